Context: an optimization exercise on an open-source flow, tuned for small area, a short achievable clock period and few clock cycles. The choices shown serve that exercise and are no tape-out recipe. RTL that was checked went through simulation tests only; none was proved equivalent to the original. Runs are listed by start time; runs that overlapped did not see each other's results, and the first one shown may already differ from the original design. The series may have gaps, and a smaller design here may also do less where the tests do not look. The RTL of runs 3 and 4 was laid out without a check of its function. Power and IR drop assume default switching activity.

### flow/constraint.sdc
create_clock -name core_clock -period 22.0 [get_ports {clk}]
set_input_delay 4.4000 -clock core_clock [delete_from_list [all_inputs] [get_ports {clk}]]
set_output_delay 4.4000 -clock core_clock [all_outputs]
set_load 0.01 [all_outputs]
### flow/design.v
module weave_agen (
    input  wire         clk,
    input  wire         rst,
    input  wire         start,
    input  wire [511:0] prog,
    input  wire [15:0]  m_elems,
    output wire         busy,
    output reg          valid,
    input  wire         ready,
    output reg  [21:0]  idx,
    output reg          last
);
    reg  [6:0]  S;
    reg         flip;           
    reg  [2:0]  L;
    reg  [12:0] n  [0:3];       
    reg  [15:0] t  [0:3];       
    reg  [15:0] M;
    reg         running;
    reg  [6:0]  s;
    reg  [15:0] c  [0:3];
    reg  [21:0] remaining;      
    wire [3:0]  mode = prog[11:8];
    integer l;
    reg  [31:0] pos;
    reg  [21:0] base;
    reg  [6:0]  plane;
    always @(*) begin
        pos = 32'd0;
        for (l = 0; l < 4; l = l + 1)
            if (l < L)
                pos = pos + c[l] * t[l];
        plane = flip ? (S - 7'd1 - s) : s;
        base  = plane * M;
    end
    wire advance = running && (!valid || ready);
    reg  [15:0] c_next [0:3];
    reg         carry;
    always @(*) begin
        carry = 1'b1;
        for (l = 0; l < 4; l = l + 1) begin
            c_next[l] = c[l];
            if (carry && l < L) begin
                if (l == L - 1 || c[l] != {3'd0, n[l]} - 16'd1) begin
                    c_next[l] = c[l] + 16'd1;
                    carry     = 1'b0;
                end else begin
                    c_next[l] = 16'd0;
                end
            end
        end
    end
    assign busy = running || valid;
    always @(posedge clk) begin
        if (rst) begin
            running   <= 1'b0;
            valid     <= 1'b0;
            last      <= 1'b0;
            idx       <= 22'd0;
            s         <= 7'd0;
            remaining <= 22'd0;
            for (l = 0; l < 4; l = l + 1)
                c[l] <= 16'd0;
        end else begin
            if (valid && ready)
                valid <= 1'b0;
            if (start && !busy) begin
                S    <= prog[30:24];
                flip <= prog[12] && (mode == 4'h2 || mode == 4'h3);
                L    <= prog[34:32];
                for (l = 0; l < 4; l = l + 1) begin
                    n[l] <= prog[64 + 64*l +: 13];
                    t[l] <= prog[96 + 64*l +: 16];
                    c[l] <= 16'd0;
                end
                M         <= m_elems;
                s         <= 7'd0;
                remaining <= prog[30:24] * m_elems;
                running   <= 1'b1;
            end else if (advance) begin
                valid     <= 1'b1;
                idx       <= base + pos[21:0];
                last      <= (remaining == 22'd1);
                remaining <= remaining - 22'd1;
                if (remaining == 22'd1)
                    running <= 1'b0;
                if (s == S - 7'd1) begin
                    s <= 7'd0;
                    for (l = 0; l < 4; l = l + 1)
                        c[l] <= c_next[l];
                end else begin
                    s <= s + 7'd1;
                end
            end
        end
    end
endmodule
### flow/config.mk
export PLATFORM = sky130hd
export DESIGN_NAME = weave_agen
export DESIGN_NICKNAME = weave_agen
export VERILOG_FILES = /design/flow/design.v
export SDC_FILE = /design/flow/constraint.sdc
export NUM_CORES = 4
export LEC_CHECK = 0
export CAP_MARGIN = 20
export CORE_MARGIN = 2
export CORE_UTILIZATION = 40
export SLEW_MARGIN = 20
### flow/run.sh
#!/bin/bash
# synth_recipe.tcl (not shown) runs the flow's synth.tcl, then flattens the netlist and writes it again
# the make line also repeats each setting of config.mk as NAME=value (left out here)
make -C /OpenROAD-flow-scripts/flow DESIGN_CONFIG=/design/flow/config.mk WORK_HOME=/design/flow/orfs CLKGATE_MAP_FILE= SYNTH_SCRIPT=/design/flow/synth_recipe.tcl finish
==> results of run 1 <==
logic make-up after synthesis:
logic type / Yosys count / share of synthesized area, %
XOR/XNOR: 329 / 6.33
adder cells (fa/ha/maj): 1179 / 45.3
flip-flops: 261 / 14.4
AND/OR/NAND/NOR: 1721 / 17.6
buffers and inverters: 1230 / 10.0
multiplexers: 20 / 0.464
AO/OA/AOI/OAI: 428 / 5.89
cells in the mapped netlist (11+ instances only):
cell      instances  area (um2)
a21o_1           31         233
inv_1          1003        3760
o21ai_0          89         445
buf_1            12        45.0
and3_1           27         169
mux2_2           11         124
fa_1            822       16500
dfxtp_1         118        2360
edfxtp_1        143        4290
ha_1            357        4470
a211oi_1         25         188
or3_1            33         206
nand2_1         866        3250
xor2_1          110         963
a21oi_1         131         656
nor3_1           50         250
nor2_1          196         736
nand4_1          21         131
xnor2_1         216        1890
nand2b_1         30         188
nand3_1          39         195
o21a_1           16         120
and2_1          328        2050
nor2b_1          64         400
nor4_1           13        81.3
clkbuf_1        210         788
a31oi_1          22         138
worst min-delay path, delay by kind of cell (launching register included):
kind	cells	cell delay (ps)
AO/OA/AOI/OAI	1	50
flip-flops	1	310
AND/OR/NAND/NOR	1	50
final cells by class:
cell class | count | area, um2 | share of cell area [%]
Tap cell | 1512 | 1890 | 3.76
Clock inverter | 21 | 165 | 0.328
Clock buffer | 42 | 902 | 1.79
Antenna cell | 1 | 2.50 | 0.00497
Inverter | 1004 | 3770 | 7.48
Sequential cell | 261 | 6660 | 13.2
Timing Repair Buffer | 219 | 2080 | 4.13
Multi-Input combinational cell | 3677 | 34900 | 69.3
routing by layer:
layer | GRT usage, % | share of wire [%] | vias to the layer above
li1 | - | - | 15900
met1 | 28.4 | 46 | 17100
met2 | 33.8 | 47 | 837
met3 | 2.41 | 5.0 | 147
met4 | 5.37 | 2.4 | 2
met5 | 0 | 0.011 | -
state kept, by name (all words and copies together) (netlist names):
| signal | flops |
|---|---|
| last | 1 |
| idx | 22 |
| valid | 1 |
| t | 64 |
| running | 1 |
| remaining | 22 |
| L | 3 |
| n | 52 |
| M | 16 |
| flip | 1 |
| c | 64 |
| s | 7 |
| S | 7 |
worst max path at each step:
stage | from | endpoint | slack [ps]
final | c[0][5]$_SDFFE_PP0P_ | idx[21]$_SDFFE_PP0P_ | 1620
after global routing | c[0][5]$_SDFFE_PP0P_ | idx[21]$_SDFFE_PP0P_ | 490
after CTS | c[0][5]$_SDFFE_PP0P_ | idx[21]$_SDFFE_PP0P_ | 1540
after detailed placement | c[0][5]$_SDFFE_PP0P_ | idx[21]$_SDFFE_PP0P_ | 1630
after global placement | c[0][5]$_SDFFE_PP0P_ | idx[21]$_SDFFE_PP0P_ | 1730
after floorplan | c[0][4]$_SDFFE_PP0P_ | idx[21]$_SDFFE_PP0P_ | 3940
power groups by stage:
stage / clock network, uW / registers (uW) / logic, uW
after floorplan: 0 / 593 / 528
after global placement: 0 / 614 / 718
after detailed placement: 0 / 614 / 724
after CTS: 569 / 605 / 733
after global routing: 587 / 611 / 828
final: 547 / 606 / 724
through the flow:
step / instances / util (%) / total power (uW) / cell area, um2 / setup slack [ps]
after floorplan: 5168 / - / 1120 / 46200 / 3940
after global placement: 6672 / 43.1 / 1330 / 49300 / 1730
after detailed placement: 6673 / 43.1 / 1340 / 49300 / 1630
after CTS: 6736 / 44.0 / 1910 / 50400 / 1540
after global routing: 6736 / 44.1 / 2030 / 50400 / 491
final: 6737 / 44.1 / 1880 / 50400 / 1620
==> impl_metrics.py, run 1 <==
metrics = {
    "logic_synthesis": {
        "synthesis.area_um2": 46200,
        "ys_seq_area_share_pct": 14.4,
        "syn_nets": 6879,
        "synth-seq-cells": 261,
        "synth-edff-count": 143,
        "async_reset_ff_share_pct": 0,
        "syn_avg_cell_area_um2": 8.93,
        "ys.flop_type": "edfxtp_1",
        "synth_cells": 5168,
        "yosysUniqueCellTypes": 78,
        "ys_warn_count": 5,
    },
    "final_layout": {
        "mostFrequentLayoutCell": "inv_1",
        "area_delta_synth_final_pct": 9.13,
        "drive_gt1_share_pct": 2.39,
        "fill_cells": 11200,
        "final_cell_mix": "inv_1, nand2_1, fa_1, ha_1, and2_1",
        "fin_nets": 6909,
    },
    "critical_path": {
        "rr_endpoint": "idx[21]$_SDFFE_PP0P_",
        "cp.depth": 68,
        "crit_family": "adder cells",
        "reg2reg_depth": 68,
        "critPathKind": "reg -> reg",
        "worstPathArrival_ps": 20910,
        "path_buf_inv": 9,
        "start_kind": "flop",
        "ff2ff_setup_slack_ps": 1620,
        "crit_required_ps": 22530,
        "cp-end-kind": "flop",
        "critPathMostFrequentCell": "fa_1",
        "r2r-start": "c[0][5]$_SDFFE_PP0P_",
        "cpPeakStageDelay_ps": 970,
        "slowest_stage": "dfxtp_1",
        "worstPathMaxFanout": 23,
    },
    "floorplanning": {
        "io_pins": 557,
        "core.rowCount": 124,
        "start_util_pct": 40.4,
        "die_y_um": 344,
        "dieArea_um2": 118000,
        "coreArea_um2": 114000,
        "die_w_um": 344,
    },
    "clock_tree": {
        "insertion_delay_ps": 610,
        "clock-root-buffer": "clkbuf_16",
        "clockBufferDepth": 3,
        "cts_setup_buffers": 0,
        "clk_pin_slew_worst_paths_ps": 70,
        "cts_tree": "built",
        "hold_buffers": 0,
        "ctsResizeCount": 0,
        "clock_sinks": 261,
        "cts_buffers": 35,
        "htree_num_levels": 2,
    },
    "min_path": {
        "hold_path.class": "reg -> reg",
        "min_path_cells": 2,
        "min-delay-start": "idx[11]$_SDFFE_PP0P_",
        "hold_path_end": "idx[11]$_SDFFE_PP0P_",
    },
    "sta": {
        "maxSlewHeadroom_pct": 26.2,
        "post-route-min-period_ps": 20380,
        "finalSetupViolCount": 0,
        "rsz0062_at_grt": "false",
        "slew_violations": 0,
        "fin_crit_sh_pct": 92.6,
        "skew_ps": 36.0,
        "setup-tns-final_ps": 0,
        "worst_slew_pin_slew_ps": 1100,
        "holdWs_ps": 457,
        "finalHoldViolations": 0,
        "max_freq_mhz": 49.1,
    },
    "power_and_ir_drop": {
        "swShare_pct": 37.0,
        "p_per_area_nw_per_um2": 37.3,
        "seqPwrFrac_pct": 32.3,
        "clkPwrFrac_pct": 29.1,
        "peakVddDrop_mv": 0.0566,
        "p_int_uw": 1180,
        "comb_power_share_pct": 38.6,
        "p_switching_uw": 695,
        "p_leak_uw": 0.0217,
    },
    "placed_design": {
        "hpwl_um": 92200,
        "gp_congestion": 0.863,
        "port_buffers": 174,
    },
    "route": {
        "via_count": 33900,
        "antenna_left": 0,
        "first_pass_iters": 5,
        "drcViolationCount": 0,
        "finalWirelength_um": 117000,
        "drt_iter0_markers": 1869,
        "viasPerCell": 5.04,
        "wl_per_cell_um": 17.4,
    },
    "grt": {
        "grt_pass1_wl_um": 192000,
        "grt.total_usage_pct": 20.4,
        "antenna_found_initial": 2,
        "grt_max_degree": 64,
        "grt_pass1_vias": 35700,
        "grt_overflow": 0,
    },
    "run_status": {
        "status": "complete, no violations",
    },
    "run": {
        "drv_cap": 0,
    },
}
Testbench counts, summed over its fixed seeds: cycles 1,133,950.
==> run 2, diff against run 1 <==
==> flow/design.v (replaced) <==
module weave_agen (
    input  wire         clk,
    input  wire         rst,
    input  wire         start,
    input  wire [511:0] prog,
    input  wire [15:0]  m_elems,
    output wire         busy,
    output reg          valid,
    input  wire         ready,
    output reg  [21:0]  idx,
    output reg          last
);
    reg  [6:0]  S;
    reg  [15:0] M;
    reg  [2:0]  act;            
    reg  [11:0] nrl [0:2];      
    reg  [15:0] R   [0:3];      
    reg  [3:0]  f;              
    reg         run;
    reg         mul;            
    reg  [2:0]  mcnt;
    reg  [21:0] Q;
    reg  [6:0]  sc;             
    reg         wr;             
    reg         fin;            
    reg  [15:0] pos;            
    reg  [11:0] cnt [0:2];      
    integer l;
    assign busy = run;
    wire [2:0] w;
    assign w[0] = act[0] && cnt[0] == 12'd1;
    assign w[1] = act[1] && cnt[1] == 12'd1;
    assign w[2] = act[2] && cnt[2] == 12'd1;
    wire [1:0] k = !w[0] ? 2'd0 : !w[1] ? 2'd1 : !w[2] ? 2'd2 : 2'd3;
    wire       known = (k == 2'd0) || f[k];
    wire [15:0] Rk = R[k];
    wire [15:0] psum = Rk + (known ? pos : ~pos) + {15'd0, !known};
    reg         flp;
    wire [5:0]  sm1 = S[5:0] - 6'd1;
    wire        mbit = sm1[mcnt];
    wire        step = run && !mul && !(valid && (!ready || last));
    wire        wrap = !valid || wr;        
    reg  [21:0] a, b;
    reg         cin;
    always @(*) begin
        if (mul) begin
            a = {Q[20:0], 1'b0};
            b = mbit ? {6'd0, M} : 22'd0;
            cin = 1'b0;
        end else if (wrap) begin
            a = Q;
            b = {6'd0, pos};
            cin = 1'b0;
        end else begin
            a = idx;
            b = flp ? ~{6'd0, M} : {6'd0, M};
            cin = flp;
        end
    end
    wire [21:0] sum = a + b + {21'd0, cin};
    wire pos_end = (pos == M - 16'd1);
    always @(posedge clk) begin
        if (rst) begin
            run   <= 1'b0;
            mul   <= 1'b0;
            valid <= 1'b0;
        end else if (!run) begin
            valid <= 1'b0;
            if (start) begin
                run  <= 1'b1;
                mul  <= prog[12];
            end
        end else begin
            if (valid && ready && last) begin
                valid <= 1'b0;
                run   <= 1'b0;
            end else if (step) begin
                valid <= 1'b1;
            end
            if (mul && mcnt == 3'd0)
                mul <= 1'b0;
        end
    end
    always @(posedge clk) begin
        if (!run) begin
            S    <= prog[30:24];
            flp  <= prog[12];
            M    <= m_elems;
            act  <= {prog[34], prog[34] | (prog[33] & prog[32]), prog[34] | prog[33]};
            for (l = 0; l < 3; l = l + 1) begin
                nrl[l] <= prog[64 + 64*l +: 12];
                cnt[l] <= prog[64 + 64*l +: 12];
            end
            for (l = 0; l < 4; l = l + 1)
                R[l] <= prog[96 + 64*l +: 16];
            f    <= 4'd0;
            pos  <= 16'd0;
            Q    <= 22'd0;
            mcnt <= 3'd5;
        end else if (mul) begin
            Q    <= sum;
            mcnt <= mcnt - 3'd1;
        end else if (step) begin
            idx <= sum;
            if (wrap) begin
                sc   <= S;
                wr   <= (S == 7'd1);
                fin  <= pos_end;
                last <= (S == 7'd1) && pos_end;
                pos <= known ? psum : Rk;
                for (l = 1; l < 4; l = l + 1)
                    if (!known && l == k) begin
                        R[l] <= psum;
                        f[l] <= 1'b1;
                    end
                for (l = 0; l < 3; l = l + 1)
                    if (l < k)
                        cnt[l] <= nrl[l];
                    else if (l == k)
                        cnt[l] <= cnt[l] - 12'd1;
            end else begin
                sc   <= sc - 7'd1;
                wr   <= (sc == 7'd2);
                last <= (sc == 7'd2) && fin;
            end
        end
    end
endmodule
==> run 2 against run 1 <==
Clock power fell by 15%. Sequential power shrank 1%. Worst setup slack better by 14000 ps. Combinational power decreased by 65%. Non-clock buffer count fell by 48. Core utilization up 5.2 points. Clock skew is 16 ps lower. Sequential cell count fell by 19. Cell count down 71%. Critical path type is now reg -> out. Critical endpoint is now busy.
==> impl_metrics.py, run 2 <==
metrics = {
    "run_status": {
        "status": "complete, no violations",
    },
    "clock_tree": {
        "clockBufferDepth": 3,
        "clock-root-buffer": "clkbuf_16",
        "hold_buffers": 0,
        "clock_sinks": 242,
        "clk_pin_slew_worst_paths_ps": 60,
        "htree_num_levels": 1,
        "cts_tree": "built",
        "insertion_delay_ps": 550,
        "cts_setup_buffers": 0,
        "ctsResizeCount": 0,
        "cts_buffers": 30,
    },
    "route": {
        "wl_per_cell_um": 16.7,
        "drt_iter0_markers": 626,
        "drcViolationCount": 0,
        "via_count": 10200,
        "antenna_left": 0,
        "first_pass_iters": 5,
        "viasPerCell": 5.18,
        "finalWirelength_um": 32800,
    },
    "critical_path": {
        "reg2reg_depth": 21,
        "path_cells": "clkdlybuf4s50_1",
        "cp.depth": 1,
        "worstPathMaxFanout": 55,
        "crit_family": "flip-flops",
        "start_kind": "flop",
        "critPathKind": "reg -> out",
        "r2r-start": "S[2]$_DFFE_PN_",
        "cp-end-kind": "output pin",
        "crit_required_ps": 17600,
        "worstPathArrival_ps": 2030,
        "slowest_stage": "dfxtp_4",
        "critPathLaunch": "run$_SDFF_PP0_",
        "path_buf_inv": 1,
        "ff2ff_setup_slack_ps": 16360,
        "cpPeakStageDelay_ps": 810,
    },
    "final_layout": {
        "final_core_util_pct": 49.2,
        "mostFrequentLayoutCell": "edfxtp_1",
        "regMostFlops": "R",
        "final-seq-area_um2": 6800,
        "fin_nets": 2074,
        "reg_top3": "R (64), cnt (36), nrl (36)",
        "final_cell_mix": "edfxtp_1, clkdlybuf4s50_1, nand2_1, o21ai_0, nor2_1",
        "drive_gt1_share_pct": 7.20,
        "multi_input_area_um2": 6320,
        "diodes": 0,
        "area_delta_synth_final_pct": 21.2,
        "largest_reg_flops": 64,
        "finalInstanceArea_um2": 16600,
        "fill_cells": 3097,
        "instances_no_fill": 1962,
    },
    "logic_synthesis": {
        "synthesis.area_um2": 13700,
        "synth_largest_area_cell": "edfxtp_1",
        "ys_warn_count": 4,
        "synth-edff-count": 195,
        "syn_avg_cell_area_um2": 10.1,
        "ys.flop_type": "edfxtp_1",
        "syn_nets": 1940,
        "synth_cells": 1358,
        "yosysUniqueCellTypes": 74,
        "synth_top_cell_area_share_pct": 42.9,
        "ys_seq_area_share_pct": 49.8,
        "synth-seq-cells": 242,
        "synth.area.top_cells": "edfxtp_1, dfxtp_1, o21ai_0, xnor2_1, mux2i_1",
        "async_reset_ff_share_pct": 0,
        "ys_top_cells_by_count": "edfxtp_1, nand2_1, o21ai_0",
        "synth_most_common_cell": "edfxtp_1",
    },
    "floorplanning": {
        "die_w_um": 189,
        "core.rowCount": 67,
        "coreArea_um2": 33600,
        "die_y_um": 189,
        "start_util_pct": 40.6,
        "dieArea_um2": 35600,
        "io_pins": 557,
    },
    "sta": {
        "rsz0062_at_grt": "false",
        "fin_crit_sh_pct": 29.2,
        "max_freq_mhz": 156,
        "finalSetupViolCount": 0,
        "finalHoldViolations": 0,
        "post-route-min-period_ps": 6430,
        "setup-tns-final_ps": 0,
        "skew_ps": 19.7,
        "slew_violations": 0,
        "maxSlewHeadroom_pct": 36.6,
        "worst_slew_pin_slew_ps": 951,
    },
    "min_path": {
        "hold_path.class": "reg -> reg",
        "min_path_cells": 2,
        "min-delay-start": "f[2]$_SDFFE_PN0P_",
    },
    "grt": {
        "grt_overflow": 0,
        "antenna_found_initial": 0,
        "grt_pass1_vias": 9962,
        "grt_max_degree": 73,
        "grt_pass1_wl_um": 52200,
        "grt.total_usage_pct": 18.2,
    },
    "placed_design": {
        "hpwl_um": 22800,
        "gp_congestion": 0.813,
        "port_buffers": 155,
        "dp.cells": 1908,
        "placed_cell_area_um2": 15600,
    },
    "power_and_ir_drop": {
        "peakVddDrop_mv": 0.0701,
        "p_leak_uw": 0.00637,
        "p_per_area_nw_per_um2": 79.5,
    },
    "run": {
        "drv_cap": 0,
    },
}
[run 2: changes by cell type after synthesis, moves of 54 or more]
cell / previous run / this run
inv_1: 1003 / 71
fa_1: 822 / 3
nand2_1: 866 / 143
and2_1: 328 / 1
ha_1: 357 / 47
clkbuf_1: 210 / 53
xnor2_1: 216 / 76
xor2_1: 110 / 31
dfxtp_1: 118 / 47
nor2_1: 196 / 133
nor2b_1: 64 / 4
o21ai_0: 89 / 143
[run 2: worst paths after layout]
kind / to
worst max-delay path: busy
worst min-delay path: f[2]$_SDFFE_PN0P_
worst max register to register: idx[19]$_DFFE_PP_
worst min register to register: f[2]$_SDFFE_PN0P_
[run 2: cell families (layout without fill, tap and decap cells)]
logic type / Yosys count / count (layout) / synth area share, %
compound gates: 333 / 333 / 14.4
xor+xnor: 107 / 107 / 6.86
fa+ha+maj: 50 / 50 / 4.75
buf+inv: 140 / 296 / 4.15
flops: 242 / 242 / 49.8
mux: 87 / 87 / 6.69
simple gates: 399 / 399 / 13.4
[run 2: cell type report]
class	instances	area share [%]
repair buffers	171	10.1
inverters	71	1.63
multi-input cells	976	38.2
flip-flops and latches	242	41.1
clock inverters	15	0.612
well taps	448	3.39
clock buffers	39	4.99
[run 2: metrics by stage]
stage / hold WS, ps / power [uW] / setup WS (ps)
global placement: 453 / 858 / 15100
CTS: 485 / 1330 / 15520
floorplan: 436 / 773 / 12300
global route: 506 / 1380 / 15450
finish: 481 / 1320 / 15570
detailed placement: 472 / 863 / 15100
[run 2: per-layer routing]
layer | routed length (um) | vias up | track usage (%)
met5 | 0 | - | 0
met3 | 912 | 38 | 2.22
met1 | 15000 | 4819 | 23.5
met4 | 602 | 0 | 4.42
li1 | - | 5162 | -
met2 | 16300 | 143 | 32.3
[run 2: power by group]
part / internal (uW) / switching [uW] / leakage, uW
combinational: 121 / 134 / 0.00358
clock: 274 / 190 / 0.000457
sequential: 557 / 40.3 / 0.00234
Testbench counts for the RTL of run 2, summed over its fixed seeds: cycles 1,135,492.
==> run 3, diff against run 2 <==
--- a/flow/design.v
+++ b/flow/design.v
@@ -18,4 +18,5 @@
     reg  [3:0]  f;              
     reg         run;
+    reg         bsy;            
     reg         mul;            
     reg  [2:0]  mcnt;
@@ -27,5 +28,5 @@
     reg  [11:0] cnt [0:2];      
     integer l;
-    assign busy = run;
+    assign busy = bsy;
     wire [2:0] w;
     assign w[0] = act[0] && cnt[0] == 12'd1;
@@ -37,6 +38,6 @@
     wire [15:0] psum = Rk + (known ? pos : ~pos) + {15'd0, !known};
     reg         flp;
-    wire [5:0]  sm1 = S[5:0] - 6'd1;
-    wire        mbit = sm1[mcnt];
+    wire        mbit = sc[6];
+    wire        mlast = (mcnt == 3'd0);
     wire        step = run && !mul && !(valid && (!ready || last));
     wire        wrap = !valid || wr;        
@@ -46,6 +47,11 @@
         if (mul) begin
             a = {Q[20:0], 1'b0};
-            b = mbit ? {6'd0, M} : 22'd0;
-            cin = 1'b0;
+            if (!mlast) begin
+                b = mbit ? {6'd0, M} : 22'd0;
+                cin = 1'b0;
+            end else begin
+                b = mbit ? 22'd0 : ~{6'd0, M};
+                cin = !mbit;
+            end
         end else if (wrap) begin
             a = Q;
@@ -78,7 +84,15 @@
                 valid <= 1'b1;
             end
-            if (mul && mcnt == 3'd0)
+            if (mul && mlast)
                 mul <= 1'b0;
         end
+    end
+    always @(posedge clk) begin
+        if (rst)
+            bsy <= 1'b0;
+        else if (!bsy)
+            bsy <= start;
+        else if (valid && ready && last)
+            bsy <= 1'b0;
     end
     always @(posedge clk) begin
@@ -97,8 +111,10 @@
             pos  <= 16'd0;
             Q    <= 22'd0;
-            mcnt <= 3'd5;
+            mcnt <= 3'd6;
+            sc   <= prog[30:24];
         end else if (mul) begin
             Q    <= sum;
             mcnt <= mcnt - 3'd1;
+            sc   <= {sc[5:0], 1'b0};
         end else if (step) begin
             idx <= sum;
==> run 3 against run 2 <==
Still clean on timing, DRC and antenna. Clock-buffer cell count shrank 1. Sequential share of layout area shrank 0.84 points. Hold slack lost 16 ps. Register-to-register slack better by 520 ps. Clock skew is essentially flat. Critical endpoint is now R[1][1]$_DFFE_PP_.
==> impl_metrics.py, run 3 <==
metrics = {
    "run_status": {
        "status": "complete, no violations",
    },
    "critical_path": {
        "path_buf_inv": 3,
        "cpPeakStageDelay_ps": 680,
        "cp.depth": 7,
        "crit_required_ps": 22260,
        "slowest_stage": "nor2_4",
        "cp-end-kind": "flop",
        "worstPathArrival_ps": 6990,
        "path_cells": "clkdlybuf4s50_1 -> a21oi_1 -> nor2_4 -> nand2_1 -> buf_4 -> o41ai_2 -> buf_4",
        "worstPathMaxFanout": 37,
        "critPathKind": "in -> reg",
        "critPathMostFrequentCell": "buf_4",
        "start_kind": "primary input",
        "crit_family": "buffers and inverters",
        "reg2reg_depth": 16,
    },
    "route": {
        "antenna_left": 0,
        "drt_iter0_markers": 559,
        "via_count": 10600,
        "m1WireLength_um": 15700,
        "wl_per_cell_um": 16.8,
        "routed.top_layer": "met4",
        "wl_met2_um": 15900,
        "finalWirelength_um": 34000,
        "viasPerCell": 5.28,
        "wl_met3_um": 1610,
        "first_pass_iters": 5,
        "drcViolationCount": 0,
    },
    "final_layout": {
        "reg_top3": "R (64), cnt (36), nrl (36)",
        "mostFrequentLayoutCell": "edfxtp_1",
        "final_cell_mix": "edfxtp_1, clkdlybuf4s50_1, nand2_1, nor2_1, o21ai_0",
        "largest_reg_flops": 64,
        "fin_nets": 2121,
        "finalInstanceArea_um2": 17000,
        "regMostFlops": "R",
        "drive_gt1_share_pct": 7.55,
        "diodes": 0,
        "area_delta_synth_final_pct": 20.6,
        "fill_cells": 3273,
    },
    "floorplanning": {
        "io_pins": 557,
        "dieArea_um2": 36700,
        "coreArea_um2": 34500,
        "die_y_um": 192,
        "core.rowCount": 68,
        "start_util_pct": 40.7,
        "die_w_um": 192,
    },
    "sta": {
        "skew_ps": 19.5,
        "slew_violations": 0,
        "post-route-min-period_ps": 6730,
        "max_freq_mhz": 149,
        "setup-tns-final_ps": 0,
        "maxSlewHeadroom_pct": 32.0,
        "finalSetupViolCount": 0,
        "fin_crit_sh_pct": 30.6,
        "finalHoldViolations": 0,
        "worst_slew_pin_slew_ps": 1020,
        "rsz0062_at_grt": "false",
    },
    "logic_synthesis": {
        "synth_most_common_cell": "edfxtp_1",
        "synthesis.area_um2": 14100,
        "synth_cells": 1425,
        "async_reset_ff_share_pct": 0,
        "ys_top_cells_by_count": "edfxtp_1, nand2_1, nor2_1",
        "syn_avg_cell_area_um2": 9.87,
        "yosysUniqueCellTypes": 69,
        "synth-edff-count": 195,
        "synth.area.top_cells": "edfxtp_1, dfxtp_1, xnor2_1, o21ai_0, ha_1",
        "ys_warn_count": 4,
        "synth-seq-cells": 243,
        "synth_largest_area_cell": "edfxtp_1",
        "ys.flop_type": "edfxtp_1",
        "syn_nets": 2005,
        "synth_top_cell_area_share_pct": 41.6,
        "ys_seq_area_share_pct": 48.5,
    },
    "clock_tree": {
        "ctsResizeCount": 0,
        "clock_sinks": 243,
        "cts_tree": "built",
        "clk_pin_slew_worst_paths_ps": 60,
        "hold_buffers": 0,
        "cts_setup_buffers": 0,
        "htree_num_levels": 1,
        "clockBufferDepth": 3,
        "insertion_delay_ps": 570,
        "clock-root-buffer": "clkbuf_16",
        "cts_buffers": 29,
    },
    "grt": {
        "grt_max_degree": 83,
        "grt_overflow": 0,
        "grt_pass1_vias": 10200,
        "grt_pass1_wl_um": 54100,
        "grt.total_usage_pct": 18.5,
        "antenna_found_initial": 0,
    },
    "placed_design": {
        "placed_cell_area_um2": 16000,
        "gp_congestion": 0.861,
        "hpwl_um": 23700,
        "port_buffers": 155,
    },
    "min_path": {
        "hold_path.class": "reg -> reg",
        "min_path_cells": 2,
    },
    "power_and_ir_drop": {
        "p_leak_uw": 0.00651,
        "p_per_area_nw_per_um2": 79.3,
        "peakVddDrop_mv": 0.0682,
        "power_uw": 1340,
    },
    "run": {
        "drv_cap": 0,
    },
}
-- run 3: cell count changes in the layout (fill, tap and decap cells not counted), moves of 13 or more --
| cell | change |
|---|---|
| o21ai_0 | -27 |
| a211oi_1 | +13 |
| a21oi_1 | +25 |
| mux2i_1 | -15 |
| xnor2_1 | +20 |
-- run 3: area by class of cell --
class / count / area (um2) / area share (%)
Multi-Input combinational cell: 1025 / 6690 / 39.5
Inverter: 71 / 269 / 1.59
Sequential cell: 243 / 6820 / 40.2
Tap cell: 455 / 569 / 3.36
Timing Repair Buffer: 171 / 1670 / 9.86
Clock inverter: 15 / 141 / 0.834
Clock buffer: 38 / 790 / 4.66
-- run 3: stage by stage --
stage / hold WS, ps / cells / util, % / setup slack [ps]
after floorplan: 432 / 1425 / - / 13600
after global placement: 446 / 1965 / 46.4 / 14650
after CTS: 466 / 2018 / 49.1 / 15260
after detailed placement: 454 / 1965 / 46.4 / 14670
after global routing: 511 / 2018 / 49.1 / 15130
final: 464 / 2018 / 49.1 / 15270
-- run 3: cell families (layout without fill, tap and decap cells) --
kind of cell | after synthesis | count (layout) | synth area share, %
and+or+nand+nor | 425 | 425 | 14.4
adders and majority gates | 48 | 48 | 4.43
AOI/OAI and AO/OA | 352 | 352 | 15.1
xor gates and xnor gates | 121 | 121 | 7.54
DFF | 243 | 243 | 48.5
buffers and inverters | 157 | 295 | 4.19
muxes | 79 | 79 | 5.91
-- run 3: layer usage --
metal,GRT usage (%),up-vias
li1,-,5378
met1,25.7,4967
met2,30.6,257
met3,2.20,43
met4,4.88,0
met5,0,-
-- run 3: tightest hold or removal path, cell delays in order, from the launching register on --
cell and delay, ps:
dfxtp_1 320, nor2_1 50, nor2_1 70
-- run 3: final timing paths --
path         slack (ps)            endpoint                 from
max               15270   R[1][1]$_DFFE_PP_                ready
min                 460   f[3]$_SDFFE_PN0P_    f[3]$_SDFFE_PN0P_
max reg2reg       16880  R[1][14]$_DFFE_PP_  cnt[2][2]$_DFFE_PP_
min reg2reg         460   f[3]$_SDFFE_PN0P_    f[3]$_SDFFE_PN0P_
-- run 3: power breakdown --
group,total (uW),leakage [uW],switching (uW),internal [uW]
Sequential,604,0.00235,44.1,560
Combinational,272,0.00370,141,131
Clock,468,0.000458,192,276
Total,1340,0.00651,377,967
==> run 4, diff against run 3 <==
==> flow/flow/run.sh (new file) <==
#!/bin/bash
set -euo pipefail
export BUFFER_PORTS_ARGS="-buffer_cell sky130_fd_sc_hd__buf_1"
bash standard.sh > standard_flow.log 2>&1
==> flow/standard.sh (new file) <==
#!/bin/bash
# synth_recipe.tcl (not shown) runs the flow's synth.tcl, then flattens the netlist and writes it again
# the make line also repeats each setting of config.mk as NAME=value (left out here)
make -C /OpenROAD-flow-scripts/flow DESIGN_CONFIG=/design/flow/config.mk WORK_HOME=/design/flow/orfs CLKGATE_MAP_FILE= SYNTH_SCRIPT=/design/flow/synth_recipe.tcl "${@:-finish}"
removed: flow/run.sh
==> run 4 against run 3 <==
Core utilization fell by 2.9 points. Largest cell class unchanged. Design area fell by 5.8%. Critical path depth did not move. Die area did not move. Area after synthesis did not move. Hold slack improved by 3.6 ps. Power fell by 2.7%. Register-to-register slack got worse by 20 ps. Worst setup slack improved by 440 ps. Clock power fell by 4%.
==> impl_metrics.py, run 4 <==
metrics = {
    "grt": {
        "grt_pass1_wl_um": 54500,
        "grt_overflow": 0,
        "grt.total_usage_pct": 18.6,
        "grt_pass1_vias": 10200,
        "grt_max_degree": 91,
        "antenna_found_initial": 2,
    },
    "logic_synthesis": {
        "synth_cells": 1425,
        "synth-seq-cells": 243,
        "ys_seq_area_share_pct": 48.5,
        "synth_most_common_cell": "edfxtp_1",
        "ys.flop_type": "edfxtp_1",
        "async_reset_ff_share_pct": 0,
        "ys_top_cells_by_count": "edfxtp_1, nand2_1, nor2_1",
        "synth.area.top_cells": "edfxtp_1, dfxtp_1, xnor2_1, o21ai_0, ha_1",
        "synth_top_cell_area_share_pct": 41.6,
        "synth_largest_area_cell": "edfxtp_1",
        "syn_avg_cell_area_um2": 9.87,
        "synth-edff-count": 195,
        "synthesis.area_um2": 14100,
        "syn_nets": 2005,
        "yosysUniqueCellTypes": 69,
        "ys_warn_count": 4,
    },
    "sta": {
        "setup-tns-final_ps": 0,
        "max_freq_mhz": 159,
        "worst_slew_pin_slew_ps": 1020,
        "skew_ps": 12.7,
        "postLayoutSetupSlackWorst_ps": 15710,
        "slew_violations": 0,
        "finalSetupViolCount": 0,
        "finalHoldViolations": 0,
        "post-route-min-period_ps": 6290,
        "maxSlewHeadroom_pct": 32.1,
        "fin_crit_sh_pct": 28.6,
        "rsz0062_at_grt": "false",
    },
    "floorplanning": {
        "die_y_um": 192,
        "die_w_um": 192,
        "dieArea_um2": 36700,
        "core.rowCount": 68,
        "coreArea_um2": 34500,
        "io_pins": 557,
        "start_util_pct": 40.7,
    },
    "final_layout": {
        "reg_top3": "R (64), cnt (36), nrl (36)",
        "fin_nets": 2123,
        "final_cell_mix": "edfxtp_1, buf_1, nand2_1, nor2_1, o21ai_0",
        "largest_reg_flops": 64,
        "drive_gt1_share_pct": 7.48,
        "fill_cells": 3353,
        "area_delta_synth_final_pct": 13.5,
        "regMostFlops": "R",
        "multi_input_area_um2": 6690,
        "final-seq-area_um2": 6820,
        "mostFrequentLayoutCell": "edfxtp_1",
    },
    "critical_path": {
        "start_kind": "primary input",
        "critPathKind": "in -> reg",
        "worstPathMaxFanout": 37,
        "cp-end-kind": "flop",
        "worstPathArrival_ps": 6530,
        "crit_required_ps": 22240,
    },
    "clock_tree": {
        "hold_buffers": 0,
        "ctsResizeCount": 0,
        "cts_buffers": 29,
        "clockBufferDepth": 3,
        "insertion_delay_ps": 560,
        "htree_num_levels": 1,
        "cts_setup_buffers": 0,
        "clk_pin_slew_worst_paths_ps": 60,
        "clock-root-buffer": "clkbuf_16",
        "cts_tree": "built",
        "clock_sinks": 243,
    },
    "placed_design": {
        "gp_congestion": 0.846,
        "port_buffers": 155,
        "place_ws_ps": 15070,
        "hpwl_um": 23800,
    },
    "route": {
        "routed.top_layer": "met4",
        "wl_met3_um": 1560,
        "drcViolationCount": 0,
        "viasPerCell": 5.29,
        "first_pass_iters": 5,
        "via_count": 10700,
        "drt_iter0_markers": 572,
        "m1WireLength_um": 15700,
        "wl_per_cell_um": 16.8,
        "finalWirelength_um": 34000,
        "antenna_left": 0,
        "wl_met2_um": 16100,
    },
    "power_and_ir_drop": {
        "p_per_area_nw_per_um2": 81.9,
        "peakVddDrop_mv": 0.0630,
        "p_leak_uw": 0.00608,
    },
    "run": {
        "drv_cap": 0,
    },
    "min_path": {
        "hold_path.class": "reg -> reg",
    },
    "run_status": {
        "status": "complete, no violations",
    },
}
==> run 4: cell families (layout without fill, tap and decap cells) <==
logic type	count (synthesis)	after routing	share of synthesized area, %
simple gates	425	425	14.4
compound gates	352	352	15.1
flops	243	243	48.5
buf+inv	157	297	4.19
xor+xnor	121	121	7.54
mux	79	79	5.91
fa+ha+maj	48	48	4.43
other cells	0	2	0
==> run 4: worst max-delay path, stage by stage <==
cell and delay, ps:
buf_1 190, a21oi_1 160, nor2_4 680, nand2_1 110, buf_4 280, o41ai_2 340, buf_4 330
==> run 4: routing by layer <==
| metal | GRT usage [%] | up-vias |
|---|---|---|
| met1 | 25.6 | 5030 |
| met2 | 31.0 | 244 |
| met3 | 2.37 | 38 |
| li1 | - | 5376 |
| met4 | 4.35 | 0 |
| met5 | 0 | - |
==> run 4: layout make-up <==
type	instances	area share [%]
repair buffers	173	4.49
multi-input cells	1025	41.9
inverters	71	1.68
clock inverters	14	0.674
well taps	455	3.57
diodes	2	0.0313
clock buffers	39	4.91
flip-flops and latches	243	42.7
==> run 4: final timing paths <==
path         depth (start not counted)  slack (ps)                 from                  to
min reg2reg                          1         470       bsy$_SDFF_PP0_      bsy$_SDFF_PP0_
max reg2reg                         18       16860  cnt[2][1]$_DFFE_PP_  R[3][14]$_DFFE_PP_
max                                  7       15710                ready   R[1][1]$_DFFE_PP_
min                                  1         470       bsy$_SDFF_PP0_      bsy$_SDFF_PP0_
==> run 4: where the power goes <==
group	switching, uW	internal (uW)	leakage (uW)
clock network	190	261	0.000441
logic	144	110	0.00329
registers	42.7	560	0.00235
total	377	932	0.00608
==> run 4: through the flow <==
stage,util (%),total power (uW),hold WS [ps],instance area (um2),std cells
after global routing,46.2,1380,506,16000,2022
after detailed placement,43.6,866,461,15100,1967
after CTS,46.2,1320,476,16000,2020
after global placement,43.6,859,445,15100,1967
after floorplan,-,793,432,14100,1425
final,46.2,1310,468,16000,2022
==> run 5, diff against run 4 <==
--- a/flow/design.v
+++ b/flow/design.v
@@ -13,10 +13,11 @@
     reg  [6:0]  S;
     reg  [15:0] M;
+    reg         flp;            
     reg  [2:0]  act;            
     reg  [11:0] nrl [0:2];      
     reg  [15:0] R   [0:3];      
     reg  [3:0]  f;              
-    reg         run;
     reg         bsy;            
+    reg         run;            
     reg         mul;            
     reg  [2:0]  mcnt;
@@ -27,4 +28,7 @@
     reg  [15:0] pos;            
     reg  [11:0] cnt [0:2];      
+    reg  [21:0] sidx;
+    reg         slast;
+    reg         sfull;
     integer l;
     assign busy = bsy;
@@ -37,9 +41,6 @@
     wire [15:0] Rk = R[k];
     wire [15:0] psum = Rk + (known ? pos : ~pos) + {15'd0, !known};
-    reg         flp;
     wire        mbit = sc[6];
     wire        mlast = (mcnt == 3'd0);
-    wire        step = run && !mul && !(valid && (!ready || last));
-    wire        wrap = !valid || wr;        
     reg  [21:0] a, b;
     reg         cin;
@@ -54,5 +55,5 @@
                 cin = !mbit;
             end
-        end else if (wrap) begin
+        end else if (wr) begin
             a = Q;
             b = {6'd0, pos};
@@ -66,22 +67,23 @@
     wire [21:0] sum = a + b + {21'd0, cin};
     wire pos_end = (pos == M - 16'd1);
+    wire gl = wr ? (S == 7'd1) && pos_end : (sc == 7'd2) && fin;
+    wire fire = run && !mul && !sfull;
     always @(posedge clk) begin
         if (rst) begin
-            run   <= 1'b0;
-            mul   <= 1'b0;
-            valid <= 1'b0;
-        end else if (!run) begin
-            valid <= 1'b0;
-            if (start) begin
-                run  <= 1'b1;
-                mul  <= prog[12];
+            bsy <= 1'b0;
+            run <= 1'b0;
+            mul <= 1'b0;
+        end else begin
+            if (!bsy) begin
+                if (start) begin
+                    bsy <= 1'b1;
+                    run <= 1'b1;
+                    mul <= prog[12];
+                end
+            end else if (valid && ready && last) begin
+                bsy <= 1'b0;
             end
-        end else begin
-            if (valid && ready && last) begin
-                valid <= 1'b0;
-                run   <= 1'b0;
-            end else if (step) begin
-                valid <= 1'b1;
-            end
+            if (fire && gl)
+                run <= 1'b0;
             if (mul && mlast)
                 mul <= 1'b0;
@@ -89,10 +91,31 @@
     end
     always @(posedge clk) begin
-        if (rst)
-            bsy <= 1'b0;
-        else if (!bsy)
-            bsy <= start;
-        else if (valid && ready && last)
-            bsy <= 1'b0;
+        if (rst) begin
+            valid <= 1'b0;
+            sfull <= 1'b0;
+        end else if (!valid || ready) begin
+            if (sfull) begin
+                valid <= 1'b1;
+                sfull <= 1'b0;
+            end else begin
+                valid <= fire;
+            end
+        end else if (fire) begin
+            sfull <= 1'b1;
+        end
+    end
+    always @(posedge clk) begin
+        if (!valid || ready) begin
+            if (sfull) begin
+                idx  <= sidx;
+                last <= slast;
+            end else if (fire) begin
+                idx  <= sum;
+                last <= gl;
+            end
+        end else if (fire) begin
+            sidx  <= sum;
+            slast <= gl;
+        end
     end
     always @(posedge clk) begin
@@ -113,15 +136,14 @@
             mcnt <= 3'd6;
             sc   <= prog[30:24];
+            wr   <= 1'b1;
         end else if (mul) begin
             Q    <= sum;
             mcnt <= mcnt - 3'd1;
             sc   <= {sc[5:0], 1'b0};
-        end else if (step) begin
-            idx <= sum;
-            if (wrap) begin
+        end else if (fire) begin
+            if (wr) begin
                 sc   <= S;
                 wr   <= (S == 7'd1);
                 fin  <= pos_end;
-                last <= (S == 7'd1) && pos_end;
                 pos <= known ? psum : Rk;
                 for (l = 1; l < 4; l = l + 1)
@@ -138,5 +160,4 @@
                 sc   <= sc - 7'd1;
                 wr   <= (sc == 7'd2);
-                last <= (sc == 7'd2) && fin;
             end
         end
==> run 5 against run 4 <==
Clock-buffer cell count rose by 3. Design area rose by 6.8%. Non-clock buffer count rose by 3. Sequential share of layout area rose by 1.4 points. Highest routed layer unchanged. Still clean on timing, DRC and antenna.
==> impl_metrics.py, run 5 <==
metrics = {
    "run_status": {
        "status": "complete, no violations",
    },
    "run": {
        "drv_cap": 0,
    },
    "sta": {
        "setup-tns-final_ps": 0,
        "worst_slew_pin_slew_ps": 938,
        "skew_ps": 22.4,
        "fin_crit_sh_pct": 25.4,
        "finalSetupViolCount": 0,
        "holdWs_ps": 468,
        "finalHoldViolations": 0,
        "post-route-min-period_ps": 5590,
        "max_freq_mhz": 179,
        "maxSlewHeadroom_pct": 37.5,
        "slew_violations": 0,
        "rsz0062_at_grt": "false",
    },
    "critical_path": {
        "cp-end-kind": "flop",
        "critPathMostFrequentCell": "a21oi_1",
        "start_kind": "flop",
        "worstPathArrival_ps": 5860,
        "r2r-start": "cnt[2][7]$_DFFE_PP_",
        "cpPeakStageDelay_ps": 560,
        "ff2ff_setup_slack_ps": 16410,
        "crit_required_ps": 22260,
        "critPathKind": "reg -> reg",
        "slowest_stage": "nor4_1",
        "worstPathMaxFanout": 42,
        "reg2reg_depth": 19,
        "path_cells": "nor4_1 -> nand4_1 -> buf_4 -> a221o_1 -> a21oi_4 -> buf_4 -> xor2_1 -> fa_1 -> a21o_1 -> a21oi_1 -> o21bai_1 -> a21o_1 -> a21oi_1 -> o21ai_0 -> a21oi_1 -> o21bai_1 -> a2111o_1 -> nand4b_1 -> nand3_1",
        "rr_endpoint": "R[1][14]$_DFFE_PP_",
    },
    "logic_synthesis": {
        "synth.area.top_cells": "edfxtp_1, dfxtp_1, o21ai_0, mux2i_1, xnor2_1",
        "synth_comb_area_leader": "simple AND/OR/NAND/NOR gates",
        "syn_nets": 2058,
        "synth_cells": 1478,
        "ys_top_cells_by_count": "edfxtp_1, nor2_1, o21ai_0",
        "synth_top_cell_area_share_pct": 43.5,
        "synthesis.area_um2": 15000,
        "ys_seq_area_share_pct": 50.2,
        "synth-edff-count": 217,
        "synth-seq-cells": 267,
        "synth-xor-area-share_pct": 7.02,
        "synthMuxAreaShare_pct": 8.21,
        "ys_warn_count": 4,
        "synth_compound_area_share_pct": 13.2,
        "synth-simple-area-share_pct": 13.2,
        "synth_largest_area_cell": "edfxtp_1",
        "synth_most_common_cell": "edfxtp_1",
        "async_reset_ff_share_pct": 0,
        "synth-adder-area-share_pct": 4.16,
        "ys.flop_type": "edfxtp_1",
        "syn_avg_cell_area_um2": 10.1,
        "yosysUniqueCellTypes": 69,
    },
    "route": {
        "drt_iter0_markers": 682,
        "antenna_left": 0,
        "wl_per_cell_um": 17.2,
        "first_pass_iters": 6,
        "finalWirelength_um": 36100,
        "via_count": 11000,
        "viasPerCell": 5.25,
        "drcViolationCount": 0,
    },
    "final_layout": {
        "largest_reg_flops": 64,
        "regMostFlops": "R",
        "fill_cells": 3451,
        "fin_nets": 2182,
        "instances_no_fill": 2096,
        "area_delta_synth_final_pct": 13.9,
        "final_cell_mix": "edfxtp_1, buf_1, o21ai_0, nor2_1, nand2_1",
        "drive_gt1_share_pct": 8.12,
        "reg_top3": "R (64), cnt (36), nrl (36)",
        "mostFrequentLayoutCell": "edfxtp_1",
        "finalInstanceArea_um2": 17100,
    },
    "min_path": {
        "min-delay-start": "f[3]$_SDFFE_PN0P_",
        "min_path_cells": 2,
        "hold_path.class": "reg -> reg",
        "hold_path_end": "f[3]$_SDFFE_PN0P_",
    },
    "floorplanning": {
        "die_w_um": 197,
        "core.rowCount": 70,
        "start_util_pct": 40.8,
        "coreArea_um2": 36700,
        "io_pins": 557,
        "die_y_um": 197,
        "dieArea_um2": 39000,
    },
    "placed_design": {
        "placed_cell_area_um2": 16000,
        "hpwl_um": 24900,
        "dp.cells": 2033,
        "gp_congestion": 0.815,
        "port_buffers": 155,
    },
    "clock_tree": {
        "htree_num_levels": 2,
        "ctsResizeCount": 0,
        "cts_buffers": 34,
        "clock_sinks": 267,
        "hold_buffers": 0,
        "cts_tree": "built",
        "clockBufferDepth": 3,
        "insertion_delay_ps": 520,
        "cts_setup_buffers": 0,
        "clk_pin_slew_worst_paths_ps": 60,
        "clock-root-buffer": "clkbuf_16",
    },
    "power_and_ir_drop": {
        "peakVddDrop_mv": 0.0435,
        "p_per_area_nw_per_um2": 85.0,
        "p_leak_uw": 0.00649,
        "power_uw": 1450,
    },
    "grt": {
        "grt_pass1_wl_um": 57000,
        "grt_overflow": 0,
        "grt_max_degree": 74,
        "grt.total_usage_pct": 18.5,
        "antenna_found_initial": 1,
        "grt_pass1_vias": 10800,
    },
}
[run 5: cell count changes after synthesis, sizes merged, moves of 10 or more]
cell / change
edfxtp: +22
nor2: +16
xor2: +21
a21oi: -23
nand2: -10
mux2i: +24
xnor2: -22
mux2: +14
o21ai: +28
nand3: +13
[run 5: logic make-up after synthesis]
| kind of cell | Yosys count |
|---|---|
| AO/OA/AOI/OAI | 335 |
| XOR/XNOR | 120 |
| adder cells (fa/ha/maj) | 48 |
| buffers and inverters | 158 |
| flip-flops | 267 |
| multiplexers | 117 |
| AND/OR/NAND/NOR | 433 |
[run 5: worst max-delay path: cells and delay by family (launching register included)]
| family | cells | cell delay, ps |
|---|---|---|
| xor+xnor | 1 | 200 |
| simple gates | 4 | 960 |
| flops | 1 | 420 |
| compound gates | 11 | 2490 |
| buf+inv | 2 | 770 |
| fa+ha+maj | 1 | 470 |
[run 5: worst max-delay path by stage]
stage,start,to,cells past startpoint
floorplan,ready,idx[0]$_DFFE_PP_,2
global placement,ready,sidx[9]$_DFFE_PP_,4
detailed placement,cnt[2][7]$_DFFE_PP_,R[1][14]$_DFFE_PP_,19
CTS,cnt[2][7]$_DFFE_PP_,R[1][14]$_DFFE_PP_,19
global route,mul$_SDFFE_PP0P_,idx[20]$_DFFE_PP_,18
finish,cnt[2][7]$_DFFE_PP_,R[1][14]$_DFFE_PP_,19
[run 5: area by class of cell]
cell class | count | area [um2] | share of cell area (%)
flip-flops and latches | 267 | 7530 | 44.1
multi-input cells | 1053 | 6880 | 40.3
clock buffers | 42 | 912 | 5.35
repair buffers | 176 | 743 | 4.36
well taps | 468 | 586 | 3.43
inverters | 70 | 265 | 1.56
clock inverters | 18 | 139 | 0.814
diodes | 2 | 5.00 | 0.0293
[run 5: through the flow]
stage	setup WS, ps	util (%)
final	16410	46.5
after floorplan	16160	-
after global placement	16420	43.6
after detailed placement	16390	43.6
after global routing	15830	46.5
after CTS	16360	46.4
[run 5: power by group]
group	internal, uW	switching, uW	leakage [uW]
Clock	317	214	0.000513
Combinational	112	151	0.00340
Sequential	616	41.0	0.00258
[run 5: routing by layer]
layer	GRT usage, %	share of wire, %	routed length, um	vias up
met5	0	0	0	-
met4	6.15	2.4	874	0
met3	2.95	4.2	1510	53
met2	30.5	47	16800	212
met1	24.9	47	16900	5177
li1	-	-	-	5557
Testbench counts for the RTL of run 5, summed over its fixed seeds: cycles 1,135,749.
==> run 6, diff against run 5 <==
--- a/flow/config.mk
+++ b/flow/config.mk
@@ -9,3 +9,6 @@
 export CORE_MARGIN = 2
 export CORE_UTILIZATION = 40
+export CTS_BUF_LIST = sky130_fd_sc_hd__clkbuf_16
+export CTS_CLUSTER_DIAMETER = 100
+export CTS_CLUSTER_SIZE = 25
 export SLEW_MARGIN = 20
==> run 6 against run 5 <==
Via count down 1.5%. Maximum frequency up 0.42%. Synthesized cell count unchanged. Hold slack better by 7.3 ps. Largest cell class unchanged.
==> impl_metrics.py, run 6 <==
metrics = {
    "route": {
        "wl_per_cell_um": 17.3,
        "viasPerCell": 5.26,
        "antenna_left": 0,
        "finalWirelength_um": 35600,
        "drcViolationCount": 0,
        "via_count": 10800,
        "first_pass_iters": 8,
        "drt_iter0_markers": 601,
    },
    "logic_synthesis": {
        "syn_nets": 2058,
        "synth_cells": 1478,
        "ys.flop_type": "edfxtp_1",
        "synth_top_cell_area_share_pct": 43.5,
        "async_reset_ff_share_pct": 0,
        "synth_largest_area_cell": "edfxtp_1",
        "synth-edff-count": 217,
        "syn_avg_cell_area_um2": 10.1,
        "ys_warn_count": 4,
        "ys_top_cells_by_count": "edfxtp_1, nor2_1, o21ai_0",
        "yosysUniqueCellTypes": 69,
        "synth_most_common_cell": "edfxtp_1",
        "synthesis.area_um2": 15000,
        "synth-seq-cells": 267,
        "ys_seq_area_share_pct": 50.2,
        "synth.area.top_cells": "edfxtp_1, dfxtp_1, o21ai_0, mux2i_1, xnor2_1",
    },
    "floorplanning": {
        "die_y_um": 197,
        "coreArea_um2": 36700,
        "dieArea_um2": 39000,
        "die_w_um": 197,
        "start_util_pct": 40.8,
        "io_pins": 557,
        "core.rowCount": 70,
    },
    "critical_path": {
        "worstPathArrival_ps": 5810,
        "crit_required_ps": 22240,
        "critPathKind": "reg -> reg",
        "worstPathMaxFanout": 70,
        "start_kind": "flop",
        "cp-end-kind": "flop",
        "reg2reg_depth": 18,
    },
    "final_layout": {
        "area_delta_synth_final_pct": 9.81,
        "regMostFlops": "R",
        "finalInstanceArea_um2": 16400,
        "largest_reg_flops": 64,
        "fin_nets": 2163,
        "final_cell_mix": "edfxtp_1, buf_1, o21ai_0, nor2_1, nand2_1",
        "final-seq-area_um2": 7530,
        "reg_top3": "R (64), cnt (36), nrl (36)",
        "fill_cells": 3503,
        "drive_gt1_share_pct": 6.73,
        "mostFrequentLayoutCell": "edfxtp_1",
        "instances_no_fill": 2061,
        "multi_input_area_um2": 6880,
    },
    "grt": {
        "grt.total_usage_pct": 18.1,
        "grt_max_degree": 74,
        "grt_pass1_vias": 10600,
        "grt_overflow": 0,
        "antenna_found_initial": 1,
        "grt_pass1_wl_um": 56200,
    },
    "clock_tree": {
        "clock-root-buffer": "clkbuf_16",
        "ctsResizeCount": 0,
        "clk_pin_slew_worst_paths_ps": 100,
        "cts_setup_buffers": 0,
        "clockBufferDepth": 3,
        "cts_tree": "built",
        "clock_sinks": 267,
        "htree_num_levels": 1,
        "insertion_delay_ps": 500,
        "hold_buffers": 0,
        "cts_buffers": 15,
    },
    "sta": {
        "setup-tns-final_ps": 0,
        "slew_violations": 0,
        "finalSetupViolCount": 0,
        "post-route-min-period_ps": 5570,
        "max_freq_mhz": 180,
        "fin_crit_sh_pct": 25.3,
        "worst_slew_pin_slew_ps": 951,
        "finalHoldViolations": 0,
        "skew_ps": 15.1,
        "holdWs_ps": 475,
        "maxSlewHeadroom_pct": 36.6,
        "rsz0062_at_grt": "false",
    },
    "placed_design": {
        "port_buffers": 155,
        "hpwl_um": 24900,
        "gp_congestion": 0.815,
        "placed_cell_area_um2": 16000,
        "dp.cells": 2033,
    },
    "power_and_ir_drop": {
        "power_uw": 1220,
        "p_leak_uw": 0.00621,
        "p_per_area_nw_per_um2": 74.0,
        "peakVddDrop_mv": 0.0369,
    },
    "run_status": {
        "status": "complete, no violations",
    },
    "run": {
        "drv_cap": 0,
    },
    "min_path": {
        "min_path_cells": 2,
        "hold_path.class": "reg -> reg",
    },
}
==> run 6: worst paths after layout <==
| kind | startpoint | endpoint | slack, ps |
|---|---|---|---|
| max | mul$_SDFFE_PP0P_ | idx[20]$_DFFE_PP_ | 16430 |
| min | f[3]$_SDFFE_PN0P_ | f[3]$_SDFFE_PN0P_ | 470 |
| max reg2reg | mul$_SDFFE_PP0P_ | idx[20]$_DFFE_PP_ | 16430 |
| min reg2reg | f[3]$_SDFFE_PN0P_ | f[3]$_SDFFE_PN0P_ | 470 |
==> run 6: layer usage <==
| layer | global-route usage, % | share of wire (%) | vias up |
|---|---|---|---|
| met3 | 2.12 | 3.6 | 41 |
| met5 | 0 | 0 | - |
| met2 | 30.3 | 47 | 166 |
| li1 | - | - | 5498 |
| met1 | 24.9 | 48 | 5134 |
| met4 | 4.26 | 1.6 | 0 |
==> run 6: layout make-up <==
| cell class | count | area share, % |
|---|---|---|
| repair buffers | 176 | 4.52 |
| diodes | 2 | 0.0304 |
| well taps | 468 | 3.56 |
| inverters | 70 | 1.61 |
| clock inverters | 10 | 0.365 |
| clock buffers | 15 | 2.28 |
| multi-input cells | 1053 | 41.9 |
| flip-flops and latches | 267 | 45.8 |
==> run 6: worst max-delay path, stage by stage, from the launching register on <==
cell and delay, ps:
dfxtp_4 730, buf_4 690, nor2_1 110, a22oi_1 270, inv_1 230, fa_1 490, inv_1 80, fa_1 200
nor2b_1 60, o21ai_0 250, a21boi_0 200, o21ai_0 310, a31oi_1 220, a41oi_1 340, a21oi_1 160, a211o_1 320
o31ai_1 240, xor2_1 280, o21ai_0 110
==> run 6: report_power, final <==
group	internal, uW	leakage [uW]	total [uW]	switching, uW
sequential	614	0.00258	655	40.9
combinational	112	0.00340	262	150
clock	129	0.000232	300	172
==> run 6: cell families after synthesis <==
kind of cell | share of synthesized area (%)
flops | 50.2
mux | 8.21
compound gates | 13.2
fa+ha+maj | 4.16
buf+inv | 3.98
simple gates | 13.2
xor+xnor | 7.02
==> run 6: through the flow <==
step / setup slack, ps / util [%]
after floorplan: 16160 / -
after global placement: 16420 / 43.6
after detailed placement: 16390 / 43.6
after CTS: 16360 / 44.8
after global routing: 15840 / 44.8
final: 16430 / 44.8
==> run 7, diff against run 6 <==
--- a/flow/design.v
+++ b/flow/design.v
@@ -20,4 +20,5 @@
     reg         bsy;            
     reg         run;            
+    reg         ini;            
     reg         mul;            
     reg  [2:0]  mcnt;
@@ -38,7 +39,7 @@
     assign w[2] = act[2] && cnt[2] == 12'd1;
     wire [1:0] k = !w[0] ? 2'd0 : !w[1] ? 2'd1 : !w[2] ? 2'd2 : 2'd3;
-    wire       known = (k == 2'd0) || f[k];
+    wire       known = f[k];
     wire [15:0] Rk = R[k];
-    wire [15:0] psum = Rk + (known ? pos : ~pos) + {15'd0, !known};
+    wire [15:0] psum = Rk + pos;
     wire        mbit = sc[6];
     wire        mlast = (mcnt == 3'd0);
@@ -68,9 +69,12 @@
     wire pos_end = (pos == M - 16'd1);
     wire gl = wr ? (S == 7'd1) && pos_end : (sc == 7'd2) && fin;
-    wire fire = run && !mul && !sfull;
+    wire gen  = run && !ini && !mul && !sfull;
+    wire learn = gen && wr && !known;
+    wire fire = gen && !(wr && !known);
     always @(posedge clk) begin
         if (rst) begin
             bsy <= 1'b0;
             run <= 1'b0;
+            ini <= 1'b0;
             mul <= 1'b0;
         end else begin
@@ -79,5 +83,5 @@
                     bsy <= 1'b1;
                     run <= 1'b1;
-                    mul <= prog[12];
+                    ini <= 1'b1;
                 end
             end else if (valid && ready && last) begin
@@ -86,4 +90,8 @@
             if (fire && gl)
                 run <= 1'b0;
+            if (ini) begin
+                ini <= 1'b0;
+                mul <= flp;
+            end
             if (mul && mlast)
                 mul <= 1'b0;
@@ -125,20 +133,27 @@
             M    <= m_elems;
             act  <= {prog[34], prog[34] | (prog[33] & prog[32]), prog[34] | prog[33]};
-            for (l = 0; l < 3; l = l + 1) begin
+            for (l = 0; l < 3; l = l + 1)
                 nrl[l] <= prog[64 + 64*l +: 12];
-                cnt[l] <= prog[64 + 64*l +: 12];
-            end
             for (l = 0; l < 4; l = l + 1)
-                R[l] <= prog[96 + 64*l +: 16];
+                R[l] <= ~prog[96 + 64*l +: 16];
             f    <= 4'd0;
             pos  <= 16'd0;
             Q    <= 22'd0;
             mcnt <= 3'd6;
-            sc   <= prog[30:24];
             wr   <= 1'b1;
+        end else if (ini) begin
+            for (l = 0; l < 3; l = l + 1)
+                cnt[l] <= nrl[l];
+            sc   <= S;
         end else if (mul) begin
             Q    <= sum;
             mcnt <= mcnt - 3'd1;
             sc   <= {sc[5:0], 1'b0};
+        end else if (learn) begin
+            for (l = 0; l < 4; l = l + 1)
+                if (l == k) begin
+                    R[l] <= ~psum;
+                    f[l] <= 1'b1;
+                end
         end else if (fire) begin
             if (wr) begin
@@ -146,10 +161,5 @@
                 wr   <= (S == 7'd1);
                 fin  <= pos_end;
-                pos <= known ? psum : Rk;
-                for (l = 1; l < 4; l = l + 1)
-                    if (!known && l == k) begin
-                        R[l] <= psum;
-                        f[l] <= 1'b1;
-                    end
+                pos <= psum;
                 for (l = 0; l < 3; l = l + 1)
                     if (l < k)
==> run 7 against run 6 <==
Clock power grew 5%. Routed wire length is 4.9% higher. Still clean. Register-to-register slack better by 440 ps. Highest routed layer unchanged. Sequential power is 7.8% lower. Die area decreased by 2.0%. Critical path type is now reg -> out.
==> impl_metrics.py, run 7 <==
metrics = {
    "grt": {
        "grt_max_degree": 84,
        "grt_overflow": 0,
        "antenna_found_initial": 2,
        "grt_pass1_wl_um": 57500,
        "grt.total_usage_pct": 19.1,
        "grt_pass1_vias": 10400,
    },
    "clock_tree": {
        "clock-root-buffer": "clkbuf_16",
        "cts_setup_buffers": 0,
        "clockBufferDepth": 3,
        "clock_sinks": 269,
        "cts_tree": "built",
        "ctsResizeCount": 0,
        "hold_buffers": 0,
        "htree_num_levels": 1,
        "clk_pin_slew_worst_paths_ps": 90,
        "cts_buffers": 15,
        "insertion_delay_ps": 520,
    },
    "logic_synthesis": {
        "ys.flop_type": "edfxtp_1",
        "yosysUniqueCellTypes": 73,
        "ys_warn_count": 4,
        "synth_cells": 1438,
        "synthesis.area_um2": 14700,
        "synth_most_common_cell": "edfxtp_1",
        "synth.area.top_cells": "edfxtp_1, dfxtp_1, a21oi_1, nand2_1, ha_1",
        "synth_top_cell_area_share_pct": 44.4,
        "syn_nets": 2023,
        "synth_largest_area_cell": "edfxtp_1",
        "ys_seq_area_share_pct": 51.5,
        "async_reset_ff_share_pct": 0,
        "syn_avg_cell_area_um2": 10.2,
        "synth-edff-count": 217,
        "synth-seq-cells": 269,
        "ys_top_cells_by_count": "edfxtp_1, nand2_1, a21oi_1",
    },
    "route": {
        "drt_iter0_markers": 749,
        "wl_per_cell_um": 18.4,
        "antenna_left": 0,
        "drcViolationCount": 0,
        "finalWirelength_um": 37300,
        "viasPerCell": 5.42,
        "via_count": 11000,
        "first_pass_iters": 9,
    },
    "power_and_ir_drop": {
        "swShare_pct": 25.9,
        "p_switching_uw": 271,
        "p_per_area_nw_per_um2": 65.0,
        "clkPwrFrac_pct": 30.3,
        "peakVddDrop_mv": 0.0568,
        "p_leak_uw": 0.00589,
        "seqPwrFrac_pct": 57.8,
        "p_int_uw": 774,
        "comb_power_share_pct": 11.9,
    },
    "sta": {
        "worst_slew_pin_slew_ps": 1070,
        "holdWs_ps": 475,
        "finalSetupViolCount": 0,
        "postLayoutSetupSlackWorst_ps": 16420,
        "slew_violations": 0,
        "setup-tns-final_ps": 0,
        "rsz0062_at_grt": "false",
        "post-route-min-period_ps": 5580,
        "max_freq_mhz": 179,
        "fin_crit_sh_pct": 25.3,
        "maxSlewHeadroom_pct": 28.6,
        "skew_ps": 20.8,
        "finalHoldViolations": 0,
    },
    "placed_design": {
        "place_ws_ps": 16140,
        "gp_congestion": 0.890,
        "hpwl_um": 26400,
        "port_buffers": 155,
        "placed_cell_area_um2": 15600,
    },
    "final_layout": {
        "fill_cells": 3496,
        "fin_nets": 2129,
        "reg_top3": "R (64), cnt (36), nrl (36)",
        "regMostFlops": "R",
        "final_cell_mix": "edfxtp_1, nand2_1, buf_1, a21oi_1, nor2_1",
        "mostFrequentLayoutCell": "edfxtp_1",
        "area_delta_synth_final_pct": 9.79,
        "largest_reg_flops": 64,
        "finalInstanceArea_um2": 16100,
        "drive_gt1_share_pct": 5.80,
    },
    "floorplanning": {
        "die_w_um": 195,
        "core.rowCount": 70,
        "die_y_um": 195,
        "io_pins": 557,
        "coreArea_um2": 36300,
        "start_util_pct": 40.3,
        "dieArea_um2": 38200,
    },
    "critical_path": {
        "crit_required_ps": 17600,
        "critPathKind": "reg -> out",
        "worstPathMaxFanout": 4,
        "crit_family": "flip-flops",
        "slowest_stage": "dfxtp_1",
        "cpPeakStageDelay_ps": 480,
        "cp-end-kind": "output pin",
        "worstPathArrival_ps": 1180,
        "start_kind": "flop",
        "path_cells": "buf_1",
        "path_buf_inv": 1,
    },
    "run": {
        "drv_cap": 0,
    },
    "min_path": {
        "hold_path.class": "reg -> reg",
    },
    "run_status": {
        "status": "complete, no violations",
    },
}
run 7: changes by cell type after synthesis, sizes merged, moves of 17 or more:
| cell | before | now |
|---|---|---|
| mux2i | 71 | 54 |
| xor2 | 46 | 28 |
| nand3 | 49 | 26 |
| inv | 70 | 47 |
| mux2 | 46 | 15 |
| nand2 | 131 | 180 |
| nor2 | 143 | 102 |
| a21oi | 83 | 140 |
run 7: power groups by stage:
stage	Combinational (uW)	Sequential, uW	Clock, uW
2_1_floorplan	92.3	607	0
3_3_place_gp	122	615	0
3_5_place_dp	125	616	0
4_1_cts	126	605	327
5_1_grt	139	608	341
6_report	125	604	316
run 7: cell families after synthesis:
| kind of cell | Yosys count | synth area share, % |
|---|---|---|
| AO/OA/AOI/OAI | 380 | 15.1 |
| XOR/XNOR | 99 | 5.97 |
| adder cells (fa/ha/maj) | 53 | 4.68 |
| buffers and inverters | 130 | 3.71 |
| flip-flops | 269 | 51.5 |
| multiplexers | 69 | 4.84 |
| AND/OR/NAND/NOR | 438 | 14.2 |
run 7: final timing paths:
kind	start	to	slack, ps	cells after the start
setup / recovery	valid$_SDFFE_PP0P_	valid	16420	1
setup reg to reg	cnt[0][6]$_DFFE_PP_	R[0][15]$_DFFE_PP_	16870	14
hold / removal	Q[6]$_SDFFE_PN0P_	Q[6]$_SDFFE_PN0P_	480	2
hold reg to reg	Q[6]$_SDFFE_PN0P_	Q[6]$_SDFFE_PN0P_	480	2
run 7: tightest hold or removal path, cell delays in order, from the launching register on:
cell     delay (ps)
dfxtp_1         330
nand2_1          50
a21oi_1          50
run 7: layout make-up:
type	count	area, um2	share of cell area (%)
clock inverters	11	93.8	0.583
flip-flops and latches	269	7560	47.0
multi-input cells	1039	6590	40.9
diodes	2	5.00	0.0311
clock buffers	15	375	2.33
inverters	47	179	1.11
well taps	468	586	3.64
repair buffers	172	709	4.41
run 7: stage by stage:
stage | power, uW | util (%) | instances
after floorplan | 699 | - | 1438
after global placement | 738 | 43.0 | 1995
after detailed placement | 741 | 43.0 | 1995
after CTS | 1060 | 44.3 | 2021
after global routing | 1090 | 44.3 | 2023
final | 1050 | 44.3 | 2023
run 7: per-layer routing:
metal  share of wire, %  global-route usage [%]  wire [um]  up-vias
li1                   -                       -          -     5412
met1                 46                    26.0      17200     5251
met2                 47                    32.1      17600      244
met3                3.8                    2.06       1410       48
met4                3.0                    6.02       1120        0
met5                  0                       0          0        -
Testbench counts for the RTL of run 7, summed over its fixed seeds: cycles 1,141,731.
==> run 8, diff against run 7 <==
--- a/flow/design.v
+++ b/flow/design.v
@@ -12,5 +12,5 @@
 );
     reg  [6:0]  S;
-    reg  [15:0] M;
+    reg  [15:0] M;              
     reg         flp;            
     reg  [2:0]  act;            
@@ -47,12 +47,16 @@
     reg         cin;
     always @(*) begin
-        if (mul) begin
+        if (ini) begin
+            a = Q;
+            b = ~{6'd0, M};
+            cin = 1'b1;
+        end else if (mul) begin
             a = {Q[20:0], 1'b0};
             if (!mlast) begin
                 b = mbit ? {6'd0, M} : 22'd0;
-                cin = 1'b0;
+                cin = mbit;
             end else begin
                 b = mbit ? 22'd0 : ~{6'd0, M};
-                cin = !mbit;
+                cin = 1'b0;
             end
         end else if (wr) begin
@@ -63,9 +67,9 @@
             a = idx;
             b = flp ? ~{6'd0, M} : {6'd0, M};
-            cin = flp;
+            cin = !flp;
         end
     end
     wire [21:0] sum = a + b + {21'd0, cin};
-    wire pos_end = (pos == M - 16'd1);
+    wire pos_end = (pos == M);
     wire gl = wr ? (S == 7'd1) && pos_end : (sc == 7'd2) && fin;
     wire gen  = run && !ini && !mul && !sfull;
@@ -143,4 +147,5 @@
             wr   <= 1'b1;
         end else if (ini) begin
+            M    <= ~sum[15:0];
             for (l = 0; l < 3; l = l + 1)
                 cnt[l] <= nrl[l];
==> run 8 against run 7 <==
Power up 4.4%. Critical path depth is the same. Area after synthesis down 3.2%. Design area shrank 2.7%. Critical endpoint is now idx[0]. First-iteration DRC count fell by 7.3%. Via count shrank 2.2%. Clock power down 6.6%. Cell count decreased by 4.9%. Global-route usage increased by 0.48 points. Sequential power grew 1%. Clock-buffer cell count is 1 higher.
==> impl_metrics.py, run 8 <==
metrics = {
    "run_status": {
        "status": "complete, no violations",
    },
    "clock_tree": {
        "hold_buffers": 0,
        "htree_num_levels": 1,
        "clk_pin_slew_worst_paths_ps": 110,
        "clock-root-buffer": "clkbuf_16",
        "cts_buffers": 14,
        "clock_sinks": 269,
        "cts_setup_buffers": 0,
        "insertion_delay_ps": 510,
        "ctsResizeCount": 0,
        "clockBufferDepth": 3,
        "cts_tree": "built",
    },
    "critical_path": {
        "critPathKind": "reg -> out",
        "start_kind": "flop",
        "rr_endpoint": "M[14]$_DFFE_PN_",
        "reg2reg_depth": 12,
        "path_buf_inv": 1,
        "worstPathMaxFanout": 2,
        "cp-end-kind": "output pin",
        "slowest_stage": "edfxtp_1",
        "path_cells": "buf_1",
        "ff2ff_setup_slack_ps": 16730,
        "worstPathArrival_ps": 1200,
        "crit_family": "flip-flops",
        "r2r-start": "wr$_SDFFE_PN1P_",
        "crit_required_ps": 17600,
        "cpPeakStageDelay_ps": 510,
    },
    "logic_synthesis": {
        "synth_most_common_cell": "edfxtp_1",
        "syn_nets": 1921,
        "synth_largest_area_cell": "edfxtp_1",
        "ys_top_cells_by_count": "edfxtp_1, nand2_1, a21oi_1",
        "ys.flop_type": "edfxtp_1",
        "ys_warn_count": 4,
        "synthesis.area_um2": 14200,
        "synth-seq-cells": 269,
        "ys_seq_area_share_pct": 53.3,
        "synth_top_cell_area_share_pct": 45.9,
        "yosysUniqueCellTypes": 74,
        "synth_cells": 1338,
        "syn_avg_cell_area_um2": 10.6,
        "synth.area.top_cells": "edfxtp_1, dfxtp_1, a21oi_1, ha_1, nand2_1",
        "synth-edff-count": 217,
        "async_reset_ff_share_pct": 0,
    },
    "route": {
        "drt_iter0_markers": 694,
        "viasPerCell": 5.57,
        "wl_per_cell_um": 19.2,
        "first_pass_iters": 6,
        "via_count": 10700,
        "drcViolationCount": 0,
        "finalWirelength_um": 36900,
        "antenna_left": 0,
    },
    "min_path": {
        "min-delay-start": "mcnt[0]$_SDFFE_PN0P_",
        "hold_path_end": "mcnt[0]$_SDFFE_PN0P_",
        "min_path_cells": 2,
        "hold_path.class": "reg -> reg",
    },
    "final_layout": {
        "largest_reg_flops": 64,
        "area_delta_synth_final_pct": 10.4,
        "final-seq-area_um2": 7560,
        "regMostFlops": "R",
        "mostFrequentLayoutCell": "edfxtp_1",
        "fin_nets": 2044,
        "reg_top3": "R (64), cnt (36), nrl (36)",
        "multi_input_area_um2": 6240,
        "fill_cells": 3334,
        "final_cell_mix": "edfxtp_1, nand2_1, buf_1, a21oi_1, nor2_1",
        "drive_gt1_share_pct": 6.74,
    },
    "sta": {
        "finalSetupViolCount": 0,
        "rsz0062_at_grt": "false",
        "fin_crit_sh_pct": 25.4,
        "skew_ps": 25.9,
        "setup-tns-final_ps": 0,
        "finalHoldViolations": 0,
        "maxSlewHeadroom_pct": 31.7,
        "slew_violations": 0,
        "post-route-min-period_ps": 5600,
        "max_freq_mhz": 179,
        "worst_slew_pin_slew_ps": 1020,
    },
    "power_and_ir_drop": {
        "p_leak_uw": 0.00568,
        "peakVddDrop_mv": 0.0648,
        "power_uw": 1090,
        "p_per_area_nw_per_um2": 69.7,
    },
    "placed_design": {
        "hpwl_um": 25900,
        "port_buffers": 155,
        "gp_congestion": 0.863,
    },
    "grt": {
        "grt_overflow": 0,
        "grt.total_usage_pct": 19.6,
        "grt_pass1_wl_um": 56500,
        "grt_max_degree": 81,
        "antenna_found_initial": 1,
        "grt_pass1_vias": 10400,
    },
    "floorplanning": {
        "dieArea_um2": 37000,
        "core.rowCount": 68,
        "coreArea_um2": 34700,
        "die_y_um": 192,
        "die_w_um": 192,
        "start_util_pct": 40.9,
        "io_pins": 557,
    },
    "run": {
        "drv_cap": 0,
    },
}
## run 8: cell count changes after synthesis, sizes merged, moves of 12 or more
cell and change:
o221a +16, xnor2 -20, nor3 -12, o21ai -53
o22ai +24, nand2 -25, mux2i -15, a2bb2oi +25
clkbuf -17, a211oi -20
## run 8: where the power goes
part	total (uW)	internal, uW	switching [uW]
sequential	613	595	17.8
combinational	184	71.3	113
clock	295	132	163
total	1090	798	293
## run 8: logic make-up after synthesis
| kind of cell | count (synthesis) | share of synthesized area [%] |
|---|---|---|
| mux | 55 | 4.02 |
| compound gates | 390 | 17.6 |
| xor+xnor | 70 | 4.32 |
| simple gates | 399 | 13.3 |
| buf+inv | 104 | 2.89 |
| flops | 269 | 53.3 |
| fa+ha+maj | 51 | 4.66 |
## run 8: final cells by class
class / instances / area share, %
repair buffers: 175 / 4.67
flip-flops and latches: 269 / 48.3
well taps: 455 / 3.63
inverters: 36 / 0.879
multi-input cells: 965 / 39.8
clock buffers: 16 / 2.56
clock inverters: 7 / 0.168
diodes: 1 / 0.0160
## run 8: metrics by stage
stage	instance area, um2	hold slack [ps]	util (%)	setup slack [ps]	std cells
detailed placement	15200	445	43.9	16470	1900
global route	15700	488	45.1	16400	1924
global placement	15200	438	43.9	16480	1900
floorplan	14200	432	-	15950	1338
CTS	15700	459	45.1	16400	1923
finish	15700	454	45.1	16400	1924
## run 8: worst min-delay path, cell delays in order (launching register included)
cell and delay (ps):
dfxtp_1 320, nand2_1 50, a21oi_1 50
## run 8: how the worst max path moves through the flow
stage	startpoint	end	slack [ps]	cells after the start
detailed placement	ready	sidx[11]$_DFFE_PP_	16470	4
floorplan	ready	sidx[0]$_DFFE_PP_	15950	2
global placement	ready	idx[15]$_DFFE_PP_	16480	4
finish	idx[0]$_DFFE_PP_	idx[0]	16400	1
global route	idx[0]$_DFFE_PP_	idx[0]	16400	1
CTS	idx[0]$_DFFE_PP_	idx[0]	16400	1
## run 8: per-layer routing
metal  wire (um)  global-route usage (%)
met5           0                       0
met4        1170                    6.90
met3        1680                    2.18
met2       18200                    33.5
met1       15900                    25.7
Testbench counts for the RTL of run 8, summed over its fixed seeds: cycles 1,141,731.
==> run 9, diff against run 8 <==
--- a/flow/design.v
+++ b/flow/design.v
@@ -16,6 +16,6 @@
     reg  [2:0]  act;            
     reg  [11:0] nrl [0:2];      
-    reg  [15:0] R   [0:3];      
-    reg  [3:0]  f;              
+    reg  [15:0] R   [0:2];      
+    reg  [2:0]  f;              
     reg         bsy;            
     reg         run;            
@@ -39,6 +39,18 @@
     assign w[2] = act[2] && cnt[2] == 12'd1;
     wire [1:0] k = !w[0] ? 2'd0 : !w[1] ? 2'd1 : !w[2] ? 2'd2 : 2'd3;
-    wire       known = f[k];
-    wire [15:0] Rk = R[k];
+    reg         klast, known;
+    reg  [15:0] Rk;
+    always @(*) begin
+        case (k)
+            2'd0: begin klast = !act[0]; known = f[0]; Rk = R[0]; end
+            2'd1: begin klast = !act[1]; known = f[1]; Rk = R[1]; end
+            2'd2: begin klast = !act[2]; known = f[2]; Rk = R[2]; end
+            default: begin klast = 1'b1; known = 1'b1; Rk = 16'd1; end
+        endcase
+        if (klast) begin
+            known = 1'b1;
+            Rk    = 16'd1;
+        end
+    end
     wire [15:0] psum = Rk + pos;
     wire        mbit = sc[6];
@@ -139,7 +151,7 @@
             for (l = 0; l < 3; l = l + 1)
                 nrl[l] <= prog[64 + 64*l +: 12];
-            for (l = 0; l < 4; l = l + 1)
+            for (l = 0; l < 3; l = l + 1)
                 R[l] <= ~prog[96 + 64*l +: 16];
-            f    <= 4'd0;
+            f    <= 3'd0;
             pos  <= 16'd0;
             Q    <= 22'd0;
@@ -156,5 +168,5 @@
             sc   <= {sc[5:0], 1'b0};
         end else if (learn) begin
-            for (l = 0; l < 4; l = l + 1)
+            for (l = 0; l < 3; l = l + 1)
                 if (l == k) begin
                     R[l] <= ~psum;
==> run 9 against run 8 <==
Still clean on timing, DRC and antenna. Core utilization is 0.37 points lower. Sequential share of layout area grew 0.35 points. Clock power fell by 4%. Worst setup slack worse by 6.8 ps. Clock skew is 4.8 ps higher. Die area fell by 7.3%. Combinational power is 17% lower. Power is 7.6% lower. Global-route usage decreased by 0.88 points.
==> impl_metrics.py, run 9 <==
metrics = {
    "floorplanning": {
        "core.rowCount": 66,
        "die_w_um": 185,
        "dieArea_um2": 34300,
        "die_y_um": 185,
        "start_util_pct": 40.5,
        "io_pins": 557,
        "coreArea_um2": 32500,
    },
    "sta": {
        "slew_violations": 0,
        "setup-tns-final_ps": 0,
        "maxSlewHeadroom_pct": 35.1,
        "worst_slew_pin_slew_ps": 970,
        "holdWs_ps": 451,
        "postLayoutSetupSlackWorst_ps": 16400,
        "finalSetupViolCount": 0,
        "max_freq_mhz": 178,
        "fin_crit_sh_pct": 25.5,
        "rsz0062_at_grt": "false",
        "finalHoldViolations": 0,
        "post-route-min-period_ps": 5600,
        "skew_ps": 30.6,
    },
    "clock_tree": {
        "cts_tree": "built",
        "ctsResizeCount": 0,
        "cts_buffers": 14,
        "clock-root-buffer": "clkbuf_16",
        "clockBufferDepth": 3,
        "hold_buffers": 0,
        "htree_num_levels": 1,
        "clk_pin_slew_worst_paths_ps": 100,
        "clock_sinks": 252,
        "insertion_delay_ps": 500,
        "cts_setup_buffers": 0,
    },
    "critical_path": {
        "reg2reg_depth": 17,
        "worstPathMaxFanout": 12,
        "cp-end-kind": "flop",
        "crit_required_ps": 22200,
        "rr_endpoint": "R[2][15]$_DFFE_PP_",
        "critPathKind": "in -> reg",
        "worstPathArrival_ps": 5800,
        "r2r-start": "cnt[0][1]$_DFFE_PP_",
        "start_kind": "primary input",
        "ff2ff_setup_slack_ps": 16780,
    },
    "final_layout": {
        "fill_cells": 3107,
        "final_cell_mix": "edfxtp_1, nand2_1, buf_1, a21oi_1, nor2_1",
        "reg_top3": "R (48), cnt (36), nrl (36)",
        "final_core_util_pct": 44.7,
        "largest_reg_flops": 48,
        "instances_no_fill": 1794,
        "fin_nets": 1924,
        "mostFrequentLayoutCell": "edfxtp_1",
        "area_delta_synth_final_pct": 10.6,
        "drive_gt1_share_pct": 7.55,
        "regMostFlops": "R",
    },
    "placed_design": {
        "port_buffers": 139,
        "gp_congestion": 0.828,
        "dp.cells": 1770,
        "hpwl_um": 22900,
        "place_ws_ps": 15890,
    },
    "logic_synthesis": {
        "synth.area.top_cells": "edfxtp_1, dfxtp_1, nand2_1, a21oi_1, ha_1",
        "synth-edff-count": 201,
        "syn_avg_cell_area_um2": 10.7,
        "synth_largest_area_cell": "edfxtp_1",
        "synth_most_common_cell": "edfxtp_1",
        "ys_top_cells_by_count": "edfxtp_1, nand2_1, a21oi_1",
        "async_reset_ff_share_pct": 0,
        "synthesis.area_um2": 13100,
        "synth_cells": 1231,
        "synth_top_cell_area_share_pct": 46.0,
        "ys_seq_area_share_pct": 53.8,
        "ys_warn_count": 4,
        "ys.flop_type": "edfxtp_1",
        "yosysUniqueCellTypes": 72,
        "synth-seq-cells": 252,
        "syn_nets": 1811,
    },
    "route": {
        "finalWirelength_um": 32700,
        "drcViolationCount": 0,
        "via_count": 9723,
        "first_pass_iters": 5,
        "drt_iter0_markers": 724,
        "viasPerCell": 5.42,
        "antenna_left": 0,
        "wl_per_cell_um": 18.2,
    },
    "power_and_ir_drop": {
        "peakVddDrop_mv": 0.0512,
        "swShare_pct": 26.8,
        "clkPwrFrac_pct": 28.1,
        "p_int_uw": 739,
        "p_per_area_nw_per_um2": 69.5,
        "p_leak_uw": 0.00502,
        "seqPwrFrac_pct": 56.7,
        "p_switching_uw": 270,
        "comb_power_share_pct": 15.2,
    },
    "grt": {
        "grt_pass1_wl_um": 50300,
        "grt_pass1_vias": 9131,
        "antenna_found_initial": 1,
        "grt_max_degree": 75,
        "grt.total_usage_pct": 18.7,
        "grt_overflow": 0,
    },
    "run": {
        "drv_cap": 0,
    },
    "run_status": {
        "status": "complete, no violations",
    },
    "min_path": {
        "hold_path_end": "f[2]$_SDFFE_PN0P_",
        "min-delay-start": "f[2]$_SDFFE_PN0P_",
        "hold_path.class": "reg -> reg",
        "min_path_cells": 2,
    },
}
==> run 9: changes by cell type after synthesis, sizes merged, moves of 11 or more <==
cell     change
buf         -16
mux2i       -27
nor3        +18
nand3       -11
o21ai       +11
edfxtp      -16
o22ai       -23
a22oi       +29
a222oi      +15
a21oi       -26
a2bb2oi     -25
==> run 9: area by class of cell <==
cell class	instances	area, um2	share of cell area [%]
diodes	1	2.50	0.0172
clock buffers	15	375	2.58
clock inverters	8	46.3	0.319
inverters	28	113	0.775
multi-input cells	894	5740	39.5
flip-flops and latches	252	7060	48.6
well taps	442	553	3.81
repair buffers	154	634	4.37
==> run 9: per-stage QoR <==
step	instance area [um2]	total power [uW]
2_1_floorplan	13100	685
3_3_place_gp	14100	733
3_5_place_dp	14100	736
4_1_cts	14500	1020
5_1_grt	14500	1060
6_report	14500	1010
==> run 9: worst max path at each step <==
| stage | startpoint | endpoint | cells after the start |
|---|---|---|---|
| after global placement | ready | last$_DFFE_PP_ | 4 |
| after global routing | cnt[0][1]$_DFFE_PP_ | R[2][15]$_DFFE_PP_ | 17 |
| final | ready | last$_DFFE_PP_ | 4 |
| after floorplan | ready | sidx[0]$_DFFE_PP_ | 2 |
| after detailed placement | ready | last$_DFFE_PP_ | 4 |
| after CTS | ready | last$_DFFE_PP_ | 4 |
==> run 9: layer usage <==
layer  wire length [um]  global-route usage (%)  up-vias
met5                  0                       0        -
met4                679                    4.63        0
met3               1670                    2.65       37
met2              15300                    30.4      243
met1              15100                    26.4     4642
li1                   -                       -     4801
==> run 9: worst max-delay path, stage by stage <==
cell and delay [ps]:
buf_1 210, nand2b_1 250, o21a_1 580, buf_4 350
==> run 9: logic make-up after synthesis <==
logic type | Yosys count | synth area share (%)
AOI/OAI and AO/OA | 350 | 17.1
xor gates and xnor gates | 76 | 5.07
adders and majority gates | 48 | 4.75
buffers and inverters | 85 | 2.69
DFF | 252 | 53.8
muxes | 35 | 2.89
and+or+nand+nor | 385 | 13.8
==> run 9: power by group through the flow <==
| stage | clock network, uW | registers, uW | logic (uW) |
|---|---|---|---|
| 2_1_floorplan | 0 | 578 | 107 |
| 3_3_place_gp | 0 | 582 | 150 |
| 3_5_place_dp | 0 | 583 | 153 |
| 4_1_cts | 295 | 572 | 154 |
| 5_1_grt | 310 | 576 | 170 |
| 6_report | 283 | 572 | 153 |
Testbench counts for the RTL of run 9, summed over its fixed seeds: cycles 1,139,931.
==> run 10, diff against run 9 <==
--- a/flow/design.v
+++ b/flow/design.v
@@ -29,13 +29,19 @@
     reg  [15:0] pos;            
     reg  [11:0] cnt [0:2];      
-    reg  [21:0] sidx;
-    reg         slast;
-    reg         sfull;
+    reg         jgo;            
+    reg  [1:0]  kp;             
     integer l;
     assign busy = bsy;
-    wire [2:0] w;
-    assign w[0] = act[0] && cnt[0] == 12'd1;
-    assign w[1] = act[1] && cnt[1] == 12'd1;
-    assign w[2] = act[2] && cnt[2] == 12'd1;
+    reg  [2:0] w;
+    integer lw;
+    always @(*) begin
+        for (lw = 0; lw < 3; lw = lw + 1)
+            if (jgo && lw < kp)
+                w[lw] = 1'b0;
+            else if (jgo && lw == kp)
+                w[lw] = act[lw] && cnt[lw] == 12'd2;
+            else
+                w[lw] = act[lw] && cnt[lw] == 12'd1;
+    end
     wire [1:0] k = !w[0] ? 2'd0 : !w[1] ? 2'd1 : !w[2] ? 2'd2 : 2'd3;
     reg         klast, known;
@@ -85,7 +91,7 @@
     wire pos_end = (pos == M);
     wire gl = wr ? (S == 7'd1) && pos_end : (sc == 7'd2) && fin;
-    wire gen  = run && !ini && !mul && !sfull;
+    wire gen  = run && !ini && !mul;
     wire learn = gen && wr && !known;
-    wire fire = gen && !(wr && !known);
+    wire fire = gen && !(wr && !known) && (!valid || ready);
     always @(posedge clk) begin
         if (rst) begin
@@ -115,30 +121,13 @@
     end
     always @(posedge clk) begin
-        if (rst) begin
+        if (rst)
             valid <= 1'b0;
-            sfull <= 1'b0;
-        end else if (!valid || ready) begin
-            if (sfull) begin
-                valid <= 1'b1;
-                sfull <= 1'b0;
-            end else begin
-                valid <= fire;
-            end
-        end else if (fire) begin
-            sfull <= 1'b1;
-        end
+        else if (!valid || ready)
+            valid <= fire;
     end
     always @(posedge clk) begin
-        if (!valid || ready) begin
-            if (sfull) begin
-                idx  <= sidx;
-                last <= slast;
-            end else if (fire) begin
-                idx  <= sum;
-                last <= gl;
-            end
-        end else if (fire) begin
-            sidx  <= sum;
-            slast <= gl;
+        if (fire) begin
+            idx  <= sum;
+            last <= gl;
         end
     end
@@ -160,6 +149,4 @@
         end else if (ini) begin
             M    <= ~sum[15:0];
-            for (l = 0; l < 3; l = l + 1)
-                cnt[l] <= nrl[l];
             sc   <= S;
         end else if (mul) begin
@@ -179,9 +166,4 @@
                 fin  <= pos_end;
                 pos <= psum;
-                for (l = 0; l < 3; l = l + 1)
-                    if (l < k)
-                        cnt[l] <= nrl[l];
-                    else if (l == k)
-                        cnt[l] <= cnt[l] - 12'd1;
             end else begin
                 sc   <= sc - 7'd1;
@@ -190,3 +172,23 @@
         end
     end
+    integer lc;
+    always @(posedge clk) begin
+        if (!run) begin
+            jgo <= 1'b0;
+        end else if (ini) begin
+            for (lc = 0; lc < 3; lc = lc + 1)
+                cnt[lc] <= nrl[lc];
+            jgo <= 1'b0;
+        end else begin
+            if (jgo)
+                for (lc = 0; lc < 3; lc = lc + 1)
+                    if (lc < kp)
+                        cnt[lc] <= nrl[lc];
+                    else if (lc == kp)
+                        cnt[lc] <= cnt[lc] - 12'd1;
+            jgo <= fire && wr;
+            if (fire && wr)
+                kp <= k;
+        end
+    end
 endmodule
==> run 10 against run 9 <==
Combinational power barely moved. Power decreased by 6.4%. Synthesized cell count decreased by 1.3%. Sequential cell count fell by 21. Clock power down 8.1%. Sequential share of layout area decreased by 2.2 points. Design area decreased by 4.6%. Clock skew fell by 10 ps. Critical endpoint is now valid.
==> impl_metrics.py, run 10 <==
metrics = {
    "run_status": {
        "status": "complete, no violations",
    },
    "power_and_ir_drop": {
        "swShare_pct": 28.1,
        "p_leak_uw": 0.00487,
        "seqPwrFrac_pct": 56.3,
        "clkPwrFrac_pct": 27.5,
        "p_switching_uw": 265,
        "comb_power_share_pct": 16.2,
        "power_uw": 944,
        "peakVddDrop_mv": 0.0611,
        "p_per_area_nw_per_um2": 68.1,
        "p_int_uw": 679,
    },
    "sta": {
        "holdWs_ps": 469,
        "finalSetupViolCount": 0,
        "skew_ps": 20.6,
        "maxSlewHeadroom_pct": 32.8,
        "setup-tns-final_ps": 0,
        "slew_violations": 0,
        "worst_slew_pin_slew_ps": 1000,
        "max_freq_mhz": 178,
        "rsz0062_at_grt": "false",
        "post-route-min-period_ps": 5610,
        "fin_crit_sh_pct": 25.5,
        "finalHoldViolations": 0,
    },
    "final_layout": {
        "final_cell_mix": "edfxtp_1, buf_1, nand2_1, a21oi_1, nor2_1",
        "area_delta_synth_final_pct": 10.3,
        "diodes": 0,
        "mostFrequentLayoutCell": "edfxtp_1",
        "fin_nets": 1911,
        "regMostFlops": "R",
        "fill_cells": 2979,
        "finalInstanceArea_um2": 13900,
        "drive_gt1_share_pct": 4.80,
        "reg_top3": "R (48), cnt (36), nrl (36)",
        "largest_reg_flops": 48,
    },
    "placed_design": {
        "hpwl_um": 22600,
        "port_buffers": 139,
        "gp_congestion": 0.867,
        "placed_cell_area_um2": 13500,
    },
    "clock_tree": {
        "cts_tree": "built",
        "cts_setup_buffers": 0,
        "insertion_delay_ps": 500,
        "clock-root-buffer": "clkbuf_16",
        "ctsResizeCount": 0,
        "htree_num_levels": 1,
        "cts_buffers": 13,
        "hold_buffers": 0,
        "clockBufferDepth": 3,
        "clk_pin_slew_worst_paths_ps": 100,
        "clock_sinks": 231,
    },
    "critical_path": {
        "cpPeakStageDelay_ps": 430,
        "slowest_stage": "dfxtp_1",
        "rr_endpoint": "idx[20]$_DFFE_PN_",
        "crit_family": "flip-flops",
        "cp-end-kind": "output pin",
        "worstPathArrival_ps": 1210,
        "path_buf_inv": 1,
        "ff2ff_setup_slack_ps": 16880,
        "worstPathMaxFanout": 4,
        "r2r-start": "ini$_SDFF_PP0_",
        "start_kind": "flop",
        "critPathKind": "reg -> out",
        "crit_required_ps": 17600,
        "reg2reg_depth": 14,
        "path_cells": "buf_1",
    },
    "logic_synthesis": {
        "async_reset_ff_share_pct": 0,
        "syn_avg_cell_area_um2": 10.3,
        "synthMuxAreaShare_pct": 2.25,
        "synth-simple-area-share_pct": 12.9,
        "synth_compound_area_share_pct": 20.4,
        "synthesis.area_um2": 12600,
        "synth-adder-area-share_pct": 5.26,
        "ys.flop_type": "edfxtp_1",
        "synth_largest_area_cell": "edfxtp_1",
        "synth_cells": 1215,
        "synth_comb_area_leader": "compound AO/OA/AOI/OAI gates",
        "synth-xor-area-share_pct": 5.21,
        "yosysUniqueCellTypes": 74,
        "ys_seq_area_share_pct": 51.2,
        "synth-seq-cells": 231,
        "ys_warn_count": 4,
        "synth_most_common_cell": "edfxtp_1",
        "synth.area.top_cells": "edfxtp_1, dfxtp_1, ha_1, a21oi_1, xnor2_1",
        "synth_top_cell_area_share_pct": 43.0,
        "ys_top_cells_by_count": "edfxtp_1, nand2_1, a21oi_1",
        "synth-edff-count": 180,
        "syn_nets": 1798,
    },
    "floorplanning": {
        "die_y_um": 181,
        "start_util_pct": 40.8,
        "die_w_um": 181,
        "io_pins": 557,
        "core.rowCount": 64,
        "coreArea_um2": 30700,
        "dieArea_um2": 32800,
    },
    "min_path": {
        "min_path_cells": 2,
        "min-delay-start": "f[0]$_SDFFE_PN0P_",
        "hold_path_end": "f[0]$_SDFFE_PN0P_",
        "hold_path.class": "reg -> reg",
    },
    "run": {
        "drv_cap": 0,
    },
    "grt": {
        "grt.total_usage_pct": 18.9,
        "grt_max_degree": 79,
        "grt_pass1_wl_um": 50000,
        "antenna_found_initial": 0,
        "grt_overflow": 0,
        "grt_pass1_vias": 9133,
    },
    "route": {
        "viasPerCell": 5.54,
        "first_pass_iters": 5,
        "antenna_left": 0,
        "drcViolationCount": 0,
        "wl_per_cell_um": 18.4,
        "finalWirelength_um": 31900,
        "via_count": 9579,
        "drt_iter0_markers": 694,
    },
}
-- run 10: cell types whose count changed in the layout (fill, tap and decap cells not counted), moves of 6 or more --
cell      change
nand2_1      -41
nor4_1        +6
a21o_1        +6
nor2_1       +19
a222oi_1     -15
edfxtp_1     -21
nand2b_1      -8
mux2i_1      +14
o221a_2      -16
a22oi_1      +32
nor3_1       -17
mux2_2       -21
a211oi_1     +23
-- run 10: cell families (layout without fill, tap and decap cells) --
group | after synthesis | count (layout)
buf+inv | 88 | 207
simple gates | 347 | 347
fa+ha+maj | 51 | 51
compound gates | 397 | 397
xor+xnor | 73 | 73
flops | 231 | 231
mux | 28 | 28
-- run 10: power groups by stage --
stage	clock [uW]	combinational, uW	sequential [uW]
6_report	260	153	531
3_3_place_gp	0	150	541
4_1_cts	267	154	531
3_5_place_dp	0	153	541
2_1_floorplan	0	108	534
5_1_grt	283	170	535
-- run 10: per-stage QoR --
| step | instances | setup WS (ps) | utilization (%) |
|---|---|---|---|
| floorplan | 1215 | 15870 | - |
| global placement | 1708 | 15950 | 43.8 |
| detailed placement | 1708 | 15920 | 43.8 |
| CTS | 1729 | 16370 | 45.0 |
| global route | 1730 | 16300 | 45.1 |
| finish | 1730 | 16390 | 45.1 |
-- run 10: worst max-delay path by stage --
| stage | slack (ps) | startpoint | depth (start not counted) | end |
|---|---|---|---|---|
| 5_1_grt | 16300 | ready | 6 | wr$_SDFFE_PN1P_ |
| 2_1_floorplan | 15870 | ready | 4 | wr$_SDFFE_PN1P_ |
| 6_report | 16390 | valid$_SDFFE_PP0N_ | 1 | valid |
| 3_5_place_dp | 15920 | ready | 6 | wr$_SDFFE_PN1P_ |
| 4_1_cts | 16370 | valid$_SDFFE_PP0N_ | 1 | valid |
| 3_3_place_gp | 15950 | ready | 6 | wr$_SDFFE_PN1P_ |
-- run 10: metal layers --
layer  vias to the layer above  GRT usage [%]  part of all wire (%)
met3                        31           2.04                   4.5
met2                       241           31.3                    47
met1                      4522           26.9                    47
met4                         0           4.10                   1.8
li1                       4785              -                     -
met5                         -              0                     0
-- run 10: layout make-up --
class,instances,area [um2],share of cell area [%]
Clock buffer,13,325,2.35
Clock inverter,8,47.5,0.343
Inverter,30,115,0.831
Multi-Input combinational cell,896,5800,41.8
Sequential cell,231,6430,46.4
Tap cell,396,495,3.58
Timing Repair Buffer,156,649,4.69
-- run 10: worst register-to-register path, delay by kind of cell (launching register included) --
kind	cells	cell delay, ps
AO/OA/AOI/OAI	8	2000
XOR/XNOR	1	180
adder cells (fa/ha/maj)	2	910
buffers and inverters	3	890
flip-flops	1	900
Testbench counts for the RTL of run 10, summed over its fixed seeds: cycles 1,139,931.
==> run 11, diff against run 10 <==
--- a/flow/design.v
+++ b/flow/design.v
@@ -31,4 +31,5 @@
     reg         jgo;            
     reg  [1:0]  kp;             
+    reg         vi;             
     integer l;
     assign busy = bsy;
@@ -93,5 +94,6 @@
     wire gen  = run && !ini && !mul;
     wire learn = gen && wr && !known;
-    wire fire = gen && !(wr && !known) && (!valid || ready);
+    wire make = gen && !(wr && !known);
+    wire fire = make && (!vi || ready);
     always @(posedge clk) begin
         if (rst) begin
@@ -107,5 +109,5 @@
                     ini <= 1'b1;
                 end
-            end else if (valid && ready && last) begin
+            end else if (vi && ready && last) begin
                 bsy <= 1'b0;
             end
@@ -122,8 +124,10 @@
     always @(posedge clk) begin
         if (rst)
-            valid <= 1'b0;
-        else if (!valid || ready)
-            valid <= fire;
+            vi <= 1'b0;
+        else if (!vi || ready)
+            vi <= fire;
     end
+    always @(posedge clk)
+        valid <= !rst && (make || (vi && !ready));
     always @(posedge clk) begin
         if (fire) begin
==> run 11 against run 10 <==
Critical path depth is 5 higher. Synthesized cell count hardly changed. Sequential cell count is 1 higher. Sequential power hardly changed. Design area is 2.0% lower. Worst setup slack worse by 120 ps. Clock power is about 10% higher. Combinational power hardly changed. Power is 3.2% higher. Non-clock buffer count is 5 lower.
==> impl_metrics.py, run 11 <==
metrics = {
    "run_status": {
        "status": "complete, no violations",
    },
    "power_and_ir_drop": {
        "peakVddDrop_mv": 0.0478,
        "seqPwrFrac_pct": 54.8,
        "p_int_uw": 699,
        "swShare_pct": 28.3,
        "p_per_area_nw_per_um2": 71.7,
        "comb_power_share_pct": 15.7,
        "power_uw": 974,
        "p_switching_uw": 275,
        "p_leak_uw": 0.00478,
        "clkPwrFrac_pct": 29.5,
    },
    "logic_synthesis": {
        "synth_compound_area_share_pct": 17.8,
        "async_reset_ff_share_pct": 0,
        "synth-adder-area-share_pct": 5.40,
        "syn_nets": 1799,
        "ys_warn_count": 4,
        "synth-simple-area-share_pct": 14.8,
        "synth_comb_area_leader": "compound AO/OA/AOI/OAI gates",
        "ys_top_cells_by_count": "nand2_1, edfxtp_1, a21oi_1",
        "synth_most_common_cell": "nand2_1",
        "ys_seq_area_share_pct": 52.7,
        "synth_cells": 1216,
        "synth.area.top_cells": "edfxtp_1, dfxtp_1, nand2_1, a21oi_1, ha_1",
        "syn_avg_cell_area_um2": 10.1,
        "ys.flop_type": "edfxtp_1",
        "synth-edff-count": 180,
        "yosysUniqueCellTypes": 64,
        "synth-seq-cells": 232,
        "synth-xor-area-share_pct": 5.51,
        "synthMuxAreaShare_pct": 1.03,
        "synth_top_cell_area_share_pct": 44.2,
        "synthesis.area_um2": 12200,
        "synth_largest_area_cell": "edfxtp_1",
    },
    "min_path": {
        "hold_path_end": "Q[7]$_SDFFE_PN0P_",
        "hold_path.class": "reg -> reg",
        "min-delay-start": "Q[7]$_SDFFE_PN0P_",
        "min_path_cells": 2,
    },
    "clock_tree": {
        "hold_buffers": 0,
        "cts_buffers": 14,
        "clk_pin_slew_worst_paths_ps": 100,
        "clock-root-buffer": "clkbuf_16",
        "clockBufferDepth": 3,
        "cts_setup_buffers": 0,
        "cts_tree": "built",
        "insertion_delay_ps": 500,
        "clock_sinks": 232,
        "htree_num_levels": 1,
        "ctsResizeCount": 0,
    },
    "placed_design": {
        "hpwl_um": 21700,
        "gp_congestion": 0.857,
        "port_buffers": 139,
    },
    "floorplanning": {
        "coreArea_um2": 30300,
        "die_y_um": 179,
        "io_pins": 557,
        "dieArea_um2": 32000,
        "start_util_pct": 40.3,
        "die_w_um": 179,
        "core.rowCount": 64,
    },
    "route": {
        "finalWirelength_um": 31300,
        "wl_per_cell_um": 18.0,
        "first_pass_iters": 5,
        "viasPerCell": 5.43,
        "antenna_left": 0,
        "via_count": 9413,
        "drcViolationCount": 0,
        "drt_iter0_markers": 781,
    },
    "critical_path": {
        "crit_required_ps": 22390,
        "worstPathArrival_ps": 6120,
        "path_cells": "buf_1 -> nor2b_1 -> or3_1 -> inv_6 -> nand2_2 -> mux2_4",
        "critPathLaunch": "ready",
        "worstPathMaxFanout": 18,
        "slowest_stage": "or3_1",
        "rr_endpoint": "R[2][15]$_DFFE_PP_",
        "ff2ff_setup_slack_ps": 16740,
        "r2r-start": "cnt[0][0]$_DFFE_PP_",
        "cpPeakStageDelay_ps": 700,
        "reg2reg_depth": 18,
        "cp-end-kind": "flop",
        "start_kind": "primary input",
        "critPathKind": "in -> reg",
    },
    "sta": {
        "post-route-min-period_ps": 5730,
        "slew_violations": 0,
        "fin_crit_sh_pct": 26.0,
        "worst_slew_pin_slew_ps": 1020,
        "max_freq_mhz": 175,
        "setup-tns-final_ps": 0,
        "finalHoldViolations": 0,
        "holdWs_ps": 476,
        "rsz0062_at_grt": "false",
        "skew_ps": 24.9,
        "finalSetupViolCount": 0,
        "maxSlewHeadroom_pct": 31.7,
    },
    "grt": {
        "antenna_found_initial": 0,
        "grt.total_usage_pct": 19.1,
        "grt_pass1_vias": 8788,
        "grt_overflow": 0,
        "grt_pass1_wl_um": 47800,
        "grt_max_degree": 74,
    },
    "final_layout": {
        "final_cell_mix": "nand2_1, edfxtp_1, buf_1, a21oi_1, nor2_1",
        "final_core_util_pct": 44.7,
        "reg_top3": "R (48), cnt (36), nrl (36)",
        "diodes": 0,
        "mostFrequentLayoutCell": "nand2_1",
        "regMostFlops": "R",
        "fin_nets": 1914,
        "area_delta_synth_final_pct": 11.0,
        "drive_gt1_share_pct": 4.18,
        "largest_reg_flops": 48,
    },
    "run": {
        "drv_cap": 0,
    },
}
==> run 11: cell families (layout without fill, tap and decap cells) <==
group | count (synthesis) | count (layout)
AOI/OAI and AO/OA | 360 | 360
xor gates and xnor gates | 77 | 77
adders and majority gates | 51 | 51
buffers and inverters | 78 | 201
DFF | 232 | 232
muxes | 12 | 12
and+or+nand+nor | 406 | 406
==> run 11: how the worst max path moves through the flow <==
stage / endpoint / slack, ps / cells after the start
finish: pos[15]$_SDFFE_PN0P_ / 16270 / 6
global route: pos[15]$_SDFFE_PN0P_ / 16150 / 6
CTS: pos[15]$_SDFFE_PN0P_ / 16260 / 6
detailed placement: pos[15]$_SDFFE_PN0P_ / 15720 / 6
global placement: pos[15]$_SDFFE_PN0P_ / 15740 / 6
floorplan: wr$_SDFFE_PN1P_ / 15260 / 4
==> run 11: power groups by stage <==
stage / clock network, uW / logic, uW / registers [uW]
3_3_place_gp: 0 / 150 / 543
6_report: 287 / 153 / 534
5_1_grt: 310 / 170 / 538
2_1_floorplan: 0 / 107 / 538
3_5_place_dp: 0 / 153 / 544
4_1_cts: 297 / 154 / 534
==> run 11: critical path, delay by kind of cell <==
kind / cells / cell delay (ps)
and+or+nand+nor: 3 / 900
buffers and inverters: 2 / 510
muxes: 1 / 290
==> run 11: metrics by stage <==
step                setup slack, ps  instances  area [um2]
global route                  16150       1735       13600
floorplan                     15260       1216       12200
finish                        16270       1735       13600
global placement              15740       1711       13100
detailed placement            15720       1711       13100
CTS                           16260       1735       13600
==> run 11: cell type report <==
type,instances,area (um2)
Multi-Input combinational cell,906,5460
Fill cell,2951,16800
Timing Repair Buffer,151,612
Tap cell,396,495
Inverter,26,105
Clock inverter,9,80.1
Clock buffer,15,375
Sequential cell,232,6450
==> run 11: routing by layer <==
metal | GRT usage (%) | part of all wire, % | vias up | wire (um)
met1 | 27.2 | 47 | 4479 | 14700
met3 | 2.01 | 4.4 | 31 | 1370
li1 | - | - | 4674 | -
met5 | 0 | 0 | - | 0
met2 | 31.3 | 47 | 229 | 14600
met4 | 4.57 | 1.9 | 0 | 595
Testbench counts for the RTL of run 11, summed over its fixed seeds: cycles 1,139,931.
==> run 12, diff against run 11 <==
--- a/flow/design.v
+++ b/flow/design.v
@@ -131,5 +131,5 @@
         valid <= !rst && (make || (vi && !ready));
     always @(posedge clk) begin
-        if (fire) begin
+        if (!vi || ready) begin
             idx  <= sum;
             last <= gl;
==> run 12 against run 11 <==
Still clean. Sequential power grew 2%. First-iteration DRC count shrank 7.4%. Via count grew 0.14%. Global-route usage shrank 0.10 points. Sequential share of layout area shrank 0.36 points. Largest cell class unchanged. Highest routed layer is now met5.
==> impl_metrics.py, run 12 <==
metrics = {
    "logic_synthesis": {
        "ys_top_cells_by_count": "edfxtp_1, nand2_1, nor2_1",
        "ys.flop_type": "edfxtp_1",
        "synth_most_common_cell": "edfxtp_1",
        "synth.area.top_cells": "edfxtp_1, dfxtp_1, ha_1, xnor2_1, nand2_1",
        "syn_nets": 1793,
        "synth_cells": 1210,
        "yosysUniqueCellTypes": 67,
        "ys_warn_count": 4,
        "synth-edff-count": 180,
        "async_reset_ff_share_pct": 0,
        "ys_seq_area_share_pct": 52.2,
        "synth_top_cell_area_share_pct": 43.8,
        "synth_largest_area_cell": "edfxtp_1",
        "synth-seq-cells": 232,
        "syn_avg_cell_area_um2": 10.2,
        "synthesis.area_um2": 12400,
    },
    "clock_tree": {
        "htree_num_levels": 1,
        "clock_sinks": 232,
        "cts_setup_buffers": 0,
        "clockBufferDepth": 3,
        "hold_buffers": 0,
        "insertion_delay_ps": 500,
        "ctsResizeCount": 0,
        "clock-root-buffer": "clkbuf_16",
        "cts_tree": "built",
        "clk_pin_slew_worst_paths_ps": 100,
        "cts_buffers": 14,
    },
    "critical_path": {
        "worstPathMaxFanout": 17,
        "critPathLaunch": "cnt[1][2]$_DFFE_PP_",
        "start_kind": "flop",
        "cp-end-kind": "flop",
        "crit_required_ps": 22210,
        "critPathKind": "reg -> reg",
        "reg2reg_depth": 16,
        "ff2ff_setup_slack_ps": 16190,
        "rr_endpoint": "R[2][15]$_DFFE_PP_",
        "worstPathArrival_ps": 6020,
        "r2r-start": "cnt[1][2]$_DFFE_PP_",
    },
    "final_layout": {
        "area_delta_synth_final_pct": 10.8,
        "fin_nets": 1907,
        "largest_reg_flops": 48,
        "mostFrequentLayoutCell": "edfxtp_1",
        "reg_top3": "R (48), cnt (36), nrl (36)",
        "final_cell_mix": "edfxtp_1, nand2_1, buf_1, nor2_1, a21oi_1",
        "regMostFlops": "R",
        "instances_no_fill": 1729,
        "drive_gt1_share_pct": 3.98,
    },
    "route": {
        "drcViolationCount": 0,
        "wl_met3_um": 1480,
        "viasPerCell": 5.45,
        "antenna_left": 0,
        "wl_met2_um": 15000,
        "m1WireLength_um": 14300,
        "drt_iter0_markers": 723,
        "finalWirelength_um": 31700,
        "first_pass_iters": 5,
        "wl_per_cell_um": 18.3,
        "via_count": 9426,
        "routed.top_layer": "met5",
    },
    "grt": {
        "grt.total_usage_pct": 19.0,
        "antenna_found_initial": 2,
        "grt_max_degree": 82,
        "grt_pass1_vias": 9122,
        "grt_pass1_wl_um": 49300,
        "grt_overflow": 0,
    },
    "sta": {
        "max_freq_mhz": 172,
        "slew_violations": 0,
        "worst_slew_pin_slew_ps": 1020,
        "fin_crit_sh_pct": 26.4,
        "postLayoutSetupSlackWorst_ps": 16190,
        "post-route-min-period_ps": 5810,
        "maxSlewHeadroom_pct": 32.1,
        "setup-tns-final_ps": 0,
        "finalSetupViolCount": 0,
        "skew_ps": 24.2,
        "finalHoldViolations": 0,
        "rsz0062_at_grt": "false",
    },
    "min_path": {
        "min-delay-start": "f[0]$_SDFFE_PN0P_",
        "min_path_cells": 2,
        "hold_path.class": "reg -> reg",
        "hold_path_end": "f[0]$_SDFFE_PN0P_",
    },
    "placed_design": {
        "gp_congestion": 0.887,
        "hpwl_um": 22600,
        "place_ws_ps": 15890,
        "dp.cells": 1704,
        "port_buffers": 139,
    },
    "power_and_ir_drop": {
        "p_per_area_nw_per_um2": 73.3,
        "peakVddDrop_mv": 0.0365,
        "p_leak_uw": 0.00478,
    },
    "floorplanning": {
        "die_w_um": 180,
        "core.rowCount": 64,
        "coreArea_um2": 30500,
        "die_y_um": 180,
        "start_util_pct": 40.5,
        "dieArea_um2": 32300,
        "io_pins": 557,
    },
    "run": {
        "drv_cap": 0,
    },
    "run_status": {
        "status": "complete, no violations",
    },
}
[run 12: cell count changes in the layout (fill, tap and decap cells not counted), sizes merged, moves of 4 or more]
cell    change
xor2        -6
o211ai      +4
a21oi      -15
or2         -4
a31oi       +4
mux2i      +13
xnor2       +9
nand2      -31
nor2        +6
[run 12: worst max-delay path by stage]
stage | end | slack [ps] | depth (start not counted)
6_report | R[2][15]$_DFFE_PP_ | 16190 | 16
5_1_grt | R[1][15]$_DFFE_PP_ | 15710 | 16
4_1_cts | R[1][15]$_DFFE_PP_ | 15990 | 16
3_5_place_dp | sc[3]$_DFFE_PP_ | 15890 | 5
3_3_place_gp | sc[3]$_DFFE_PP_ | 15900 | 5
2_1_floorplan | pos[10]$_SDFFE_PN0P_ | 15740 | 6
[run 12: logic make-up after synthesis]
kind of cell	after synthesis	synth area share, %
simple gates	385	14.2
compound gates	357	17.8
flops	232	52.2
xor+xnor	80	5.67
buf+inv	80	2.71
fa+ha+maj	51	5.35
mux	25	2.08
[run 12: power by group]
| group | leakage [uW] | total [uW] | switching (uW) | internal (uW) |
|---|---|---|---|---|
| sequential | 0.00222 | 547 | 25.3 | 522 |
| combinational | 0.00232 | 170 | 109 | 60.4 |
| clock | 0.000236 | 286 | 156 | 130 |
| total | 0.00478 | 1000 | 291 | 712 |
[run 12: area by class of cell]
cell class	count	area [um2]
Fill cell	2924	16800
Multi-Input combinational cell	898	5570
Clock buffer	15	375
Antenna cell	1	2.50
Sequential cell	232	6450
Timing Repair Buffer	152	619
Tap cell	396	495
Clock inverter	9	71.3
Inverter	26	100
[run 12: metal layers]
metal | up-vias | global-route usage [%]
met4 | 2 | 5.43
li1 | 4686 | -
met3 | 49 | 3.08
met2 | 196 | 31.4
met5 | - | 0
met1 | 4493 | 25.9
[run 12: critical path: stages (launching register included)]
cell       delay, ps
edfxtp_1         470
or4_4            600
nand2b_4         190
or3_4            440
and2b_1          220
and2_1           610
nand2_1          110
a21oi_1          290
ha_1             300
a211oi_1         330
o21a_1           220
nor3_1            70
a2111oi_1        700
a31o_2           280
o21ai_0          230
xnor2_1          330
mux2i_1          120
[run 12: metrics by stage]
step / power, uW / util [%] / instance area, um2 / hold WS, ps
detailed placement: 727 / 43.4 / 13200 / 437
finish: 1000 / 44.8 / 13700 / 454
global placement: 724 / 43.4 / 13200 / 433
floorplan: 665 / - / 12400 / 423
CTS: 1010 / 44.8 / 13700 / 452
global route: 1050 / 44.8 / 13700 / 488
Testbench counts for the RTL of run 12, summed over its fixed seeds: cycles 1,139,931.
==> run 13, diff against run 12 <==
--- a/flow/design.v
+++ b/flow/design.v
@@ -17,5 +17,5 @@
     reg  [11:0] nrl [0:2];      
     reg  [15:0] R   [0:2];      
-    reg  [2:0]  f;              
+    reg  [2:1]  f;              
     reg         bsy;            
     reg         run;            
@@ -31,5 +31,4 @@
     reg         jgo;            
     reg  [1:0]  kp;             
-    reg         vi;             
     integer l;
     assign busy = bsy;
@@ -50,5 +49,5 @@
     always @(*) begin
         case (k)
-            2'd0: begin klast = !act[0]; known = f[0]; Rk = R[0]; end
+            2'd0: begin klast = !act[0]; known = 1'b1; Rk = R[0]; end
             2'd1: begin klast = !act[1]; known = f[1]; Rk = R[1]; end
             2'd2: begin klast = !act[2]; known = f[2]; Rk = R[2]; end
@@ -94,6 +93,5 @@
     wire gen  = run && !ini && !mul;
     wire learn = gen && wr && !known;
-    wire make = gen && !(wr && !known);
-    wire fire = make && (!vi || ready);
+    wire fire = gen && !(wr && !known) && (!valid || ready);
     always @(posedge clk) begin
         if (rst) begin
@@ -109,5 +107,5 @@
                     ini <= 1'b1;
                 end
-            end else if (vi && ready && last) begin
+            end else if (valid && ready && last) begin
                 bsy <= 1'b0;
             end
@@ -124,12 +122,10 @@
     always @(posedge clk) begin
         if (rst)
-            vi <= 1'b0;
-        else if (!vi || ready)
-            vi <= fire;
+            valid <= 1'b0;
+        else if (!valid || ready)
+            valid <= fire;
     end
-    always @(posedge clk)
-        valid <= !rst && (make || (vi && !ready));
     always @(posedge clk) begin
-        if (!vi || ready) begin
+        if (fire) begin
             idx  <= sum;
             last <= gl;
@@ -144,7 +140,8 @@
             for (l = 0; l < 3; l = l + 1)
                 nrl[l] <= prog[64 + 64*l +: 12];
-            for (l = 0; l < 3; l = l + 1)
+            R[0] <= prog[111:96];
+            for (l = 1; l < 3; l = l + 1)
                 R[l] <= ~prog[96 + 64*l +: 16];
-            f    <= 3'd0;
+            f    <= 2'd0;
             pos  <= 16'd0;
             Q    <= 22'd0;
@@ -159,5 +156,5 @@
             sc   <= {sc[5:0], 1'b0};
         end else if (learn) begin
-            for (l = 0; l < 3; l = l + 1)
+            for (l = 1; l < 3; l = l + 1)
                 if (l == k) begin
                     R[l] <= ~psum;
==> run 13 against run 12 <==
Maximum frequency decreased by 0.13%. Clock power decreased by 6%. Highest routed layer is now met4. Routed wire length is 5.5% higher. Largest cell class unchanged. First-iteration DRC count fell by 7.7%. Sequential power barely moved. Clock skew down 6.8 ps. Sequential cell count shrank 2. Via count increased by 4.5%. Worst setup slack worse by 7.4 ps. Critical path type unchanged. Still clean on timing, DRC and antenna.
==> impl_metrics.py, run 13 <==
metrics = {
    "sta": {
        "finalHoldViolations": 0,
        "skew_ps": 17.3,
        "worst_slew_pin_slew_ps": 1040,
        "rsz0062_at_grt": "false",
        "max_freq_mhz": 172,
        "slew_violations": 0,
        "setup-tns-final_ps": 0,
        "fin_crit_sh_pct": 26.4,
        "maxSlewHeadroom_pct": 30.8,
        "post-route-min-period_ps": 5820,
        "finalSetupViolCount": 0,
    },
    "route": {
        "antenna_left": 0,
        "wl_met3_um": 1600,
        "routed.top_layer": "met4",
        "wl_met2_um": 15400,
        "m1WireLength_um": 15300,
        "wl_per_cell_um": 19.5,
        "finalWirelength_um": 33400,
        "drcViolationCount": 0,
        "drt_iter0_markers": 667,
        "via_count": 9849,
        "viasPerCell": 5.74,
        "first_pass_iters": 7,
    },
    "logic_synthesis": {
        "synth_top_cell_area_share_pct": 42.2,
        "ys_seq_area_share_pct": 50.1,
        "synth_most_common_cell": "edfxtp_1",
        "synth_cells": 1210,
        "synth-seq-cells": 230,
        "synth.area.top_cells": "edfxtp_1, dfxtp_1, ha_1, nand2_1, xnor2_1",
        "ys_warn_count": 4,
        "async_reset_ff_share_pct": 0,
        "syn_avg_cell_area_um2": 10.6,
        "yosysUniqueCellTypes": 100,
        "synth-edff-count": 180,
        "ys_top_cells_by_count": "edfxtp_1, nand2_1, nor2_1",
        "ys.flop_type": "edfxtp_1",
        "synth_largest_area_cell": "edfxtp_1",
        "syn_nets": 1797,
        "synthesis.area_um2": 12800,
    },
    "placed_design": {
        "hpwl_um": 23700,
        "gp_congestion": 0.897,
        "port_buffers": 139,
    },
    "floorplanning": {
        "coreArea_um2": 31600,
        "start_util_pct": 40.6,
        "dieArea_um2": 33400,
        "io_pins": 557,
        "core.rowCount": 65,
        "die_y_um": 183,
        "die_w_um": 183,
    },
    "clock_tree": {
        "cts_buffers": 13,
        "cts_setup_buffers": 0,
        "ctsResizeCount": 0,
        "clk_pin_slew_worst_paths_ps": 110,
        "cts_tree": "built",
        "htree_num_levels": 1,
        "clock_sinks": 230,
        "clockBufferDepth": 3,
        "insertion_delay_ps": 490,
        "clock-root-buffer": "clkbuf_16",
        "hold_buffers": 0,
    },
    "final_layout": {
        "regMostFlops": "R",
        "final_cell_mix": "edfxtp_1, nand2_1, buf_1, nor2_1, a21oi_1",
        "fin_nets": 1895,
        "area_delta_synth_final_pct": 9.50,
        "reg_top3": "R (48), cnt (36), nrl (36)",
        "drive_gt1_share_pct": 6.62,
        "largest_reg_flops": 48,
        "mostFrequentLayoutCell": "edfxtp_1",
    },
    "critical_path": {
        "start_kind": "flop",
        "crit_required_ps": 22210,
        "slowest_stage": "nand4b_1",
        "crit_family": "simple AND/OR/NAND/NOR gates",
        "cpPeakStageDelay_ps": 610,
        "worstPathArrival_ps": 6030,
        "worstPathMaxFanout": 20,
        "critPathKind": "reg -> reg",
        "cp-end-kind": "flop",
        "path_buf_inv": 1,
        "path_cells": "or3_4 -> or4_4 -> nor3_2 -> nand4b_1 -> o21ai_1 -> inv_1 -> ha_1 -> nand2b_1 -> nand4b_1 -> nor2_1 -> ha_1 -> a211oi_1 -> o21bai_1 -> a2111oi_2 -> o31ai_1 -> xnor2_1 -> mux2i_1",
    },
    "power_and_ir_drop": {
        "clkPwrFrac_pct": 25.8,
        "p_int_uw": 724,
        "p_per_area_nw_per_um2": 74.3,
        "comb_power_share_pct": 21.8,
        "swShare_pct": 30.5,
        "p_leak_uw": 0.00517,
        "peakVddDrop_mv": 0.0671,
        "seqPwrFrac_pct": 52.4,
        "p_switching_uw": 317,
        "power_uw": 1040,
    },
    "min_path": {
        "hold_path.class": "reg -> reg",
    },
    "run": {
        "drv_cap": 0,
    },
    "grt": {
        "grt_max_degree": 72,
        "grt_pass1_vias": 9543,
        "grt_overflow": 0,
        "grt_pass1_wl_um": 51800,
        "antenna_found_initial": 1,
        "grt.total_usage_pct": 19.5,
    },
    "run_status": {
        "status": "complete, no violations",
    },
}
-- run 13: changes by cell type after synthesis, moves of 13 or more --
cell,delta
a21oi_1,-44
a222oi_1,+16
a22oi_1,-40
a2bb2oi_1,+20
inv_1,+15
nand3_1,+13
nor2_1,-23
o21ai_0,-30
o221a_2,+16
o22ai_1,+23
-- run 13: cell type report --
cell class                 instances  area, um2
clock inverter                     8       67.6
inverter                          41        158
sequential                       230       6410
clock buffer                      13        325
multi-input combinational        874       5960
antenna                            1       2.50
tap                              402        503
fill                            3036      17500
timing repair buffer             148        589
-- run 13: path summary, 6_finish.rpt --
| check | startpoint | end | slack [ps] | cells past startpoint |
|---|---|---|---|---|
| max reg2reg | cnt[1][4]$_DFFE_PP_ | R[2][15]$_DFFE_PP_ | 16180 | 17 |
| min | Q[9]$_SDFFE_PN0P_ | Q[9]$_SDFFE_PN0P_ | 480 | 2 |
| max | cnt[1][4]$_DFFE_PP_ | R[2][15]$_DFFE_PP_ | 16180 | 17 |
| min reg2reg | Q[9]$_SDFFE_PN0P_ | Q[9]$_SDFFE_PN0P_ | 480 | 2 |
-- run 13: worst register-to-register path, delay by kind of cell, from the launching register on --
kind | cells | cell delay (ps)
AO/OA/AOI/OAI | 5 | 1320
XOR/XNOR | 1 | 300
adder cells (fa/ha/maj) | 2 | 820
buffers and inverters | 1 | 130
flip-flops | 1 | 440
multiplexers | 1 | 130
AND/OR/NAND/NOR | 7 | 2420
-- run 13: per-stage QoR --
step / utilization [%] / std cells / setup slack, ps / hold WS [ps] / instance area (um2)
floorplan: - / 1210 / 15880 / 432 / 12800
global placement: 43.1 / 1695 / 15720 / 447 / 13600
detailed placement: 43.2 / 1695 / 15700 / 456 / 13600
CTS: 44.4 / 1716 / 16150 / 479 / 14000
global route: 44.4 / 1717 / 15620 / 503 / 14000
finish: 44.4 / 1717 / 16180 / 480 / 14000
-- run 13: power by group through the flow --
| stage | Clock, uW | Sequential [uW] | Combinational, uW |
|---|---|---|---|
| floorplan | 0 | 548 | 165 |
| global placement | 0 | 555 | 222 |
| detailed placement | 0 | 555 | 226 |
| CTS | 276 | 546 | 227 |
| global route | 287 | 550 | 251 |
| finish | 268 | 546 | 228 |
-- run 13: metal layers --
metal / vias up / track usage [%]
met5: - / 0
met4: 0 / 6.88
met3: 57 / 2.42
met2: 282 / 31.8
met1: 4764 / 26.9
li1: 4746 / -
-- run 13: logic make-up after synthesis --
kind of cell    count (synthesis)  share of synthesized area [%]
flops                         230                           50.1
xor+xnor                       77                           5.27
buf+inv                       106                           3.43
fa+ha+maj                      55                           5.55
mux                            21                           1.65
simple gates                  380                           14.5
compound gates                341                           19.6
Testbench counts for the RTL of run 13, summed over its fixed seeds: cycles 1,138,719.

-- separate check: timing with driven ports --
Ports are ideal in the flow. The routed layouts listed here were re-timed in OpenROAD.
Step 1 (the two cells are an assumption about what drives the block):
set clk [get_ports {clk}]
set_driving_cell -lib_cell sky130_fd_sc_hd__clkbuf_16 $clk
set_driving_cell -lib_cell sky130_fd_sc_hd__buf_2 [delete_from_list [all_inputs] $clk]
Step 2 also shifts input and output timing later by t, the mid clock arrival at the registers, as if the neighbouring blocks saw the same clock.
a / b / c = ideal ports / drivers / drivers and shift; a / b = the first two.
| run | t, ns | setup slack, ns | worst hold slack (ns) |
|---|---|---|---|
| run 1 | 0.663 | 1.624 / 1.624 / 1.624 | 0.457 / 0.457 / 0.457 |
| run 2 | 0.595 | 15.573 / 15.522 / 15.123 | 0.481 / 0.481 / 0.481 |
| run 3 | 0.619 | 15.271 / 15.300 / 14.682 | 0.464 / 0.464 / 0.464 |
| run 4 | 0.605 | 15.714 / 15.746 / 15.142 | 0.468 / 0.468 / 0.468 |
| run 5 | 0.560 | 16.410 / 16.410 / 16.380 | 0.468 / 0.468 / 0.468 |
| run 6 | 0.541 | 16.433 / 16.433 / 16.387 | 0.475 / 0.475 / 0.475 |
| run 7 | 0.562 | 16.425 / 16.376 / 16.185 | 0.475 / 0.475 / 0.475 |
| run 8 | 0.547 | 16.402 / 16.353 / 16.398 | 0.454 / 0.454 / 0.454 |
| run 9 | 0.538 | 16.395 / 16.402 / 15.883 | 0.451 / 0.451 / 0.451 |
| run 10 | 0.540 | 16.392 / 16.342 / 15.935 | 0.469 / 0.469 / 0.469 |
| run 11 | 0.536 | 16.273 / 16.300 / 15.764 | 0.476 / 0.476 / 0.476 |
| run 12 | 0.542 | 16.189 / 16.189 / 15.877 | 0.454 / 0.454 / 0.454 |
| run 13 | 0.530 | 16.181 / 16.181 / 15.660 | 0.480 / 0.480 / 0.480 |
After both steps every run listed still meets setup and hold. The setup slack of run 3, which loses most, moves by +0.029 ns with the drivers and by -0.589 ns with both steps.
